This is an optimization exercise on Yosys and OpenROAD, whose aim is small area, not a production implementation.
Where RTL was checked, it was by simulation tests only, not by an equivalence proof against the original.
The runs stand in the order in which they began. Some may have run side by side, so a run need not build on the results above it, and the first need not be the original design.
Some runs may be left out. An edit can pass the tests and still lose a function that they never use.
Function not checked in runs 1, 3, 5 and 6: the RTL went through the layout flow alone.

==> flow/design.v <==
module tcounter (
    input  wire        clk,
    input  wire        rst,
    input  wire        dpll_free,
    input  wire        rate_we,
    input  wire [63:0] rate_in,
    input  wire        cmd_valid,
    input  wire [1:0]  cmd_op,          
    input  wire [47:0] cmd_sec,         
    input  wire [31:0] cmd_ns,
    input  wire [15:0] cmd_subns,
    input  wire [63:0] cmd_offset,      
    input  wire [63:0] cmd_rate_limit,  
    output reg  [47:0] sec,
    output reg  [29:0] ns,
    output wire [15:0] subns,
    output reg         time_valid,
    output reg  [15:0] step_epoch,
    output reg  [63:0] rate,
    output reg         rate_clamp,
    output reg         slew_active,
    output wire [63:0] slew_rem,
    output reg         slew_done,
    output reg         rsp_valid,
    output reg  [1:0]  rsp_status,      
    output reg  [63:0] rsp_prev,
    output reg  [63:0] rsp_new
);
    localparam [1:0] OP_SET = 2'd0, OP_STEP = 2'd1, OP_SLEW = 2'd2, OP_CANCEL = 2'd3;
    localparam [1:0] ST_DONE = 2'd0, ST_BAD_PARAM = 2'd1, ST_BAD_STATE = 2'd2;
    localparam [63:0] RATE_NOM = 64'd450359962737050;
    localparam [63:0] RATE_MIN = 64'd450314926740776;
    localparam [63:0] RATE_MAX = 64'd450404998733324;
    localparam [63:0] RL_MIN   = 64'd40960;
    localparam [63:0] RL_MAX   = 64'd1844674407370955;
    localparam [29:0] NS_PER_S = 30'd1000000000;
    reg  [47:0]        frac;
    reg  signed [95:0] rem;           
    reg  [37:0]        slew_mag;      
    assign subns = frac[47:32];
    reg        p_valid;
    reg [1:0]  p_op;
    reg [1:0]  p_status;              
    reg [47:0] p_sec;
    reg [29:0] p_ns;
    reg [15:0] p_subns;
    reg signed [48:0] p_dsec;         
    reg [29:0] p_dns;                 
    reg [15:0] p_dsub;                
    reg [63:0] p_offset;
    reg [37:0] p_mag;
    wire signed [47:0] off_ns   = cmd_offset[63:16];
    wire        [47:0] off_abs  = off_ns[47] ? -off_ns : off_ns;
    wire        [47:0] abs_q    = off_abs / 48'd1000000000;
    wire        [47:0] abs_r    = off_abs % 48'd1000000000;
    reg  signed [48:0] dsec_c;
    reg         [29:0] dns_c;
    always @* begin
        if (!off_ns[47]) begin
            dsec_c = {1'b0, abs_q};
            dns_c  = abs_r[29:0];
        end else if (abs_r == 48'd0) begin
            dsec_c = -{1'b0, abs_q};
            dns_c  = 30'd0;
        end else begin
            dsec_c = -{1'b0, abs_q} - 49'sd1;
            dns_c  = NS_PER_S - abs_r[29:0];
        end
    end
    wire [63:0] mag_c = cmd_rate_limit / 64'd40960;
    reg [1:0] chk_c;
    always @* begin
        chk_c = ST_DONE;
        if (!dpll_free)
            chk_c = ST_BAD_STATE;
        else if (cmd_op == OP_SET && cmd_ns >= 32'd1000000000)
            chk_c = ST_BAD_PARAM;
        else if (cmd_op == OP_SLEW && (cmd_rate_limit < RL_MIN || cmd_rate_limit > RL_MAX))
            chk_c = ST_BAD_PARAM;
    end
    always @(posedge clk) begin
        if (rst) begin
            p_valid  <= 1'b0;
            p_op     <= 2'd0;
            p_status <= 2'd0;
            p_sec    <= 48'd0;
            p_ns     <= 30'd0;
            p_subns  <= 16'd0;
            p_dsec   <= 49'sd0;
            p_dns    <= 30'd0;
            p_dsub   <= 16'd0;
            p_offset <= 64'd0;
            p_mag    <= 38'd0;
        end else begin
            p_valid  <= cmd_valid;
            p_op     <= cmd_op;
            p_status <= chk_c;
            p_sec    <= cmd_sec;
            p_ns     <= cmd_ns[29:0];
            p_subns  <= cmd_subns;
            p_dsec   <= dsec_c;
            p_dns    <= dns_c;
            p_dsub   <= cmd_offset[15:0];
            p_offset <= cmd_offset;
            p_mag    <= mag_c[37:0];
        end
    end
    wire        [95:0] rem_abs = rem[95] ? -rem : rem;
    wire               full_tick = rem_abs >= {58'd0, slew_mag};
    reg  signed [95:0] slew_add;      
    reg  signed [95:0] rem_t;         
    reg                active_t;
    reg                ends_t;        
    always @* begin
        slew_add = 96'sd0;
        rem_t    = rem;
        active_t = slew_active;
        ends_t   = 1'b0;
        if (slew_active) begin
            if (full_tick) begin
                slew_add = rem[95] ? -$signed({58'd0, slew_mag}) : $signed({58'd0, slew_mag});
                rem_t    = rem - slew_add;
            end else begin
                slew_add = rem;
                rem_t    = 96'sd0;
                active_t = 1'b0;
                ends_t   = 1'b1;
            end
        end
    end
    wire [49:0] inc = rate[49:0] + slew_add[49:0];
    wire [78:0] sum   = {1'b0, ns, frac} + {29'd0, inc};
    wire        wrap  = sum[78:48] >= {1'b0, NS_PER_S};
    wire [29:0] ns_t  = wrap ? sum[77:48] - NS_PER_S : sum[77:48];
    wire [47:0] fr_t  = sum[47:0];
    wire [47:0] sec_t = sec + {47'd0, wrap};
    wire [48:0]        st_frac = {1'b0, fr_t} + {1'b0, p_dsub, 32'd0};
    wire [30:0]        st_ns0  = {1'b0, ns_t} + {1'b0, p_dns} + {30'd0, st_frac[48]};
    wire               st_wrap = st_ns0 >= {1'b0, NS_PER_S};
    wire [29:0]        st_ns   = st_wrap ? st_ns0[29:0] - NS_PER_S : st_ns0[29:0];
    wire signed [49:0] st_sec  = $signed({2'b00, sec_t}) + p_dsec + $signed({49'd0, st_wrap});
    wire               st_ok   = !st_sec[49] && !st_sec[48];
    wire signed [96:0] merged  = $signed({rem_t[95], rem_t}) + $signed({p_offset, 32'd0});
    wire               merge_ok = merged >= -(97'sd1 <<< 95) &&
                                  merged <= $signed({1'b0, 64'h7fffffffffffffff, 32'd0});
    function [63:0] to16;
        input signed [95:0] v;
        reg [95:0] a;
        begin
            a = v[95] ? -v : v;
            to16 = v[95] ? -a[95:32] : a[95:32];
        end
    endfunction
    assign slew_rem = to16(rem);
    wire apply_ok = p_valid && p_status == ST_DONE && dpll_free;
    always @(posedge clk) begin
        if (rst) begin
            sec         <= 48'd0;
            ns          <= 30'd0;
            frac        <= 48'd0;
            time_valid  <= 1'b0;
            step_epoch  <= 16'd0;
            rate        <= RATE_NOM;
            rate_clamp  <= 1'b0;
            rem         <= 96'sd0;
            slew_mag    <= 38'd0;
            slew_active <= 1'b0;
            slew_done   <= 1'b0;
            rsp_valid   <= 1'b0;
            rsp_status  <= 2'd0;
            rsp_prev    <= 64'd0;
            rsp_new     <= 64'd0;
        end else begin
            rate_clamp <= 1'b0;
            if (rate_we) begin
                if (rate_in < RATE_MIN) begin
                    rate       <= RATE_MIN;
                    rate_clamp <= 1'b1;
                end else if (rate_in > RATE_MAX) begin
                    rate       <= RATE_MAX;
                    rate_clamp <= 1'b1;
                end else begin
                    rate       <= rate_in;
                end
            end
            sec         <= sec_t;
            ns          <= ns_t;
            frac        <= fr_t;
            rem         <= rem_t;
            slew_active <= active_t;
            slew_done   <= ends_t;
            rsp_valid  <= p_valid;
            rsp_status <= ST_DONE;
            rsp_prev   <= 64'd0;
            rsp_new    <= 64'd0;
            if (p_valid) begin
                if (p_status != ST_DONE) begin
                    rsp_status <= p_status;
                end else if (!dpll_free) begin
                    rsp_status <= ST_BAD_STATE;
                end else begin
                    case (p_op)
                        OP_SET: begin
                            sec         <= p_sec;
                            ns          <= p_ns;
                            frac        <= {p_subns, 32'd0};
                            time_valid  <= 1'b1;
                            step_epoch  <= step_epoch + 16'd1;
                            rem         <= 96'sd0;
                            slew_active <= 1'b0;
                            slew_done   <= 1'b0;
                        end
                        OP_STEP: begin
                            if (st_ok) begin
                                sec        <= st_sec[47:0];
                                ns         <= st_ns;
                                frac       <= st_frac[47:0];
                                step_epoch <= step_epoch + 16'd1;
                            end else begin
                                rsp_status <= ST_BAD_PARAM;
                            end
                        end
                        OP_SLEW: begin
                            if (merge_ok) begin
                                rem         <= merged[95:0];
                                slew_mag    <= p_mag;
                                slew_active <= 1'b1;
                                slew_done   <= 1'b0;
                                rsp_prev    <= to16(rem_t);
                                rsp_new     <= to16(merged[95:0]);
                            end else begin
                                rsp_status <= ST_BAD_PARAM;
                            end
                        end
                        default: begin  
                            rem         <= 96'sd0;
                            slew_active <= 1'b0;
                            rsp_prev    <= to16(rem_t);
                        end
                    endcase
                end
            end
        end
    end
endmodule
==> flow/run.sh <==
#!/bin/bash
# synth_recipe.tcl (not shown) runs the flow's synth.tcl, then flattens the netlist and writes it again
# the make line also repeats each setting of config.mk as NAME=value (left out here)
make -C /OpenROAD-flow-scripts/flow DESIGN_CONFIG=/design/flow/config.mk WORK_HOME=/design/flow/orfs CLKGATE_MAP_FILE= SYNTH_SCRIPT=/design/flow/synth_recipe.tcl finish
==> flow/config.mk <==
export PLATFORM = sky130hd
export DESIGN_NAME = tcounter
export DESIGN_NICKNAME = tcounter
export VERILOG_FILES = /design/flow/design.v
export SDC_FILE = /design/flow/constraint.sdc
export NUM_CORES = 4
export LEC_CHECK = 0
export CAP_MARGIN = 20
export CORE_MARGIN = 2
export CORE_UTILIZATION = 40
export SLEW_MARGIN = 20
==> flow/constraint.sdc <==
create_clock -name core_clock -period 48.0 [get_ports {clk}]
set_input_delay 9.6000 -clock core_clock [delete_from_list [all_inputs] [get_ports {clk}]]
set_output_delay 9.6000 -clock core_clock [all_outputs]
set_load 0.01 [all_outputs]
==> key figures, run 1 <==
Timing
  • Fin Clk Skew: 81.7 ps
  • Hold Fails Final Rpt: 0
  • Slew margin rel.: 14.4%
  • Fmax: 22.2 MHz
  • Period utilization: 94.0%
  • Worst slew pin tran: 1270 ps
  • Unrepaired setup endpoints after global routing: no
  • Max-slew violations: 0
  • Post-layout minimum cycle time: 45120 ps
  • Count of final setup violators: 0
  • Final TNS setup: 0 ps

Route
  • Drt initial violations: 6876
  • Routed Antenna Nets: 0
  • Via count: 81000
  • Residual DRC: 0
  • First-pass DRT Iterations: 8
  • WL final: 313000 um
  • Drt via density: 5.98
  • Avg WL per Cell: 23.1 um

Clock tree
  • Worst-skew pair later-pin latency: 790 ps
  • Sinks on Clock Net: 755
  • Clock transition at the registers of the reported paths: 60 ps
  • CTS tree: built
  • Root Buffer: clkbuf_16
  • Cts hold-fix bufs: 0
  • Max clock buf depth: 3
  • PostCTS Resize Cnt: 0
  • Setup Buffers After CTS: 0
  • Clock buffer count from CTS: 90
  • H-tree depth: 3

Worst setup path
  • Crit-path max FO: 38
  • CP Class: in2reg
  • Buffers & Inverters on Critical Path: 8
  • Crit-path max cell delay: 780 ps
  • Arr. time, crit path: 45830 ps
  • Crit end category: flop
  • Critical path's slowest cell: o2111ai_2
  • Top delay family on crit path: compound AO/OA/AOI/OAI gates
  • Startpoint types: input pin
  • Crit-path most repeated cell: nand2_1
  • Req. time, crit path: 48710 ps

Yosys
  • Ys async rst share: 0%
  • Yosys warnings: 1
  • Main area contributors after synthesis: dfxtp_1 (19%), xnor2_1 (10%), ha_1 (6.5%), nor2_1 (5.7%), a21oi_1 (4.7%)
  • Post-synth EDFFs: 0
  • Seq/Total Area, Yosys: 19.4%
  • Register bit total from synthesis: 755
  • Gate Count Post-Synth: 10600
  • Cell taking the most area after synthesis: dfxtp_1
  • Yosys top cell area share: 19.4%
  • Synth Cell Area: 78000 um^2
  • Commonest cells post-synth: nor2_1 (1186), xnor2_1 (900), nand2_1 (838)
  • Most frequent cell after synthesis: nor2_1
  • Dominant synthesized flop cell: dfxtp_1
  • Avg Cell Area, Syn: 7.37 um^2
  • Synth cell types: 183

Floorplan
  • Die X: 445 um
  • Die Y: 445 um
  • Io pins: 668
  • Starting Density: 40.1%
  • Core area: 194000 um^2
  • FP Rows: 162
  • Die area: 198000 um^2

Global route
  • Vias in the first global route: 75500
  • GRT overflow: 0
  • Initial antenna violation count: 45
  • GRT Util Overall: 29.8%
  • Largest net degree at the start of global routing: 176
  • First-pass GRT wire length: 463000 um

Worst hold path
  • HP Class: reg2reg

Place
  • Final HPWL DP: 250000 um
  • GP Congestion: 0.990
  • Port buffer count: 667

Final layout
  • # nets final: 11600
  • Fillcell total: 19500
  • Proportion of layout cells with a drive suffix above 1: 6.00%
  • Area growth, synth to finish: 14.5%

Run
  • Max_cap viols: 0

Outcome
  • Outcome: finished clean
## layout make-up
type	instances	area, um^2	share of cell area [%]
Multi-Input combinational cell	8742	58300	65.3
Sequential cell	755	15100	16.9
Tap cell	2542	3180	3.56
Inverter	550	2070	2.32
Clock inverter	37	569	0.638
Timing Repair Buffer	759	7400	8.29
Clock buffer	124	2530	2.84
Antenna cell	36	90.1	0.101
## worst register-to-register path, delay by kind of cell, from the launching register on
family | cells | cell delay [ps]
AOI/OAI and AO/OA | 118 | 22230
and+or+nand+nor | 55 | 13020
adders and majority gates | 5 | 1430
buffers and inverters | 5 | 1280
xor gates and xnor gates | 4 | 830
DFF | 1 | 400
## through the flow
stage	worst slack (ps)	utilization, %	instances	cell area (um^2)	hold WS, ps
global placement	3480	44.3	13300	86000	441
finish	2880	45.9	13500	89300	436
global route	31.0	45.9	13500	89200	440
detailed placement	2010	44.3	13300	86000	445
floorplan	12840	-	10600	78000	437
CTS	2750	45.9	13500	89100	426
## flip-flops by register name (all words and copies together) (netlist names), 16 cells and up
| name | cells |
|---|---|
| frac | 48 |
| ns | 30 |
| p_dns | 30 |
| p_dsec | 49 |
| p_mag | 38 |
| p_ns | 30 |
| p_offset | 64 |
| p_sec | 48 |
| p_subns | 16 |
| rate | 64 |
| rem | 96 |
| rsp_new | 64 |
| rsp_prev | 64 |
| sec | 48 |
| slew_mag | 38 |
| step_epoch | 16 |
## final timing paths
path,slack (ps),startpoint,cells past startpoint,to
min,440,p_mag[18],2,slew_mag[18]
max reg2reg,8720,rem[4],187,step_epoch[15]
min reg2reg,440,p_mag[18],2,slew_mag[18]
max,2880,cmd_offset[16],98,p_dsec[47]
## per-layer routing
layer / global-route usage, % / vias up / part of all wire [%]
li1: - / 38700 / -
met1: 36.2 / 38800 / 41
met2: 50.6 / 2878 / 47
met3: 3.34 / 621 / 5.4
met4: 18.0 / 10 / 6.6
met5: 0 / - / 0.019
## layout by cell type (no fill, tap or decap), types with 111 or more instances in the layout
cell / Yosys / layout
or3_1: 137 / 137
nor3_1: 296 / 295
nor2b_1: 231 / 230
nor2_1: 1186 / 1182
a22oi_1: 127 / 127
ha_1: 405 / 404
a21o_1: 188 / 188
nand3_1: 309 / 308
o21bai_1: 190 / 190
dfxtp_1: 755 / 753
nor4_1: 111 / 111
mux2i_1: 120 / 120
and3_1: 141 / 141
o22ai_1: 111 / 111
nand2_1: 838 / 835
a21oi_1: 732 / 731
xor2_1: 272 / 269
a211oi_1: 120 / 120
xnor2_1: 900 / 897
o21ai_0: 519 / 515
and2_1: 116 / 116
inv_1: 538 / 538
clkdlybuf4s50_1: 0 / 664
## cell families (layout without fill, tap and decap cells)
family	Yosys count	in the layout	share of synthesized area, %
buf+inv	1073	1470	6.06
xor+xnor	1191	1191	13.6
other cells	0	36	0
compound gates	3046	3046	26.9
fa+ha+maj	429	429	6.92
simple gates	3919	3919	25.0
mux	157	157	2.12
flops	755	755	19.4
Power of run 1 is left out: the tool's default activity adds up to more than one toggle a clock period on the data nets, which glitch-free logic cannot reach.
==> inputs of run 2 (changes only) <==
==> flow/design.v (replaced) <==
module tcounter (
    input  wire        clk,
    input  wire        rst,
    input  wire        dpll_free,
    input  wire        rate_we,
    input  wire [63:0] rate_in,
    input  wire        cmd_valid,
    input  wire [1:0]  cmd_op,          
    input  wire [47:0] cmd_sec,
    input  wire [31:0] cmd_ns,
    input  wire [15:0] cmd_subns,
    input  wire [63:0] cmd_offset,      
    input  wire [63:0] cmd_rate_limit,  
    output reg  [47:0] sec,
    output reg  [29:0] ns,
    output wire [15:0] subns,
    output reg         time_valid,
    output reg  [15:0] step_epoch,
    output wire [63:0] rate,
    output reg         rate_clamp,
    output reg         slew_active,
    output wire [63:0] slew_rem,
    output reg         slew_done,
    output reg         rsp_valid,
    output reg  [1:0]  rsp_status,
    output reg  [63:0] rsp_prev,
    output wire [63:0] rsp_new
);
    localparam [1:0] OP_SET = 2'd0, OP_STEP = 2'd1, OP_SLEW = 2'd2, OP_CANCEL = 2'd3;
    localparam [1:0] ST_DONE = 2'd0, ST_BAD_PARAM = 2'd1, ST_BAD_STATE = 2'd2;
    localparam [63:0] RATE_NOM = 64'd450359962737050;
    localparam [63:0] RATE_MIN = 64'd450314926740776;
    localparam [63:0] RATE_MAX = 64'd450404998733324;
    localparam [63:0] RL_MIN   = 64'd40960;
    localparam [63:0] RL_MAX   = 64'd1844674407370955;
    localparam [29:0] NS_PER_S = 30'd1000000000;
    localparam [20:0] DIV_D    = 21'd1953125;           
    localparam [18:0] SEC_BIAS = 19'd140738;            
    reg  [37:0] rate_lo;
    assign rate = {RATE_NOM[63:38], rate_lo};
    reg  [47:0] frac;
    reg  [95:0] rem;            
    reg  [35:0] mag;            
    reg         rsp_new_en;
    assign subns = frac[47:32];
    reg        p_valid;
    reg [1:0]  p_op;
    reg [1:0]  p_status;
    reg [47:0] pa;              
    reg [29:0] pb;              
    reg [15:0] pc;              
    reg [5:0]  pd;              
    wire [48:0] ubias = {1'b0, ~cmd_offset[63], cmd_offset[62:16]} + 49'd511644672;
    reg  [39:0] dr;
    reg  [18:0] dq;
    reg  [22:0] dt;
    integer k;
    always @* begin
        dr = ubias[48:9];
        for (k = 18; k >= 0; k = k - 1) begin
            dt = {1'b0, dr[k +: 22]} - {2'b0, DIV_D};
            dq[k] = !dt[22];
            if (!dt[22]) dr[k +: 22] = dt[21:0];
        end
    end
    wire [18:0] dsec_c = dq - SEC_BIAS;
    wire [29:0] dns_c  = {dr[20:0], ubias[8:0]};
    reg  [37:0] mq;
    reg  [3:0]  mr;
    reg  [2:0]  mrem;
    integer j;
    always @* begin
        mrem = 3'd0;
        for (j = 37; j >= 0; j = j - 1) begin
            mr = {mrem, cmd_rate_limit[13 + j]};
            mq[j] = mr >= 4'd5;
            mrem = mq[j] ? mr - 4'd5 : mr[2:0];
        end
    end
    reg [1:0] chk_c;
    always @* begin
        chk_c = ST_DONE;
        if (!dpll_free)
            chk_c = ST_BAD_STATE;
        else if (cmd_op == OP_SET && cmd_ns >= 32'd1000000000)
            chk_c = ST_BAD_PARAM;
        else if (cmd_op == OP_SLEW && (cmd_rate_limit < RL_MIN || cmd_rate_limit > RL_MAX))
            chk_c = ST_BAD_PARAM;
    end
    always @(posedge clk) begin
        if (rst)
            p_valid <= 1'b0;
        else
            p_valid <= cmd_valid;
        p_op     <= cmd_op;
        p_status <= chk_c;
        case (cmd_op)
            OP_SET:  pa <= cmd_sec;
            OP_STEP: pa <= {{29{dsec_c[18]}}, dsec_c};
            default: pa <= cmd_offset[63:16];
        endcase
        case (cmd_op)
            OP_SET:  pb <= cmd_ns[29:0];
            OP_STEP: pb <= dns_c;
            default: pb <= mq[29:0];
        endcase
        pc <= (cmd_op == OP_SET) ? cmd_subns : cmd_offset[15:0];
        pd <= mq[35:30];
    end
    wire        rs    = rem[95];
    wire [36:0] lo_s  = {1'b0, rem[35:0]} + {1'b0, mag ^ {36{~rs}}} + {36'd0, ~rs};
    wire        c36   = lo_s[36];
    wire [59:0] hi_s  = rem[95:36] + {60{~rs}} + {59'd0, c36};
    wire        hi_z  = ~|rem[95:36];
    wire        hi_o  = &rem[95:36];
    wire        full  = rs ? (~hi_o | ~c36 | ~|lo_s[35:0]) : (~hi_z | c36);
    wire [95:0] rem_t = full ? {hi_s, lo_s[35:0]} : 96'd0;
    wire        active_t = slew_active & full;
    wire        ends_t   = slew_active & ~full;
    wire [49:0] sl_op = full ? ({14'd0, mag} ^ {50{rs}}) : rem[49:0];
    wire [49:0] inc   = {RATE_NOM[49:38], rate_lo} + sl_op + {49'd0, full & rs};
    wire [49:0] fsum  = {2'b0, frac} + inc;
    wire [30:0] ns_s  = {1'b0, ns} + {29'd0, fsum[49:48]};
    wire        w1    = ns_s[29:2] == NS_PER_S[29:2];
    wire [29:0] ns_t  = w1 ? {28'd0, ns_s[1:0]} : ns_s[29:0];
    wire [47:0] fr_t  = fsum[47:0];
    wire [47:0] sec_t = sec + {47'd0, w1};
    wire [16:0] st_fr  = {1'b0, fr_t[47:32]} + {1'b0, pc};
    wire [30:0] st_ns0 = {1'b0, ns_t} + {1'b0, pb} + {30'd0, st_fr[16]};
    wire        w2     = st_ns0 >= {1'b0, NS_PER_S};
    wire [29:0] st_ns  = w2 ? st_ns0[29:0] - NS_PER_S : st_ns0[29:0];
    wire [49:0] st_sec = {2'b00, sec_t} + {{2{pa[47]}}, pa} + {49'd0, w2};
    wire        st_ok  = st_sec[49:48] == 2'b00;
    wire [64:0] mg      = {rem_t[95], rem_t[95:32]} + {pa[47], pa, pc};
    wire        mg_ok   = (mg[64] == mg[63]) &&
                          !(mg[63:0] == 64'h7fffffffffffffff && |rem_t[31:0]);
    assign slew_rem = rem[95:32] + {63'd0, rs & |rem[31:0]};
    wire [63:0] prev_t = rem_t[95:32] + {63'd0, rem_t[95] & |rem_t[31:0]};
    assign rsp_new = rsp_new_en ? slew_rem : 64'd0;
    wire rate_lt = rate_in < RATE_MIN;
    wire rate_gt = rate_in > RATE_MAX;
    always @(posedge clk) begin
        if (rst) begin
            sec         <= 48'd0;
            ns          <= 30'd0;
            frac        <= 48'd0;
            time_valid  <= 1'b0;
            step_epoch  <= 16'd0;
            rate_lo     <= RATE_NOM[37:0];
            rate_clamp  <= 1'b0;
            rem         <= 96'd0;
            slew_active <= 1'b0;
            slew_done   <= 1'b0;
            rsp_valid   <= 1'b0;
            rsp_status  <= 2'd0;
            rsp_prev    <= 64'd0;
            rsp_new_en  <= 1'b0;
        end else begin
            rate_clamp <= rate_we & (rate_lt | rate_gt);
            if (rate_we)
                rate_lo <= rate_lt ? RATE_MIN[37:0] : rate_gt ? RATE_MAX[37:0] : rate_in[37:0];
            sec         <= sec_t;
            ns          <= ns_t;
            frac        <= fr_t;
            rem         <= rem_t;
            slew_active <= active_t;
            slew_done   <= ends_t;
            rsp_valid  <= p_valid;
            rsp_status <= ST_DONE;
            rsp_prev   <= 64'd0;
            rsp_new_en <= 1'b0;
            if (p_valid) begin
                if (p_status != ST_DONE) begin
                    rsp_status <= p_status;
                end else if (!dpll_free) begin
                    rsp_status <= ST_BAD_STATE;
                end else begin
                    case (p_op)
                        OP_SET: begin
                            sec         <= pa;
                            ns          <= pb;
                            frac        <= {pc, 32'd0};
                            time_valid  <= 1'b1;
                            step_epoch  <= step_epoch + 16'd1;
                            rem         <= 96'd0;
                            slew_active <= 1'b0;
                            slew_done   <= 1'b0;
                        end
                        OP_STEP: begin
                            if (st_ok) begin
                                sec        <= st_sec[47:0];
                                ns         <= st_ns;
                                frac       <= {st_fr[15:0], fr_t[31:0]};
                                step_epoch <= step_epoch + 16'd1;
                            end else begin
                                rsp_status <= ST_BAD_PARAM;
                            end
                        end
                        OP_SLEW: begin
                            if (mg_ok) begin
                                rem         <= {mg[63:0], rem_t[31:0]};
                                mag         <= {pd, pb};
                                slew_active <= 1'b1;
                                slew_done   <= 1'b0;
                                rsp_prev    <= prev_t;
                                rsp_new_en  <= 1'b1;
                            end else begin
                                rsp_status <= ST_BAD_PARAM;
                            end
                        end
                        default: begin
                            rem         <= 96'd0;
                            slew_active <= 1'b0;
                            rsp_prev    <= prev_t;
                        end
                    endcase
                end
            end
        end
    end
endmodule
==> run 2 against run 1 <==
Critical endpoint is now pa[42]. Non-clock buffer count rose by 63. Register-to-register slack improved by 330 ps. Wire length fell by 22%. Area after synthesis fell by 24%. First-iteration DRC count fell by 29%. Clock skew fell by 56 ps. Sequential share of layout area fell by 2.4 points. Critical path depth rose by 58. Still clean on timing, DRC and antenna.
==> key figures, run 2 <==
Outcome
  • Outcome: finished clean (unchanged)

Timing
  • Unrepaired setup endpoints after global routing: no (unchanged)
  • Slew margin rel.: 22.0% (was 14.4%)
  • Max-slew violations: 0 (unchanged)
  • Hold Fails Final Rpt: 0 (unchanged)
  • Count of final setup violators: 0 (unchanged)
  • Period utilization: 94.2% (was 94.0%)
  • Fin Clk Skew: 25.9 ps (was 81.7 ps)
  • Post-layout minimum cycle time: 45230 ps (was 45120 ps)
  • Fmax: 22.1 MHz (was 22.2 MHz)
  • Final TNS setup: 0 ps (unchanged)
  • Worst slew pin tran: 1160 ps (was 1270 ps)

Clock tree
  • Sinks on Clock Net: 489 (was 755)
  • Root Buffer: clkbuf_16 (unchanged)
  • Clock transition at the registers of the reported paths: 60 ps (about the same)
  • Clock buffer count from CTS: 54 (was 90)
  • H-tree depth: 2 (was 3)
  • Max clock buf depth: 3 (unchanged)
  • Worst-skew pair later-pin latency: 660 ps (was 790 ps)
  • CTS tree: built (unchanged)

Yosys
  • Main area contributors after synthesis: dfxtp_1 (15%), xnor2_1 (10%), ha_1 (8.8%), nor2_1 (5.7%), a21oi_1 (4.7%) (was dfxtp_1 (19%), xnor2_1 (10%), ha_1 (6.5%), nor2_1 (5.7%), a21oi_1 (4.7%))
  • Post-synthesis compound-gate area fraction: 27.7% (was 26.9%)
  • Register bit total from synthesis: 489 (was 755)
  • Avg Cell Area, Syn: 7.55 um^2 (was 7.37 um^2)
  • Simple-gate share of the synthesized area: 22.7% (was 25.0%)
  • Gate Count Post-Synth: 7844 (was 10600)
  • Dominant synthesized flop cell: dfxtp_1 (unchanged)
  • Commonest cells post-synth: nor2_1 (906), xnor2_1 (675), a21oi_1 (551) (was nor2_1 (1186), xnor2_1 (900), nand2_1 (838))
  • Cell taking the most area after synthesis: dfxtp_1 (unchanged)
  • Post-synthesis adder-cell area fraction: 10.5% (was 6.92%)
  • Synth cell types: 150 (was 183)
  • Post-synth EDFFs: 36 (was 0)
  • Yosys top cell area share: 15.3% (was 19.4%)
  • Seq/Total Area, Yosys: 17.1% (was 19.4%)
  • Largest family of logic cells by synthesized area: compound AO/OA/AOI/OAI gates (unchanged)
  • Mux share of post-synthesis cell area: 3.28% (was 2.12%)
  • Ys async rst share: 0% (unchanged)
  • Most frequent cell after synthesis: nor2_1 (unchanged)
  • Post-synthesis xor/xnor area fraction: 13.8% (was 13.6%)
  • Yosys warnings: 1 (unchanged)
  • Synth Cell Area: 59200 um^2 (was 78000 um^2)

Final layout
  • Max reg flops: 96 (unchanged)
  • Area growth, synth to finish: 18.2% (was 14.5%)
  • Largest registers: rem x96, rsp_prev x64
  • Storage element area: 10200 um^2 (was 15100 um^2)
  • Multi-input logic area: 46400 um^2 (was 58300 um^2)
  • Most common cell after layout, fill and taps aside: nor2_1 (unchanged)
  • Most frequent cells in the layout: nor2_1 (901), xnor2_1 (673), clkdlybuf4s50_1 (637) (was nor2_1 (1182), xnor2_1 (897), nand2_1 (835))
  • Top reg by flops: rem (unchanged)
  • Post-Layout Inst Area: 70000 um^2 (was 89300 um^2)
  • Fillcell total: 14800 (was 19500)
  • Proportion of layout cells with a drive suffix above 1: 6.95% (was 6.00%)
  • # nets final: 9176 (was 11600)

Floorplan
  • Core area: 147000 um^2 (was 194000 um^2)
  • FP Rows: 141 (was 162)
  • Die X: 389 um (was 445 um)
  • Die area: 151000 um^2 (was 198000 um^2)
  • Starting Density: 40.2% (was 40.1%)
  • Die Y: 389 um (was 445 um)
  • Io pins: 668 (unchanged)

Worst setup path
  • Arr. time, crit path: 45820 ps (was 45830 ps)
  • Crit end category: flop (unchanged)
  • Crit-path max FO: 30 (was 38)
  • CP Class: in2reg (unchanged)
  • Top delay family on crit path: compound AO/OA/AOI/OAI gates (unchanged)
  • Req. time, crit path: 48590 ps (was 48710 ps)
  • Buffers & Inverters on Critical Path: 12 (was 8)
  • Startpoint types: input pin (unchanged)
  • Crit-path max cell delay: 640 ps (was 780 ps)
  • Crit-path most repeated cell: ha_1 (was nand2_1)
  • Critical path's slowest cell: clkdlybuf4s50_1 (was o2111ai_2)

Route
  • WL final: 245000 um (was 313000 um)
  • Via count: 62200 (was 81000)
  • Drt via density: 5.98 (about the same)
  • First-pass DRT Iterations: 8 (unchanged)
  • Routed Antenna Nets: 0 (unchanged)
  • Drt initial violations: 4907 (was 6876)
  • Residual DRC: 0 (unchanged)
  • Avg WL per Cell: 23.6 um (was 23.1 um)

Place
  • Port buffer count: 641 (was 667)
  • Final HPWL DP: 200000 um (was 250000 um)
  • Post-DP Area: 68000 um^2 (was 86000 um^2)
  • GP Congestion: 0.992 (was 0.990)

Run
  • Max_cap viols: 0 (unchanged)

Global route
  • Vias in the first global route: 59400 (was 75500)
  • Initial antenna violation count: 5 (was 45)
  • GRT overflow: 0 (unchanged)
  • First-pass GRT wire length: 367000 um (was 463000 um)
  • GRT Util Overall: 30.9% (was 29.8%)
  • Largest net degree at the start of global routing: 79 (was 176)

Worst hold path
  • HP Class: reg2reg (unchanged)
[run 2: per-layer routing]
| layer | GRT usage (%) | wire length (um) |
|---|---|---|
| met1 | 39.9 | 105000 |
| met2 | 51.2 | 111000 |
| met3 | 5.71 | 18700 |
| met4 | 11.6 | 10300 |
| met5 | 0 | 35 |
[run 2: worst reg2reg max path: cells and delay by family, from the launching register on]
kind	cells	cell delay [ps]
xor+xnor	6	1100
compound gates	145	25990
simple gates	25	5700
flops	1	340
fa+ha+maj	8	2790
buf+inv	7	2910
[run 2: final timing paths]
| kind | startpoint | end | slack, ps | cells past startpoint |
|---|---|---|---|---|
| max | cmd_offset[27] | pa[42] | 2770 | 156 |
| min | pd[4] | mag[34] | 400 | 0 |
| max reg2reg | rem[95] | step_epoch[9] | 9050 | 191 |
| min reg2reg | pd[4] | mag[34] | 400 | 0 |
[run 2: layout make-up]
cell class | count | share of cell area [%]
Inverter | 355 | 1.90
Clock buffer | 67 | 2.10
Timing Repair Buffer | 822 | 11.1
Tap cell | 1930 | 3.45
Sequential cell | 489 | 14.5
Antenna cell | 3 | 0.0107
Clock inverter | 33 | 0.588
Multi-Input combinational cell | 6692 | 66.3
[run 2: cell families (layout without fill, tap and decap cells)]
logic type,after synthesis,in the layout
XOR/XNOR,919,919
adder cells (fa/ha/maj),467,467
buffers and inverters,687,1277
other,2,29
multiplexers,185,185
AND/OR/NAND/NOR,2766,2766
AO/OA/AOI/OAI,2329,2329
flip-flops,489,489
[run 2: per-stage QoR]
| step | utilization, % | hold WS, ps | setup slack (ps) | instances |
|---|---|---|---|---|
| floorplan | - | 386 | 2800 | 7868 |
| global placement | 46.2 | 390 | 2620 | 10300 |
| detailed placement | 46.2 | 389 | 1390 | 10300 |
| CTS | 47.4 | 404 | 1930 | 10400 |
| global route | 47.5 | 412 | 4.14 | 10400 |
| finish | 47.5 | 404 | 2770 | 10400 |
[run 2: repair_timing]
item / 4_1_cts / 5_1_grt
setup buffers: 0 / 5
hold buffers: 0 / 0
endpoints found under the setup margin: 0 / 66
resized for setup: 0 / 14
Power of run 2 is left out for the same reason.
==> inputs of run 3 (changes only) <==
==> flow/design.v (replaced) <==
module tcounter (
    input  wire        clk,
    input  wire        rst,
    input  wire        dpll_free,
    input  wire        rate_we,
    input  wire [63:0] rate_in,
    input  wire        cmd_valid,
    input  wire [1:0]  cmd_op,          
    input  wire [47:0] cmd_sec,
    input  wire [31:0] cmd_ns,
    input  wire [15:0] cmd_subns,
    input  wire [63:0] cmd_offset,      
    input  wire [63:0] cmd_rate_limit,  
    output reg  [47:0] sec,
    output reg  [29:0] ns,
    output wire [15:0] subns,
    output reg         time_valid,
    output reg  [15:0] step_epoch,
    output wire [63:0] rate,
    output reg         rate_clamp,
    output reg         slew_active,
    output wire [63:0] slew_rem,
    output reg         slew_done,
    output reg         rsp_valid,
    output reg  [1:0]  rsp_status,
    output reg  [63:0] rsp_prev,
    output wire [63:0] rsp_new
);
    localparam [1:0] OP_SET = 2'd0, OP_STEP = 2'd1, OP_SLEW = 2'd2, OP_CANCEL = 2'd3;
    localparam [1:0] ST_DONE = 2'd0, ST_BAD_PARAM = 2'd1, ST_BAD_STATE = 2'd2;
    localparam [63:0] RATE_NOM = 64'd450359962737050;
    localparam [63:0] RATE_MIN = 64'd450314926740776;
    localparam [63:0] RATE_MAX = 64'd450404998733324;
    localparam [63:0] RL_MIN   = 64'd40960;
    localparam [63:0] RL_MAX   = 64'd1844674407370955;
    localparam [29:0] NS_PER_S = 30'd1000000000;
    localparam [20:0] DIV_D    = 21'd1953125;           
    reg  [37:0] rate_lo;
    assign rate = {RATE_NOM[63:38], rate_lo};
    reg  [47:0] frac;
    reg  [95:0] rem;            
    reg  [35:0] mm1;            
    reg         rsp_new_en;
    assign subns = frac[47:32];
    reg         p_valid;
    reg [1:0]   p_op;
    reg [1:0]   p_status;
    reg [105:0] pl;             
    reg [42:0] ds, dc;
    reg [18:3] qp, qn;
    reg [3:0]  ep, eg;
    reg        ec;
    reg [23:0] da;
    integer k, i;
    always @* begin
        ds = {{4{cmd_offset[63]}}, cmd_offset[63:25]};
        dc = 43'd0;
        for (k = 18; k >= 3; k = k - 1) begin
            ep = ds[k+20 +: 4] ^ dc[k+20 +: 4];
            eg = ds[k+20 +: 4] & dc[k+20 +: 4];
            ec = eg[2] | (ep[2] & eg[1]) | (ep[2] & ep[1] & eg[0]);
            qp[k] = ~(ep[3] ^ ec);
            qn[k] = (ep[3] ^ ec) & ~&ep;
            for (i = 0; i < 24; i = i + 1)
                da[i] = (i < 21 && DIV_D[i]) ? qn[k] : qp[k];
            for (i = 23; i >= 0; i = i - 1) begin
                if (i < 23) dc[k+i+1] = (ds[k+i] & dc[k+i]) | (ds[k+i] & da[i]) | (dc[k+i] & da[i]);
                ds[k+i] = ds[k+i] ^ dc[k+i] ^ da[i];
            end
            dc[k] = qp[k];
        end
    end
    reg  [37:0] mq;
    reg  [2:0]  mr;
    reg         mb;
    integer j;
    always @* begin
        mr = 3'd0;
        for (j = 37; j >= 0; j = j - 1) begin
            mb = cmd_rate_limit[13 + j];
            mq[j] = mr[2] | (mr[1] & (mr[0] | mb));
            case ({mr, mb})
                4'b0000: mr = 3'd0; 4'b0001: mr = 3'd1;
                4'b0010: mr = 3'd2; 4'b0011: mr = 3'd3;
                4'b0100: mr = 3'd4; 4'b0101: mr = 3'd0;
                4'b0110: mr = 3'd1; 4'b0111: mr = 3'd2;
                4'b1000: mr = 3'd3; 4'b1001: mr = 3'd4;
                default: mr = 3'bxxx;
            endcase
        end
    end
    reg [35:0] mq_m1;
    reg        mbw;
    always @* begin
        mbw = 1'b1;
        for (j = 0; j < 36; j = j + 1) begin
            mq_m1[j] = mq[j] ^ mbw;
            mbw = mbw & ~mq[j];
        end
    end
    reg [1:0] chk_c;
    always @* begin
        chk_c = ST_DONE;
        if (!dpll_free)
            chk_c = ST_BAD_STATE;
        else if (cmd_op == OP_SET && cmd_ns >= 32'd1000000000)
            chk_c = ST_BAD_PARAM;
        else if (cmd_op == OP_SLEW && (cmd_rate_limit < RL_MIN || cmd_rate_limit > RL_MAX))
            chk_c = ST_BAD_PARAM;
    end
    always @(posedge clk) begin
        if (rst)
            p_valid <= 1'b0;
        else
            p_valid <= cmd_valid;
        p_op     <= cmd_op;
        p_status <= chk_c;
        case (cmd_op)
            OP_SET:  pl <= {12'd0, cmd_sec, cmd_ns[29:0], cmd_subns};
            OP_STEP: pl <= {ds[25:0], dc[25:3], qp, qn, cmd_offset[24:0]};
            default: pl <= {6'd0, mq_m1, cmd_offset};
        endcase
    end
    wire [47:0] pa_sec = pl[93:46];
    wire [29:0] pa_ns  = pl[45:16];
    wire [15:0] pa_sub = pl[15:0];
    wire [63:0] pa_off = pl[63:0];
    wire [35:0] pa_mm1 = pl[99:64];
    reg [25:0] fs, fc;
    reg [2:0]  fqp, fqn;
    reg [3:0]  fp, fg;
    reg        fe;
    reg [23:0] fa;
    integer fk, fi;
    always @* begin
        fs = pl[105:80];
        fc = {pl[79:57], 3'b000};
        for (fk = 2; fk >= 0; fk = fk - 1) begin
            fp = fs[fk+20 +: 4] ^ fc[fk+20 +: 4];
            fg = fs[fk+20 +: 4] & fc[fk+20 +: 4];
            fe = fg[2] | (fp[2] & fg[1]) | (fp[2] & fp[1] & fg[0]);
            fqp[fk] = ~(fp[3] ^ fe);
            fqn[fk] = (fp[3] ^ fe) & ~&fp;
            for (fi = 0; fi < 24; fi = fi + 1)
                fa[fi] = (fi < 21 && DIV_D[fi]) ? fqn[fk] : fqp[fk];
            for (fi = 23; fi >= 0; fi = fi - 1) begin
                if (fi < 23 && fk + fi + 1 < 26)
                    fc[fk+fi+1] = (fs[fk+fi] & fc[fk+fi]) | (fs[fk+fi] & fa[fi]) | (fc[fk+fi] & fa[fi]);
                fs[fk+fi] = fs[fk+fi] ^ fc[fk+fi] ^ fa[fi];
            end
            fc[fk] = fqp[fk];
        end
    end
    reg [21:0] d_r;
    reg        d_c;
    always @* begin
        d_c = 1'b0;
        for (fi = 0; fi < 22; fi = fi + 1) begin
            d_r[fi] = fs[fi] ^ fc[fi] ^ d_c;
            d_c = (fs[fi] & fc[fi]) | (fs[fi] & d_c) | (fc[fi] & d_c);
        end
    end
    wire d_neg = d_r[21];
    reg [20:0] d_rc;
    reg        d_c2;
    always @* begin
        d_c2 = 1'b0;
        for (fi = 0; fi < 21; fi = fi + 1) begin
            d_rc[fi] = d_r[fi] ^ (DIV_D[fi] & d_neg) ^ d_c2;
            d_c2 = (d_r[fi] & (DIV_D[fi] & d_neg)) | (d_r[fi] & d_c2) | ((DIV_D[fi] & d_neg) & d_c2);
        end
    end
    wire [29:0] dns = {d_rc, pl[24:16]};
    wire [18:0] qpa = {pl[56:41], fqp};
    wire [18:0] qna = {pl[40:25], fqn};
    reg [18:0] d_q;
    reg        d_c3;
    always @* begin
        d_c3 = ~d_neg;
        for (fi = 0; fi < 19; fi = fi + 1) begin
            d_q[fi] = qpa[fi] ^ ~qna[fi] ^ d_c3;
            d_c3 = (qpa[fi] & ~qna[fi]) | (qpa[fi] & d_c3) | (~qna[fi] & d_c3);
        end
    end
    wire        rs = rem[95];
    wire [35:0] cx = rem[35:0] ^ {36{rs}};
    reg         cgt, ceq;
    integer     ci;
    always @* begin
        cgt = 1'b0;
        ceq = 1'b1;
        for (ci = 35; ci >= 0; ci = ci - 1) begin
            cgt = cgt | (ceq & cx[ci] & ~mm1[ci]);
            ceq = ceq & ~(cx[ci] ^ mm1[ci]);
        end
    end
    wire hi_big = rs ? ~&rem[95:36] : |rem[95:36];
    wire full   = slew_active & (hi_big | cgt | (rs & ceq));
    wire active_t = slew_active & full;
    wire ends_t   = slew_active & ~full;
    wire [35:0] scx  = full ? (mm1 ^ {36{rs}}) : rem[35:0];
    wire        sc_c = full & ~rs;
    wire [49:0] t_a = {2'b00, frac};
    wire [49:0] t_b = {RATE_NOM[49:38], rate_lo};
    wire [49:0] t_o = {{14{rs}}, scx};
    reg  [49:0] t_s, t_cv, tk;
    reg         t_c;
    integer     ti;
    always @* begin
        t_cv[0] = sc_c;
        for (ti = 0; ti < 50; ti = ti + 1) begin
            t_s[ti] = t_a[ti] ^ t_b[ti] ^ t_o[ti];
            if (ti < 49) t_cv[ti+1] = (t_a[ti] & t_b[ti]) | (t_a[ti] & t_o[ti]) | (t_b[ti] & t_o[ti]);
        end
        t_c = 1'b0;
        for (ti = 0; ti < 50; ti = ti + 1) begin
            tk[ti] = t_s[ti] ^ t_cv[ti] ^ t_c;
            t_c = (t_s[ti] & t_cv[ti]) | (t_s[ti] & t_c) | (t_cv[ti] & t_c);
        end
    end
    wire [47:0] fr_t = tk[47:0];
    wire        c1   = tk[48];      
    wire        c2   = tk[49];      
    wire        eq999 = ns == 30'd999999999;
    wire        eq998 = ns == 30'd999999998;
    wire        w1    = c2 ? (eq998 | eq999) : eq999;
    reg  [29:0] n_inc;
    reg         n_p;
    integer     ni;
    always @* begin
        n_inc[0] = ns[0] ^ c1;
        n_p = 1'b1;
        for (ni = 1; ni < 30; ni = ni + 1) begin
            n_inc[ni] = ns[ni] ^ (n_p & (c2 | (c1 & ns[0])));
            n_p = n_p & ns[ni];
        end
    end
    wire [29:0] ns_t = w1 ? {29'd0, c2 & eq999} : n_inc;
    reg  [47:0] sec_t;
    reg         s_p;
    always @* begin
        s_p = w1;
        for (ni = 0; ni < 48; ni = ni + 1) begin
            sec_t[ni] = sec[ni] ^ s_p;
            s_p = s_p & sec[ni];
        end
    end
    reg [15:0] st_fr;
    reg        cf;
    always @* begin
        cf = 1'b0;
        for (ni = 0; ni < 16; ni = ni + 1) begin
            st_fr[ni] = fr_t[32+ni] ^ pa_sub[ni] ^ cf;
            cf = (fr_t[32+ni] & pa_sub[ni]) | (fr_t[32+ni] & cf) | (pa_sub[ni] & cf);
        end
    end
    reg [30:0] st_ns0;
    reg        sn_c;
    always @* begin
        sn_c = cf;
        for (ni = 0; ni < 30; ni = ni + 1) begin
            st_ns0[ni] = ns_t[ni] ^ dns[ni] ^ sn_c;
            sn_c = (ns_t[ni] & dns[ni]) | (ns_t[ni] & sn_c) | (dns[ni] & sn_c);
        end
        st_ns0[30] = sn_c;
    end
    wire        w2 = st_ns0 >= {1'b0, NS_PER_S};
    localparam [30:0] NEG_NS = 31'h7fffffff - {1'b0, NS_PER_S} + 31'd1;
    reg [29:0] st_nsm;
    reg        sm_c;
    always @* begin
        sm_c = 1'b0;
        for (ni = 0; ni < 30; ni = ni + 1) begin
            st_nsm[ni] = st_ns0[ni] ^ NEG_NS[ni] ^ sm_c;
            sm_c = (st_ns0[ni] & NEG_NS[ni]) | (st_ns0[ni] & sm_c) | (NEG_NS[ni] & sm_c);
        end
    end
    wire [29:0] st_ns = w2 ? st_nsm : st_ns0[29:0];
    wire [49:0] y_b = {{31{d_q[18]}}, d_q};
    reg  [49:0] y0;
    reg         y_c;
    always @* begin
        y_c = 1'b0;
        for (ni = 0; ni < 50; ni = ni + 1) begin
            y0[ni] = (ni < 48 ? sec[ni] : 1'b0) ^ y_b[ni] ^ y_c;
            y_c = ((ni < 48 ? sec[ni] : 1'b0) & y_b[ni]) | ((ni < 48 ? sec[ni] : 1'b0) & y_c) | (y_b[ni] & y_c);
        end
    end
    reg  [49:0] st_sec;
    reg         y_p, y_ci;
    always @* begin
        st_sec[0] = y0[0] ^ w1 ^ w2;
        y_ci = (w1 & w2) | (y0[0] & (w1 ^ w2));
        y_p = 1'b1;
        for (ni = 1; ni < 50; ni = ni + 1) begin
            st_sec[ni] = y0[ni] ^ (y_p & y_ci);
            y_p = y_p & y0[ni];
        end
    end
    wire st_ok = st_sec[49:48] == 2'b00;
    wire [95:0] r_b = {{60{~rs}}, mm1 ^ {36{~rs}}};
    reg  [95:0] r_s;
    reg         r_c;
    always @* begin
        r_c = rs;
        for (ni = 0; ni < 96; ni = ni + 1) begin
            r_s[ni] = rem[ni] ^ r_b[ni] ^ r_c;
            r_c = (rem[ni] & r_b[ni]) | (rem[ni] & r_c) | (r_b[ni] & r_c);
        end
    end
    wire [95:0] rem_t = full ? r_s : 96'd0;
    reg  [64:0] mg;
    reg         m_c;
    always @* begin
        m_c = 1'b0;
        for (ni = 0; ni < 65; ni = ni + 1) begin
            mg[ni] = rem_t[ni < 64 ? 32 + ni : 95] ^ pa_off[ni < 64 ? ni : 63] ^ m_c;
            m_c = (rem_t[ni < 64 ? 32 + ni : 95] & pa_off[ni < 64 ? ni : 63]) |
                  (rem_t[ni < 64 ? 32 + ni : 95] & m_c) | (pa_off[ni < 64 ? ni : 63] & m_c);
        end
    end
    wire mg_ok = (mg[64] == mg[63]) &&
                 !(mg[63:0] == 64'h7fffffffffffffff && |rem_t[31:0]);
    reg  [63:0] tr_now, tr_t;
    reg         tn_p, tt_p;
    always @* begin
        tn_p = rs & |rem[31:0];
        tt_p = rem_t[95] & |rem_t[31:0];
        for (ni = 0; ni < 64; ni = ni + 1) begin
            tr_now[ni] = rem[32+ni] ^ tn_p;
            tn_p = tn_p & rem[32+ni];
            tr_t[ni] = rem_t[32+ni] ^ tt_p;
            tt_p = tt_p & rem_t[32+ni];
        end
    end
    assign slew_rem = tr_now;
    assign rsp_new  = rsp_new_en ? tr_now : 64'd0;
    wire rate_lt = rate_in < RATE_MIN;
    wire rate_gt = rate_in > RATE_MAX;
    always @(posedge clk) begin
        if (rst) begin
            sec         <= 48'd0;
            ns          <= 30'd0;
            frac        <= 48'd0;
            time_valid  <= 1'b0;
            step_epoch  <= 16'd0;
            rate_lo     <= RATE_NOM[37:0];
            rate_clamp  <= 1'b0;
            rem         <= 96'd0;
            slew_active <= 1'b0;
            slew_done   <= 1'b0;
            rsp_valid   <= 1'b0;
            rsp_status  <= 2'd0;
            rsp_prev    <= 64'd0;
            rsp_new_en  <= 1'b0;
        end else begin
            rate_clamp <= rate_we & (rate_lt | rate_gt);
            if (rate_we)
                rate_lo <= rate_lt ? RATE_MIN[37:0] : rate_gt ? RATE_MAX[37:0] : rate_in[37:0];
            sec         <= sec_t;
            ns          <= ns_t;
            frac        <= fr_t;
            rem         <= rem_t;
            slew_active <= active_t;
            slew_done   <= ends_t;
            rsp_valid  <= p_valid;
            rsp_status <= ST_DONE;
            rsp_prev   <= 64'd0;
            rsp_new_en <= 1'b0;
            if (p_valid) begin
                if (p_status != ST_DONE) begin
                    rsp_status <= p_status;
                end else if (!dpll_free) begin
                    rsp_status <= ST_BAD_STATE;
                end else begin
                    case (p_op)
                        OP_SET: begin
                            sec         <= pa_sec;
                            ns          <= pa_ns;
                            frac        <= {pa_sub, 32'd0};
                            time_valid  <= 1'b1;
                            step_epoch  <= step_epoch + 16'd1;
                            rem         <= 96'd0;
                            slew_active <= 1'b0;
                            slew_done   <= 1'b0;
                        end
                        OP_STEP: begin
                            if (st_ok) begin
                                sec        <= st_sec[47:0];
                                ns         <= st_ns;
                                frac       <= {st_fr, fr_t[31:0]};
                                step_epoch <= step_epoch + 16'd1;
                            end else begin
                                rsp_status <= ST_BAD_PARAM;
                            end
                        end
                        OP_SLEW: begin
                            if (mg_ok) begin
                                rem         <= {mg[63:0], rem_t[31:0]};
                                mm1         <= pa_mm1;
                                slew_active <= 1'b1;
                                slew_done   <= 1'b0;
                                rsp_prev    <= tr_t;
                                rsp_new_en  <= 1'b1;
                            end else begin
                                rsp_status <= ST_BAD_PARAM;
                            end
                        end
                        default: begin
                            rem         <= 96'd0;
                            slew_active <= 1'b0;
                            rsp_prev    <= tr_t;
                        end
                    endcase
                end
            end
        end
    end
endmodule
==> run 3 against run 2 <==
Flip-flop and latch count grew 6. Utilization increased by 0.46 points. Clock skew up 6.5 ps. Area after synthesis decreased by 14%. Via count is 32% lower. Count of clock-buffer cells in the layout up 9. Die area shrank 13%. First-iteration DRC count shrank 30%. Global-route usage fell by 3.6 points. Critical path depth grew 9. Worst setup slack got worse by 1100 ps. Worst hold slack better by 66 ps. Critical path type is now reg2reg.
==> key figures, run 3 <==
Outcome
  • Outcome: finished clean (unchanged)

Worst setup path
  • CP Class: reg2reg (was in2reg)
  • Flop2flop setup slack: 1650 ps (was 9050 ps)
  • RR Endpoint: rsp_prev[63] (was step_epoch[9])
  • Crit-path max cell delay: 440 ps (was 640 ps)
  • Worst reg-to-reg path cell count: 165 (was 191)
  • Crit-path most repeated cell: ha_1 (unchanged)
  • Startpoint types: flop (was input pin)
  • CP Launch Point: mm1[0] (was cmd_offset[27])
  • Critical path's slowest cell: edfxtp_1 (was clkdlybuf4s50_1)
  • Req. time, crit path: 48530 ps (was 48590 ps)
  • Crit-path max FO: 4 (was 30)
  • Setup crit end: rsp_prev[63] (was pa[42])
  • Crit end category: flop (unchanged)
  • Arr. time, crit path: 46870 ps (was 45820 ps)
  • Worst R2R Start: mm1[0] (was rem[95])

Timing
  • Max-slew violations: 0 (unchanged)
  • Slew margin rel.: 23.0% (was 22.0%)
  • Hold Fails Final Rpt: 0 (unchanged)
  • Post-layout minimum cycle time: 46350 ps (was 45230 ps)
  • Unrepaired setup endpoints after global routing: no (unchanged)
  • Count of final setup violators: 0 (unchanged)
  • Period utilization: 96.6% (was 94.2%)
  • Final TNS setup: 0 ps (unchanged)
  • Worst slew pin tran: 1140 ps (was 1160 ps)
  • Fin Clk Skew: 32.3 ps (was 25.9 ps)
  • Fmax: 21.6 MHz (was 22.1 MHz)

Global route
  • Initial antenna violation count: 9 (was 5)
  • First-pass GRT wire length: 272000 um (was 367000 um)
  • Vias in the first global route: 42800 (was 59400)
  • GRT overflow: 0 (unchanged)
  • GRT Util Overall: 27.3% (was 30.9%)
  • Largest net degree at the start of global routing: 109 (was 79)

Route
  • Drt via density: 5.48 (was 5.98)
  • Drt initial violations: 3447 (was 4907)
  • WL final: 181000 um (was 245000 um)
  • Via count: 42100 (was 62200)
  • Avg WL per Cell: 23.5 um (was 23.6 um)
  • First-pass DRT Iterations: 5 (was 8)
  • Residual DRC: 0 (unchanged)
  • Routed Antenna Nets: 0 (unchanged)

Final layout
  • Area growth, synth to finish: 19.3% (was 18.2%)
  • Largest registers: pl x106, rem x96, rsp_prev x64 (was rem x96, rsp_prev x64)
  • Max reg flops: 106 (was 96)
  • Proportion of layout cells with a drive suffix above 1: 5.75% (was 6.95%)
  • # nets final: 7349 (was 9176)
  • Most frequent cells in the layout: fa_1 (690), clkdlybuf4s50_1 (636), inv_1 (626) (was nor2_1 (901), xnor2_1 (673), clkdlybuf4s50_1 (637))
  • Most common cell after layout, fill and taps aside: fa_1 (was nor2_1)
  • Top reg by flops: pl (was rem)

Yosys
  • Synth Cell Area: 51200 um^2 (was 59200 um^2)
  • Ys async rst share: 0% (unchanged)
  • Seq/Total Area, Yosys: 20.1% (was 17.1%)
  • Synth cell types: 124 (was 150)
  • Dominant synthesized flop cell: dfxtp_1 (unchanged)
  • Main area contributors after synthesis: fa_1 (28%), dfxtp_1 (18%), ha_1 (8.6%), inv_1 (4.6%), nor2_1 (3.8%) (was dfxtp_1 (15%), xnor2_1 (10%), ha_1 (8.8%), nor2_1 (5.7%), a21oi_1 (4.7%))
  • Most frequent cell after synthesis: fa_1 (was nor2_1)
  • Commonest cells post-synth: fa_1 (723), inv_1 (626), nor2_1 (521) (was nor2_1 (906), xnor2_1 (675), a21oi_1 (551))
  • Cell taking the most area after synthesis: fa_1 (was dfxtp_1)
  • Avg Cell Area, Syn: 9.30 um^2 (was 7.55 um^2)
  • Post-synth EDFFs: 36 (unchanged)
  • Register bit total from synthesis: 495 (was 489)
  • Gate Count Post-Synth: 5499 (was 7844)
  • Yosys warnings: 1 (unchanged)
  • Yosys top cell area share: 28.3% (was 15.3%)

Clock tree
  • Sinks on Clock Net: 495 (was 489)
  • H-tree depth: 2 (unchanged)
  • Clock transition at the registers of the reported paths: 70 ps (was 60 ps)
  • CTS tree: built (unchanged)
  • Setup Buffers After CTS: 0 (unchanged)
  • Max clock buf depth: 3 (unchanged)
  • Root Buffer: clkbuf_16 (unchanged)
  • Worst-skew pair later-pin latency: 650 ps (was 660 ps)
  • Clock buffer count from CTS: 56 (was 54)

Worst hold path
  • HP Class: reg2reg (unchanged)
  • HP Start: time_valid (was pd[4])

Floorplan
  • Starting Density: 40.2% (about the same)
  • Core area: 127000 um^2 (was 147000 um^2)
  • Die X: 362 um (was 389 um)
  • Io pins: 668 (unchanged)
  • Die Y: 362 um (was 389 um)
  • Die area: 131000 um^2 (was 151000 um^2)
  • FP Rows: 131 (was 141)

Place
  • GP Congestion: 0.970 (was 0.992)
  • Final HPWL DP: 149000 um (was 200000 um)
  • Port buffer count: 641 (unchanged)

Run
  • Max_cap viols: 0 (unchanged)
run 3: changes by cell type after synthesis, sizes merged, moves of 178 or more:
cell	change
a21oi	-242
fa	+674
a21o	-219
xnor2	-493
inv	+276
o21ai	-178
nand2	-223
nor2	-387
run 3: worst min path at each step:
| stage | end | slack, ps | cells past startpoint |
|---|---|---|---|
| 2_1_floorplan | mm1[32] | 410 | 0 |
| 3_3_place_gp | time_valid | 450 | 2 |
| 3_5_place_dp | time_valid | 460 | 2 |
| 4_1_cts | time_valid | 470 | 2 |
| 5_1_grt | time_valid | 520 | 2 |
| 6_report | time_valid | 470 | 2 |
run 3: timing repair:
action | in CTS | in global routing
endpoints found under the setup margin | 0 | 12
gates resized for setup | 0 | 35
hold buffers | 0 | 0
run 3: critical path, delay by kind of cell (launching register included):
| kind | cells | cell delay [ps] |
|---|---|---|
| XOR/XNOR | 1 | 60 |
| adder cells (fa/ha/maj) | 157 | 45030 |
| flip-flops | 1 | 440 |
| AND/OR/NAND/NOR | 4 | 480 |
| AO/OA/AOI/OAI | 1 | 130 |
| buffers and inverters | 2 | 130 |
run 3: cell type report:
class | count | area (um^2)
Fill cell | 12100 | 66200
Multi-Input combinational cell | 4078 | 37400
Sequential cell | 495 | 10300
Timing Repair Buffer | 709 | 6920
Inverter | 638 | 2400
Tap cell | 1662 | 2080
Clock buffer | 76 | 1610
Clock inverter | 24 | 334
Antenna cell | 5 | 12.5
run 3: kinds of logic (layout without fill, tap and decap cells):
kind of cell	Yosys count	after routing	share of synthesized area (%)
simple gates	1530	1530	14.6
flops	495	495	20.1
buf+inv	950	1447	7.51
other cells	2	31	0.0147
xor+xnor	271	271	4.76
fa+ha+maj	1086	1086	37.1
mux	82	82	1.69
compound gates	1083	1083	14.2
run 3: through the flow:
stage               worst slack (ps)  instance area (um^2)  hold WS (ps)  std cells  util (%)
floorplan                       23.8                 51300           408       5523         -
global placement                 506                 59000           452       7581      46.4
detailed placement               373                 59000           456       7582      46.4
CTS                              305                 60900           472       7682      47.9
global route                    18.1                 61000           515       7686      48.0
finish                          1650                 61000           470       7687      48.0
run 3: routing by layer:
layer	up-vias	GRT usage [%]	routed length [um]
li1	19500	-	-
met2	1520	44.8	83900
met5	-	0	0
met1	20800	36.0	76100
met3	252	5.51	13600
met4	0	9.39	7060
Power of run 3 is left out for the same reason.
==> inputs of run 4 (changes only) <==
--- a/flow/design.v
+++ b/flow/design.v
@@ -46,55 +46,72 @@
     reg [1:0]   p_op;
     reg [1:0]   p_status;
-    reg [105:0] pl;             
-    reg [42:0] ds, dc;
-    reg [18:3] qp, qn;
-    reg [3:0]  ep, eg;
-    reg        ec;
+    reg [99:0]  pl;             
+    reg [43:0] ds, dc;
+    reg [29:0] dg;
+    reg [6:0]  de;
+    reg        dpos, done_, dtwo;
     reg [23:0] da;
     integer k, i;
     always @* begin
-        ds = {{4{cmd_offset[63]}}, cmd_offset[63:25]};
-        dc = 43'd0;
-        for (k = 18; k >= 3; k = k - 1) begin
-            ep = ds[k+20 +: 4] ^ dc[k+20 +: 4];
-            eg = ds[k+20 +: 4] & dc[k+20 +: 4];
-            ec = eg[2] | (ep[2] & eg[1]) | (ep[2] & ep[1] & eg[0]);
-            qp[k] = ~(ep[3] ^ ec);
-            qn[k] = (ep[3] ^ ec) & ~&ep;
+        ds = {{5{cmd_offset[63]}}, cmd_offset[63:25]};
+        dc = 44'd0;
+        for (k = 9; k >= 0; k = k - 1) begin
+            de = ds[2*k+17 +: 7] + dc[2*k+17 +: 7];
+            dpos  = $signed(de) >= 7'sd5;
+            dtwo  = $signed(de) >= 7'sd20 || $signed(de) < -7'sd24;
+            done_ = ($signed(de) >= 7'sd5 && $signed(de) < 7'sd20) ||
+                    ($signed(de) >= -7'sd24 && $signed(de) < -7'sd8);
+            dg[3*k +: 3] = {dpos, done_, dtwo};
             for (i = 0; i < 24; i = i + 1)
-                da[i] = (i < 21 && DIV_D[i]) ? qn[k] : qp[k];
+                da[i] = dpos ^ ((done_ & (i < 21 && DIV_D[i])) | (dtwo & (i >= 1 && i <= 21 && DIV_D[i-1])));
             for (i = 23; i >= 0; i = i - 1) begin
-                if (i < 23) dc[k+i+1] = (ds[k+i] & dc[k+i]) | (ds[k+i] & da[i]) | (dc[k+i] & da[i]);
-                ds[k+i] = ds[k+i] ^ dc[k+i] ^ da[i];
+                if (i < 23) dc[2*k+i+1] = (ds[2*k+i] & dc[2*k+i]) | (ds[2*k+i] & da[i]) | (dc[2*k+i] & da[i]);
+                ds[2*k+i] = ds[2*k+i] ^ dc[2*k+i] ^ da[i];
             end
-            dc[k] = qp[k];
+            dc[2*k] = dpos;
         end
     end
-    reg  [37:0] mq;
-    reg  [2:0]  mr;
-    reg         mb;
+    wire [39:0] mq = {2'b00, cmd_rate_limit[50:13]};
+    reg  [2:0]  mres [0:9];
+    reg  [3:0]  mnib;
+    reg  [3:0]  msum;
+    reg  [2:0]  macc;
     integer j;
     always @* begin
-        mr = 3'd0;
-        for (j = 37; j >= 0; j = j - 1) begin
-            mb = cmd_rate_limit[13 + j];
-            mq[j] = mr[2] | (mr[1] & (mr[0] | mb));
-            case ({mr, mb})
-                4'b0000: mr = 3'd0; 4'b0001: mr = 3'd1;
-                4'b0010: mr = 3'd2; 4'b0011: mr = 3'd3;
-                4'b0100: mr = 3'd4; 4'b0101: mr = 3'd0;
-                4'b0110: mr = 3'd1; 4'b0111: mr = 3'd2;
-                4'b1000: mr = 3'd3; 4'b1001: mr = 3'd4;
-                default: mr = 3'bxxx;
+        for (j = 0; j < 10; j = j + 1) begin
+            mnib = mq[4*j +: 4];
+            case (mnib)
+                4'd0, 4'd5, 4'd10, 4'd15: mres[j] = 3'd0;
+                4'd1, 4'd6, 4'd11:        mres[j] = 3'd1;
+                4'd2, 4'd7, 4'd12:        mres[j] = 3'd2;
+                4'd3, 4'd8, 4'd13:        mres[j] = 3'd3;
+                default:                  mres[j] = 3'd4;
             endcase
         end
+        macc = mres[0];
+        for (j = 1; j < 10; j = j + 1) begin
+            msum = {1'b0, macc} + {1'b0, mres[j]};
+            macc = (msum >= 4'd5) ? msum[2:0] - 3'd5 : msum[2:0];
+        end
+    end
+    wire [4:0]  mlo = {1'b0, mq[3:0]} + {1'b0, 4'd11 - {1'b0, macc}};
+    reg  [35:0] mx;
+    reg         mbw;
+    always @* begin
+        mx[3:0] = mlo[3:0];
+        mbw = ~mlo[4];
+        for (j = 4; j < 36; j = j + 1) begin
+            mx[j] = mq[j] ^ mbw;
+            mbw = mbw & ~mq[j];
+        end
     end
-    reg [35:0] mq_m1;
-    reg        mbw;
+    reg  [35:0] mq_m1;
+    reg         mb, ms;
     always @* begin
-        mbw = 1'b1;
+        mb = 1'b0;
         for (j = 0; j < 36; j = j + 1) begin
-            mq_m1[j] = mq[j] ^ mbw;
-            mbw = mbw & ~mq[j];
+            ms = (j >= 2) ? mq_m1[j-2] : 1'b0;
+            mq_m1[j] = mx[j] ^ ms ^ mb;
+            mb = (~mx[j] & ms) | (~mx[j] & mb) | (ms & mb);
         end
     end
@@ -117,7 +134,7 @@
         p_status <= chk_c;
         case (cmd_op)
-            OP_SET:  pl <= {12'd0, cmd_sec, cmd_ns[29:0], cmd_subns};
-            OP_STEP: pl <= {ds[25:0], dc[25:3], qp, qn, cmd_offset[24:0]};
-            default: pl <= {6'd0, mq_m1, cmd_offset};
+            OP_SET:  pl <= {6'd0, cmd_sec, cmd_ns[29:0], cmd_subns};
+            OP_STEP: pl <= {1'b0, ds[21:0], dc[21:0], dg, cmd_offset[24:0]};
+            default: pl <= {mq_m1, cmd_offset};
         endcase
     end
@@ -127,27 +144,15 @@
     wire [63:0] pa_off = pl[63:0];
     wire [35:0] pa_mm1 = pl[99:64];
-    reg [25:0] fs, fc;
-    reg [2:0]  fqp, fqn;
-    reg [3:0]  fp, fg;
-    reg        fe;
-    reg [23:0] fa;
-    integer fk, fi;
-    always @* begin
-        fs = pl[105:80];
-        fc = {pl[79:57], 3'b000};
-        for (fk = 2; fk >= 0; fk = fk - 1) begin
-            fp = fs[fk+20 +: 4] ^ fc[fk+20 +: 4];
-            fg = fs[fk+20 +: 4] & fc[fk+20 +: 4];
-            fe = fg[2] | (fp[2] & fg[1]) | (fp[2] & fp[1] & fg[0]);
-            fqp[fk] = ~(fp[3] ^ fe);
-            fqn[fk] = (fp[3] ^ fe) & ~&fp;
-            for (fi = 0; fi < 24; fi = fi + 1)
-                fa[fi] = (fi < 21 && DIV_D[fi]) ? fqn[fk] : fqp[fk];
-            for (fi = 23; fi >= 0; fi = fi - 1) begin
-                if (fi < 23 && fk + fi + 1 < 26)
-                    fc[fk+fi+1] = (fs[fk+fi] & fc[fk+fi]) | (fs[fk+fi] & fa[fi]) | (fc[fk+fi] & fa[fi]);
-                fs[fk+fi] = fs[fk+fi] ^ fc[fk+fi] ^ fa[fi];
-            end
-            fc[fk] = fqp[fk];
+    wire [21:0] fs = pl[98:77];
+    wire [21:0] fc = pl[76:55];
+    wire [29:0] fdg = pl[54:25];
+    reg  [19:0] qpa, qna;
+    integer fi;
+    always @* begin
+        for (fi = 0; fi < 10; fi = fi + 1) begin
+            qpa[2*fi]   = fdg[3*fi+2] & fdg[3*fi+1];
+            qpa[2*fi+1] = fdg[3*fi+2] & fdg[3*fi];
+            qna[2*fi]   = ~fdg[3*fi+2] & fdg[3*fi+1];
+            qna[2*fi+1] = ~fdg[3*fi+2] & fdg[3*fi];
         end
     end
@@ -172,11 +177,9 @@
     end
     wire [29:0] dns = {d_rc, pl[24:16]};
-    wire [18:0] qpa = {pl[56:41], fqp};
-    wire [18:0] qna = {pl[40:25], fqn};
-    reg [18:0] d_q;
+    reg [19:0] d_q;
     reg        d_c3;
     always @* begin
         d_c3 = ~d_neg;
-        for (fi = 0; fi < 19; fi = fi + 1) begin
+        for (fi = 0; fi < 20; fi = fi + 1) begin
             d_q[fi] = qpa[fi] ^ ~qna[fi] ^ d_c3;
             d_c3 = (qpa[fi] & ~qna[fi]) | (qpa[fi] & d_c3) | (~qna[fi] & d_c3);
@@ -277,5 +280,5 @@
     end
     wire [29:0] st_ns = w2 ? st_nsm : st_ns0[29:0];
-    wire [49:0] y_b = {{31{d_q[18]}}, d_q};
+    wire [49:0] y_b = {{30{d_q[19]}}, d_q};
     reg  [49:0] y0;
     reg         y_c;
@@ -298,5 +301,6 @@
         end
     end
-    wire st_ok = st_sec[49:48] == 2'b00;
+    wire sec_wrap = w1 & &sec;
+    wire st_ok = st_sec[49:48] == {1'b0, sec_wrap};
     wire [95:0] r_b = {{60{~rs}}, mm1 ^ {36{~rs}}};
     reg  [95:0] r_s;
@@ -326,5 +330,5 @@
     always @* begin
         tn_p = rs & |rem[31:0];
-        tt_p = rem_t[95] & |rem_t[31:0];
+        tt_p = rs & |rem_t[31:0];
         for (ni = 0; ni < 64; ni = ni + 1) begin
             tr_now[ni] = rem[32+ni] ^ tn_p;
==> flow/flow/run.sh (new file) <==
#!/bin/bash
# Standard layout, with the port buffers made from the smallest buffer cell,
# and synthesis without the generic ABC pass before full-adder extraction.
set -o pipefail
export BUFFER_PORTS_ARGS="-buffer_cell sky130_fd_sc_hd__buf_1"
export SYNTH_ARGS="-noabc"
bash standard.sh > standard.log 2>&1
rc=$?
tail -40 standard.log
exit $rc
==> flow/standard.sh (new file) <==
#!/bin/bash
# synth_recipe.tcl (not shown) runs the flow's synth.tcl, then flattens the netlist and writes it again
# the make line also repeats each setting of config.mk as NAME=value (left out here)
make -C /OpenROAD-flow-scripts/flow DESIGN_CONFIG=/design/flow/config.mk WORK_HOME=/design/flow/orfs CLKGATE_MAP_FILE= SYNTH_SCRIPT=/design/flow/synth_recipe.tcl "${@:-finish}"
--- a/flow/config.mk
+++ b/flow/config.mk
@@ -9,3 +9,5 @@
 export CORE_MARGIN = 2
 export CORE_UTILIZATION = 40
+export CTS_CLUSTER_DIAMETER = 80
+export CTS_CLUSTER_SIZE = 20
 export SLEW_MARGIN = 20
removed: flow/run.sh
==> run 4 against run 3 <==
Still clean. Final cell count fell by 13%. Register-to-register slack improved by 3600 ps. Utilization fell by 3.1 points.
==> key figures, run 4 <==
Yosys
  • Ys async rst share: 0% (unchanged)
  • Commonest cells post-synth: fa_1 (609), dfxtp_1 (453), ha_1 (406) (was fa_1 (723), inv_1 (626), nor2_1 (521))
  • Cell taking the most area after synthesis: fa_1 (unchanged)
  • Register bit total from synthesis: 489 (was 495)
  • Post-synth EDFFs: 36 (unchanged)
  • Synth Cell Area: 45600 um^2 (was 51200 um^2)
  • Most frequent cell after synthesis: fa_1 (unchanged)
  • Avg Cell Area, Syn: 9.88 um^2 (was 9.30 um^2)
  • Seq/Total Area, Yosys: 22.2% (was 20.1%)
  • Main area contributors after synthesis: fa_1 (27%), dfxtp_1 (20%), ha_1 (11%), xnor2_1 (3.6%), nor2_1 (2.7%) (was fa_1 (28%), dfxtp_1 (18%), ha_1 (8.6%), inv_1 (4.6%), nor2_1 (3.8%))
  • Gate Count Post-Synth: 4617 (was 5499)
  • Yosys top cell area share: 26.7% (was 28.3%)
  • Dominant synthesized flop cell: dfxtp_1 (unchanged)
  • Synth cell types: 88 (was 124)
  • Yosys warnings: 2 (was 1)

Clock tree
  • PostCTS Resize Cnt: 0 (unchanged)
  • CTS tree: built (unchanged)
  • Clock transition at the registers of the reported paths: 80 ps (was 70 ps)
  • Worst-skew pair later-pin latency: 600 ps (was 650 ps)
  • Max clock buf depth: 3 (unchanged)
  • H-tree depth: 2 (unchanged)
  • Setup Buffers After CTS: 0 (unchanged)
  • Clock buffer count from CTS: 35 (was 56)
  • Sinks on Clock Net: 489 (was 495)
  • Root Buffer: clkbuf_16 (unchanged)
  • Cts hold-fix bufs: 0 (unchanged)

Final layout
  • Largest registers: pl x99, rem x96, rsp_prev x64 (was pl x106, rem x96, rsp_prev x64)
  • Fillcell total: 10900 (was 12100)
  • Final non-filler cell total: 6653 (was 7687)
  • Most frequent cells in the layout: buf_1 (637), fa_1 (609), dfxtp_1 (451) (was fa_1 (690), clkdlybuf4s50_1 (636), inv_1 (626))
  • Most common cell after layout, fill and taps aside: buf_1 (was fa_1)
  • # nets final: 6442 (was 7349)
  • Storage element area: 10200 um^2 (was 10300 um^2)
  • Top reg by flops: pl (unchanged)
  • Max reg flops: 99 (was 106)
  • Area growth, synth to finish: 11.0% (was 19.3%)
  • Proportion of layout cells with a drive suffix above 1: 3.86% (was 5.75%)
  • Multi-input logic area: 33500 um^2 (was 37400 um^2)

Place
  • Port buffer count: 641 (unchanged)
  • # placed instances: 6594 (was 7582)
  • Final HPWL DP: 130000 um (was 149000 um)
  • GP Congestion: 0.962 (was 0.970)

Route
  • Avg WL per Cell: 23.6 um (was 23.5 um)
  • Drt via density: 5.53 (was 5.48)
  • Via count: 36800 (was 42100)
  • Residual DRC: 0 (unchanged)
  • WL final: 157000 um (was 181000 um)
  • Routed Antenna Nets: 0 (unchanged)
  • First-pass DRT Iterations: 6 (was 5)
  • Drt initial violations: 3072 (was 3447)

Global route
  • Initial antenna violation count: 4 (was 9)
  • Vias in the first global route: 36600 (was 42800)
  • First-pass GRT wire length: 233000 um (was 272000 um)
  • Largest net degree at the start of global routing: 83 (was 109)
  • GRT Util Overall: 26.6% (was 27.3%)
  • GRT overflow: 0 (unchanged)

Worst setup path
  • Req. time, crit path: 48530 ps (about the same)
  • Startpoint types: flop (unchanged)
  • Crit-path max cell delay: 980 ps (was 440 ps)
  • Worst reg-to-reg path cell count: 118 (was 165)
  • Crit-path max FO: 60 (was 4)
  • Crit end category: flop (unchanged)
  • Arr. time, crit path: 43330 ps (was 46870 ps)
  • Crit-path most repeated cell: fa_1 (was ha_1)
  • CP Class: reg2reg (unchanged)
  • Critical path's slowest cell: nor2_1 (was edfxtp_1)

Floorplan
  • Core area: 113000 um^2 (was 127000 um^2)
  • Die Y: 342 um (was 362 um)
  • Io pins: 668 (unchanged)
  • Die area: 117000 um^2 (was 131000 um^2)
  • Starting Density: 40.4% (was 40.2%)
  • FP Rows: 123 (was 131)
  • Die X: 342 um (was 362 um)

Worst hold path
  • WHS Path Cells: 2 (unchanged)
  • HP Class: reg2reg (unchanged)

Timing
  • Post-layout minimum cycle time: 42790 ps (was 46350 ps)
  • Slew margin rel.: 21.7% (was 23.0%)
  • Final TNS setup: 0 ps (unchanged)
  • Count of final setup violators: 0 (unchanged)
  • Unrepaired setup endpoints after global routing: no (unchanged)
  • Max-slew violations: 0 (unchanged)
  • Worst slew pin tran: 1170 ps (was 1140 ps)
  • Period utilization: 89.1% (was 96.6%)
  • Fin Clk Skew: 37.1 ps (was 32.3 ps)
  • Hold Fails Final Rpt: 0 (unchanged)
  • Fmax: 23.4 MHz (was 21.6 MHz)

Run
  • Max_cap viols: 0 (unchanged)

Outcome
  • Outcome: finished clean (unchanged)
[run 4: changes by cell type after synthesis, sizes merged, moves of 31 or more]
cell   change
ha        +53
nand2     -31
a21oi    -102
a22oi     -38
fa       -114
a22o      +61
inv      -338
nor2     -192
buf       -42
[run 4: layout make-up]
class / instances / area share [%]
Clock buffer: 44 / 1.94
Clock inverter: 12 / 0.314
Inverter: 293 / 2.17
Timing Repair Buffer: 694 / 5.56
Sequential cell: 489 / 20.1
Multi-Input combinational cell: 3619 / 66.2
Tap cell: 1500 / 3.71
Antenna cell: 2 / 0.00989
[run 4: through the flow]
step	area, um^2	setup WS (ps)	utilization, %	hold WS (ps)
after floorplan	45700	4210	-	386
after global placement	49400	6170	43.8	454
after detailed placement	49400	5590	43.8	464
after CTS	50600	5510	44.8	480
after global routing	50600	3380	44.9	529
final	50600	5210	44.9	474
[run 4: worst max-delay path: cells and delay by family (launching register included)]
kind / cells / cell delay (ps)
simple gates: 14 / 4700
compound gates: 14 / 3430
buf+inv: 6 / 1060
flops: 1 / 850
mux: 1 / 400
fa+ha+maj: 83 / 32130
[run 4: cell families after synthesis]
| logic type | after synthesis | share of synthesized area, % |
|---|---|---|
| adder cells (fa/ha/maj) | 1019 | 37.9 |
| buffers and inverters | 536 | 4.79 |
| AO/OA/AOI/OAI | 849 | 12.3 |
| multiplexers | 105 | 2.49 |
| other | 2 | 0.0165 |
| flip-flops | 489 | 22.2 |
| AND/OR/NAND/NOR | 1342 | 14.8 |
| XOR/XNOR | 275 | 5.35 |
[run 4: path summary, 6_finish.rpt]
check | startpoint | endpoint | slack (ps)
hold reg to reg | time_valid | time_valid | 470
setup / recovery | rem[95] | sec[4] | 5210
hold / removal | time_valid | time_valid | 470
setup reg to reg | rem[95] | sec[4] | 5210
[run 4: metal layers]
| layer | vias up | track usage, % | part of all wire (%) |
|---|---|---|---|
| met5 | - | 0 | 0.0083 |
| met4 | 2 | 9.54 | 4.1 |
| met3 | 235 | 6.53 | 8.8 |
| met2 | 1457 | 42.9 | 46 |
| met1 | 18100 | 34.7 | 41 |
| li1 | 17000 | - | - |
Power of run 4 is left out for the same reason.
==> inputs of run 5 (changes only) <==
--- a/flow/design.v
+++ b/flow/design.v
@@ -134,6 +134,6 @@
         p_status <= chk_c;
         case (cmd_op)
-            OP_SET:  pl <= {6'd0, cmd_sec, cmd_ns[29:0], cmd_subns};
-            OP_STEP: pl <= {1'b0, ds[21:0], dc[21:0], dg, cmd_offset[24:0]};
+            OP_SET:  pl <= {mq_m1[35:30], cmd_sec, cmd_ns[29:0], cmd_subns};
+            OP_STEP: pl <= {mq_m1[35], ds[21:0], dc[21:0], dg, cmd_offset[24:0]};
             default: pl <= {mq_m1, cmd_offset};
         endcase
==> flow/flow/run.sh (replaced) <==
#!/bin/bash
# Layout of the design with the standard flow, changed in two ways:
#  - the port buffers are made from the smallest buffer cell (buf_1);
#  - the netlist is synthesized like the standard synthesis but without
#    Yosys's generic ABC pass before full-adder extraction (SYNTH_ARGS
#    -noabc), which keeps the written-out adders as full-adder cells. Its
#    registers are then given the standard synthesis's names (they are the
#    same registers; only the cell-type suffix of a few names differs). If
#    the register sets do not match, the standard netlist is kept.
set -o pipefail
export BUFFER_PORTS_ARGS="-buffer_cell sky130_fd_sc_hd__buf_1"
here=$(pwd)
res=orfs/results/$FLOW_PLATFORM/tcounter/base

# 1. the standard synthesis
bash standard.sh synth > synth_std.log 2>&1 || { tail -30 synth_std.log; exit 1; }
cp $res/1_2_yosys.v std_yosys.v

# 2. the same synthesis without the early generic ABC pass, in alt/
sed "s#WORK_HOME=\([^ ]*\)/orfs#WORK_HOME=\1/alt#" standard.sh > alt_synth.sh
if SYNTH_ARGS="-noabc" bash alt_synth.sh synth > synth_alt.log 2>&1; then
    alt=alt/results/$FLOW_PLATFORM/tcounter/base/1_2_yosys.v
    if python3 flow/rename_regs.py std_yosys.v $alt alt_yosys.v > rename.log 2>&1; then
        cp alt_yosys.v $res/1_2_yosys.v
        touch $res/1_2_yosys.v
        echo "using the alternative netlist" >> rename.log
    else
        echo "keeping the standard netlist" >> rename.log
    fi
else
    echo "alternative synthesis failed; keeping the standard netlist" > rename.log
fi
cat rename.log

# 3. the rest of the standard flow
bash standard.sh > standard.log 2>&1
rc=$?
tail -40 standard.log
exit $rc
==> flow/flow/rename_regs.py (new file) <==
"""Give the registers of an alternative netlist the instance names the
standard synthesis gave them.

usage: rename_regs.py STANDARD.v ALTERNATIVE.v OUT.v

Register instances are named '<register bit>$<cell kind>' by the synthesis
script. The two netlists must hold the same register bits, each in the same
library cell; then each alternative instance is renamed to the standard name
of its bit. Exits non-zero (writing nothing) if the sets differ.
"""
import re
import sys

INST = re.compile(r'^(\s*)(sky130_fd_sc_hd__\w+)\s+(\\\S+|[A-Za-z_][\w$]*)(\s*\()', re.M)


def regs(text):
    out = {}
    for m in INST.finditer(text):
        cell, name = m.group(2), m.group(3)
        if not re.search(r'__(e?df|sdf|dl)', cell):
            continue
        base = re.sub(r'\$_[A-Z0-9_]+_$', '', name)
        if base in out:
            raise SystemExit('duplicate register base name %s' % base)
        out[base] = (cell, name)
    return out


std_text = open(sys.argv[1]).read()
alt_text = open(sys.argv[2]).read()
std = regs(std_text)
alt = regs(alt_text)
print('registers: standard %d, alternative %d' % (len(std), len(alt)))
if set(std) != set(alt):
    print('register bits differ:', sorted(set(std) ^ set(alt))[:20])
    sys.exit(1)
bad = [b for b in std if std[b][0] != alt[b][0]]
if bad:
    print('cell types differ:', [(b, std[b][0], alt[b][0]) for b in bad[:20]])
    sys.exit(1)
if any(not n.startswith('\\') and n != std[b][1] for b, (c, n) in alt.items()):
    print('unexpected plain register names')
    sys.exit(1)
ren = {alt[b][1]: std[b][1] for b in alt if alt[b][1] != std[b][1]}
print('renamed %d instances' % len(ren))


def fix(m):
    name = m.group(3)
    new = ren.get(name, name)
    if new.startswith('\\') and not m.group(4).startswith(' '):
        return m.group(1) + m.group(2) + ' ' + new + ' ' + m.group(4).lstrip()
    return m.group(1) + m.group(2) + ' ' + new + m.group(4)


out = INST.sub(fix, alt_text)
check = regs(out)
assert {b: v for b, v in check.items()} == std, 'renaming failed'
open(sys.argv[3], 'w').write(out)
==> run 5 against run 4 <==
Final cell count fell by 1.0%. Register-to-register slack improved by 370 ps. Cell area fell by 0.29%. Die area fell by 0.39%. Utilization fell by 0.068 points. Non-clock buffer count fell by 11. Area after synthesis fell by 0.39%. Worst setup slack improved by 370 ps. Synthesized cell count fell by 1.8%. Clock skew rose by 0.64 ps. Flip-flop and latch count did not move. Critical path depth fell by 2.
==> key figures, run 5 <==
Outcome
  • Outcome: finished clean (unchanged)

Yosys
  • Avg Cell Area, Syn: 10.0 um^2 (was 9.88 um^2)
  • Yosys warnings: 2 (unchanged)
  • Synth Cell Area: 45400 um^2 (was 45600 um^2)
  • Gate Count Post-Synth: 4533 (was 4617)

Global route
  • Most used routing layer: met2 (unchanged)
  • Initial antenna violation count: 6 (was 4)
  • First-pass GRT wire length: 229000 um (was 233000 um)
  • Met3 GRT Util: 5.99% (was 6.53%)
  • GRT overflow: 0 (unchanged)
  • Met2 GRT Util: 42.4% (was 42.9%)
  • GRT Util Overall: 26.1% (was 26.6%)
  • Met1 Resource Use GR: 33.9% (was 34.7%)
  • Largest net degree at the start of global routing: 74 (was 83)
  • Vias in the first global route: 36200 (was 36600)

Worst setup path
  • Crit end category: flop (unchanged)
  • Crit-path max cell delay: 820 ps (was 980 ps)
  • Crit-path most repeated cell: fa_1 (unchanged)
  • Startpoint types: flop (unchanged)
  • Req. time, crit path: 48520 ps (was 48530 ps)
  • Arr. time, crit path: 42940 ps (was 43330 ps)
  • Critical path's slowest cell: a2111oi_0 (was nor2_1)
  • CP Class: reg2reg (unchanged)
  • Top delay family on crit path: adder cells (unchanged)
  • Crit-path max FO: 50 (was 60)
  • Buffers & Inverters on Critical Path: 3 (was 6)

Floorplan
  • Starting Density: 40.3% (was 40.4%)
  • Die area: 116000 um^2 (was 117000 um^2)
  • FP Rows: 123 (unchanged)
  • Core area: 113000 um^2 (about the same)
  • Die Y: 341 um (was 342 um)
  • Io pins: 668 (unchanged)
  • Die X: 341 um (was 342 um)

Final layout
  • Proportion of layout cells with a drive suffix above 1: 3.98% (was 3.86%)
  • # nets final: 6368 (was 6442)
  • Most common cell after layout, fill and taps aside: buf_1 (unchanged)
  • Area growth, synth to finish: 11.1% (was 11.0%)
  • Top reg by flops: pl (unchanged)
  • Max reg flops: 100 (was 99)
  • Largest registers: pl x100, rem x96, rsp_prev x64 (was pl x99, rem x96, rsp_prev x64)
  • Most frequent cells in the layout: buf_1 (637), fa_1 (609), dfxtp_1 (451) (unchanged)
  • Fillcell total: 10900 (about the same)

Clock tree
  • PostCTS Resize Cnt: 0 (unchanged)
  • CTS tree: built (unchanged)
  • Clock transition at the registers of the reported paths: 80 ps (about the same)
  • Worst-skew pair later-pin latency: 600 ps (about the same)
  • Cts hold-fix bufs: 0 (unchanged)
  • H-tree depth: 2 (unchanged)
  • Root Buffer: clkbuf_16 (unchanged)
  • Sinks on Clock Net: 489 (unchanged)
  • Clock buffer count from CTS: 36 (was 35)
  • Max clock buf depth: 3 (unchanged)
  • Setup Buffers After CTS: 0 (unchanged)

Timing
  • Hold Fails Final Rpt: 0 (unchanged)
  • Fmax: 23.6 MHz (was 23.4 MHz)
  • Max-slew violations: 0 (unchanged)
  • Post-layout minimum cycle time: 42420 ps (was 42790 ps)
  • Fin Clk Skew: 37.7 ps (was 37.1 ps)
  • Slew margin rel.: 30.4% (was 21.7%)
  • Period utilization: 88.4% (was 89.1%)
  • Count of final setup violators: 0 (unchanged)
  • Final TNS setup: 0 ps (unchanged)
  • Unrepaired setup endpoints after global routing: no (unchanged)
  • Worst slew pin tran: 1040 ps (was 1170 ps)

Route
  • Drt via density: 5.47 (was 5.53)
  • Routed Antenna Nets: 0 (unchanged)
  • Drt initial violations: 2669 (was 3072)
  • Residual DRC: 0 (unchanged)
  • Avg WL per Cell: 23.3 um (was 23.6 um)
  • WL final: 153000 um (was 157000 um)
  • First-pass DRT Iterations: 8 (was 6)
  • Via count: 36000 (was 36800)

Place
  • GP Congestion: 0.941 (was 0.962)
  • Port buffer count: 641 (unchanged)
  • Final HPWL DP: 129000 um (was 130000 um)

Run
  • Max_cap viols: 0 (unchanged)

Worst hold path
  • HP Class: reg2reg (unchanged)
run 5: path summary, 6_finish.rpt:
check	start	endpoint	slack (ps)	cells past startpoint
worst max-delay path	rem[95]	step_epoch[11]	5580	116
worst min-delay path	time_valid	time_valid	510	2
worst max register to register	rem[95]	step_epoch[11]	5580	116
worst min register to register	time_valid	time_valid	510	2
run 5: final cells by class:
type                            count  area, um^2  share of cell area [%]
Antenna cell                        4        10.0                  0.0198
Clock buffer                       43         990                    1.96
Inverter                          301        1130                    2.24
Clock inverter                     18         205                   0.407
Timing Repair Buffer              683        2740                    5.42
Multi-Input combinational cell   3547       33400                    66.1
Tap cell                         1500        1880                    3.72
Sequential cell                   489       10200                    20.1
run 5: worst min-delay path, delay by kind of cell, from the launching register on:
kind / cells / cell delay, ps
AND/OR/NAND/NOR: 2 / 140
flip-flops: 1 / 330
run 5: metrics by stage:
stage               setup WS, ps  util, %  hold slack, ps  instances  instance area [um^2]
finish                      5580     44.8             506       6585                 50500
global route                3730     44.8             537       6584                 50500
CTS                         5550     44.8             507       6580                 50400
detailed placement          5620     43.7             493       6519                 49200
global placement            6310     43.7             476       6519                 49200
floorplan                   4030        -             386       4560                 45500
run 5: metal layers:
layer | vias to the layer above | wire [um]
met5 | - | 13
li1 | 16700 | -
met2 | 1319 | 70900
met1 | 17700 | 63400
met3 | 230 | 12600
met4 | 2 | 6320
Power of run 5 is left out for the same reason.
==> inputs of run 6 (changes only) <==
--- a/flow/config.mk
+++ b/flow/config.mk
@@ -10,4 +10,4 @@
 export CORE_UTILIZATION = 40
 export CTS_CLUSTER_DIAMETER = 80
-export CTS_CLUSTER_SIZE = 20
+export CTS_CLUSTER_SIZE = 30
 export SLEW_MARGIN = 20
==> run 6 against run 5 <==
First-iteration DRC count down 1.3%. Register-to-register slack worse by 30 ps. Final cell count about the same. Area after synthesis unchanged. Die area unchanged. Non-clock buffer count unchanged. Clock skew down 2.2 ps. Global-route usage down 0.13 points. Worst hold slack better by 6.7 ps. Worst setup slack worse by 33 ps. Via count down 0.35%. Highest routed layer unchanged.
==> key figures, run 6 <==
Timing
  • Period utilization: 88.4% (about the same)
  • Fin Clk Skew: 35.5 ps (was 37.7 ps)
  • Worst slew pin tran: 1040 ps (about the same)
  • Slew margin rel.: 30.6% (was 30.4%)
  • Post-layout minimum cycle time: 42450 ps (was 42420 ps)
  • Setup WS post-layout: 5550 ps (was 5580 ps)
  • Unrepaired setup endpoints after global routing: no (unchanged)
  • Fmax: 23.6 MHz (about the same)
  • Hold Fails Final Rpt: 0 (unchanged)
  • Final TNS setup: 0 ps (unchanged)
  • Count of final setup violators: 0 (unchanged)
  • Max-slew violations: 0 (unchanged)

Global route
  • GRT Util Overall: 26.0% (was 26.1%)
  • Initial antenna violation count: 7 (was 6)
  • GRT overflow: 0 (unchanged)
  • First-pass GRT wire length: 228000 um (was 229000 um)
  • Largest net degree at the start of global routing: 74 (unchanged)
  • Vias in the first global route: 36200 (about the same)

Worst setup path
  • CP Class: reg2reg (unchanged)
  • Startpoint types: flop (unchanged)
  • Worst reg-to-reg path cell count: 116 (unchanged)
  • Critical path's slowest cell: a2111oi_0 (unchanged)
  • Crit end category: flop (unchanged)
  • Req. time, crit path: 48570 ps (was 48520 ps)
  • Crit-path max cell delay: 820 ps (about the same)
  • Crit-path max FO: 50 (unchanged)
  • Crit-path most repeated cell: fa_1 (unchanged)
  • Arr. time, crit path: 43020 ps (was 42940 ps)

Place
  • DP Worst Slack: 5620 ps (unchanged)
  • Final HPWL DP: 129000 um (unchanged)
  • Post-DP Area: 49200 um^2 (unchanged)
  • # placed instances: 6519 (unchanged)
  • GP Congestion: 0.941 (unchanged)
  • Port buffer count: 641 (unchanged)

Clock tree
  • Setup Buffers After CTS: 0 (unchanged)
  • PostCTS Resize Cnt: 0 (unchanged)
  • Clock transition at the registers of the reported paths: 100 ps (was 80 ps)
  • Clock buffer count from CTS: 31 (was 36)
  • CTS tree: built (unchanged)
  • Worst-skew pair later-pin latency: 660 ps (was 600 ps)
  • Cts hold-fix bufs: 0 (unchanged)
  • Root Buffer: clkbuf_16 (unchanged)
  • Max clock buf depth: 3 (unchanged)
  • Sinks on Clock Net: 489 (unchanged)
  • H-tree depth: 1 (was 2)

Floorplan
  • Die X: 341 um (unchanged)
  • Core area: 113000 um^2 (unchanged)
  • FP Rows: 123 (unchanged)
  • Die Y: 341 um (unchanged)
  • Io pins: 668 (unchanged)
  • Die area: 116000 um^2 (unchanged)
  • Starting Density: 40.3% (unchanged)

Route
  • Avg WL per Cell: 23.2 um (was 23.3 um)
  • Residual DRC: 0 (unchanged)
  • First-pass DRT Iterations: 5 (was 8)
  • Drt via density: 5.45 (was 5.47)
  • Via count: 35900 (was 36000)
  • WL final: 153000 um (about the same)
  • Routed Antenna Nets: 0 (unchanged)
  • Drt initial violations: 2635 (was 2669)

Worst hold path
  • HP Class: reg2reg (unchanged)
  • WHS Path Cells: 2 (unchanged)

Final layout
  • Most frequent cells in the layout: buf_1 (637), fa_1 (609), dfxtp_1 (451) (unchanged)
  • Largest registers: pl x100, rem x96, rsp_prev x64 (unchanged)
  • Max reg flops: 100 (unchanged)
  • Most common cell after layout, fill and taps aside: buf_1 (unchanged)
  • Final non-filler cell total: 6582 (was 6585)
  • # nets final: 6363 (was 6368)
  • Area growth, synth to finish: 10.9% (was 11.1%)
  • Post-Layout Inst Area: 50400 um^2 (was 50500 um^2)
  • Top reg by flops: pl (unchanged)
  • Proportion of layout cells with a drive suffix above 1: 3.98% (about the same)

Yosys
  • Avg Cell Area, Syn: 10.0 um^2 (unchanged)
  • Gate Count Post-Synth: 4533 (unchanged)
  • Yosys warnings: 2 (unchanged)
  • Synth Cell Area: 45400 um^2 (unchanged)

Run
  • Max_cap viols: 0 (unchanged)

Outcome
  • Outcome: finished clean (unchanged)
## run 6: worst max-delay path, delay by kind of cell (launching register included)
family | cells | cell delay [ps]
fa+ha+maj | 83 | 32320
simple gates | 21 | 5670
compound gates | 8 | 2280
buf+inv | 3 | 830
flops | 1 | 760
mux | 1 | 420
## run 6: final cells by class
type                       count  area [um^2]
timing repair buffer         683         2740
sequential                   489        10200
clock buffer                  32          790
inverter                     301         1130
clock inverter                26          335
antenna                        4         10.0
fill                       10900        62300
tap                         1500         1880
multi-input combinational   3547        33400
## run 6: worst paths after layout
kind                          to  slack, ps       start
hold / removal        rate_lo[6]        510  rate_lo[6]
hold reg to reg       rate_lo[6]        510  rate_lo[6]
setup / recovery  step_epoch[11]       5550     rem[95]
setup reg to reg  step_epoch[11]       5550     rem[95]
## run 6: per-stage QoR
step           util (%)  hold slack (ps)
2_1_floorplan         -              386
3_3_place_gp       43.7              476
3_5_place_dp       43.7              493
6_report           44.7              513
4_1_cts            44.7              511
5_1_grt            44.7              540
## run 6: layer usage
layer  global-route usage [%]  part of all wire (%)
met1                     33.6                    41
met2                     42.2                    46
met3                     6.12                   8.3
met4                     9.74                   4.2
met5                        0                0.0072
Power of run 6 is left out for the same reason.
==> inputs of run 7 (changes only) <==
--- a/flow/design.v
+++ b/flow/design.v
@@ -14,5 +14,5 @@
     output reg  [47:0] sec,
     output reg  [29:0] ns,
-    output wire [15:0] subns,
+    output reg  [15:0] subns,
     output reg         time_valid,
     output reg  [15:0] step_epoch,
@@ -38,9 +38,8 @@
     reg  [37:0] rate_lo;
     assign rate = {RATE_NOM[63:38], rate_lo};
-    reg  [47:0] frac;
+    reg  [31:0] frac_lo;        
     reg  [95:0] rem;            
     reg  [35:0] mm1;            
     reg         rsp_new_en;
-    assign subns = frac[47:32];
     reg         p_valid;
     reg [1:0]   p_op;
@@ -48,5 +47,5 @@
     reg [99:0]  pl;             
     reg [43:0] ds, dc;
-    reg [29:0] dg;
+    reg [26:0] dg;
     reg [6:0]  de;
     reg        dpos, done_, dtwo;
@@ -56,5 +55,5 @@
         ds = {{5{cmd_offset[63]}}, cmd_offset[63:25]};
         dc = 44'd0;
-        for (k = 9; k >= 0; k = k - 1) begin
+        for (k = 8; k >= 0; k = k - 1) begin
             de = ds[2*k+17 +: 7] + dc[2*k+17 +: 7];
             dpos  = $signed(de) >= 7'sd5;
@@ -135,5 +134,5 @@
         case (cmd_op)
             OP_SET:  pl <= {mq_m1[35:30], cmd_sec, cmd_ns[29:0], cmd_subns};
-            OP_STEP: pl <= {mq_m1[35], ds[21:0], dc[21:0], dg, cmd_offset[24:0]};
+            OP_STEP: pl <= {mq_m1[35:32], ds[21:0], dc[21:0], dg, cmd_offset[24:0]};
             default: pl <= {mq_m1, cmd_offset};
         endcase
@@ -144,11 +143,13 @@
     wire [63:0] pa_off = pl[63:0];
     wire [35:0] pa_mm1 = pl[99:64];
-    wire [21:0] fs = pl[98:77];
-    wire [21:0] fc = pl[76:55];
-    wire [29:0] fdg = pl[54:25];
+    wire [21:0] fs = pl[95:74];
+    wire [21:0] fc = pl[73:52];
+    wire [26:0] fdg = pl[51:25];
     reg  [19:0] qpa, qna;
     integer fi;
     always @* begin
-        for (fi = 0; fi < 10; fi = fi + 1) begin
+        qpa[19:18] = 2'b00;
+        qna[19:18] = 2'b00;
+        for (fi = 0; fi < 9; fi = fi + 1) begin
             qpa[2*fi]   = fdg[3*fi+2] & fdg[3*fi+1];
             qpa[2*fi+1] = fdg[3*fi+2] & fdg[3*fi];
@@ -204,5 +205,5 @@
     wire [35:0] scx  = full ? (mm1 ^ {36{rs}}) : rem[35:0];
     wire        sc_c = full & ~rs;
-    wire [49:0] t_a = {2'b00, frac};
+    wire [49:0] t_a = {2'b00, subns, frac_lo};
     wire [49:0] t_b = {RATE_NOM[49:38], rate_lo};
     wire [49:0] t_o = {{14{rs}}, scx};
@@ -346,5 +347,6 @@
             sec         <= 48'd0;
             ns          <= 30'd0;
-            frac        <= 48'd0;
+            subns       <= 16'd0;
+            frac_lo     <= 32'd0;
             time_valid  <= 1'b0;
             step_epoch  <= 16'd0;
@@ -364,5 +366,5 @@
             sec         <= sec_t;
             ns          <= ns_t;
-            frac        <= fr_t;
+            {subns, frac_lo} <= fr_t;
             rem         <= rem_t;
             slew_active <= active_t;
@@ -382,5 +384,6 @@
                             sec         <= pa_sec;
                             ns          <= pa_ns;
-                            frac        <= {pa_sub, 32'd0};
+                            subns       <= pa_sub;
+                            frac_lo     <= 32'd0;
                             time_valid  <= 1'b1;
                             step_epoch  <= step_epoch + 16'd1;
@@ -393,5 +396,5 @@
                                 sec        <= st_sec[47:0];
                                 ns         <= st_ns;
-                                frac       <= {st_fr, fr_t[31:0]};
+                                subns      <= st_fr;
                                 step_epoch <= step_epoch + 16'd1;
                             end else begin
--- a/flow/config.mk
+++ b/flow/config.mk
@@ -10,4 +10,4 @@
 export CORE_UTILIZATION = 40
 export CTS_CLUSTER_DIAMETER = 80
-export CTS_CLUSTER_SIZE = 30
+export CTS_CLUSTER_SIZE = 20
 export SLEW_MARGIN = 20
==> run 7 against run 6 <==
Register-to-register slack lost 940 ps. Count of clock-buffer cells in the layout grew 13. Still clean on timing, DRC and antenna. Via count grew 0.95%. Flip-flop and latch count is the same. Die area shrank 1.8%.
==> key figures, run 7 <==
Final layout
  • Largest registers: pl x100, rem x96, rsp_prev x64 (unchanged)
  • Proportion of layout cells with a drive suffix above 1: 4.17% (was 3.98%)
  • Area growth, synth to finish: 11.8% (was 10.9%)
  • Most frequent cells in the layout: buf_1 (637), fa_1 (588), dfxtp_1 (452) (was buf_1 (637), fa_1 (609), dfxtp_1 (451))
  • Most common cell after layout, fill and taps aside: buf_1 (unchanged)
  • Top reg by flops: pl (unchanged)
  • Storage element area: 10200 um^2 (about the same)
  • Max reg flops: 100 (unchanged)
  • Fillcell total: 10800 (was 10900)
  • Multi-input logic area: 32600 um^2 (was 33400 um^2)
  • # nets final: 6357 (was 6363)

Clock tree
  • Root Buffer: clkbuf_16 (unchanged)
  • PostCTS Resize Cnt: 0 (unchanged)
  • Max clock buf depth: 3 (unchanged)
  • CTS tree: built (unchanged)
  • Clock transition at the registers of the reported paths: 80 ps (was 100 ps)
  • Setup Buffers After CTS: 0 (unchanged)
  • Clock buffer count from CTS: 38 (was 31)
  • H-tree depth: 2 (was 1)
  • Cts hold-fix bufs: 0 (unchanged)
  • Sinks on Clock Net: 489 (unchanged)
  • Worst-skew pair later-pin latency: 600 ps (was 660 ps)

Floorplan
  • Die Y: 338 um (was 341 um)
  • Die area: 114000 um^2 (was 116000 um^2)
  • FP Rows: 122 (was 123)
  • Die X: 338 um (was 341 um)
  • Core area: 111000 um^2 (was 113000 um^2)
  • Io pins: 668 (unchanged)
  • Starting Density: 40.3% (about the same)

Worst setup path
  • Critical path's slowest cell: o41ai_2 (was a2111oi_0)
  • Crit-path most repeated cell: fa_1 (unchanged)
  • Crit-path max FO: 67 (was 50)
  • CP Class: reg2reg (unchanged)
  • Crit end category: flop (unchanged)
  • Req. time, crit path: 48470 ps (was 48570 ps)
  • Crit-path max cell delay: 800 ps (was 820 ps)
  • Startpoint types: flop (unchanged)
  • Arr. time, crit path: 43860 ps (was 43020 ps)

Outcome
  • Outcome: finished clean (unchanged)

Timing
  • Count of final setup violators: 0 (unchanged)
  • Unrepaired setup endpoints after global routing: no (unchanged)
  • Hold Fails Final Rpt: 0 (unchanged)
  • Max-slew violations: 0 (unchanged)
  • Period utilization: 90.4% (was 88.4%)
  • Hold Slack: 501 ps (was 513 ps)
  • Slew margin rel.: 28.2% (was 30.6%)
  • Final TNS setup: 0 ps (unchanged)
  • Worst slew pin tran: 1080 ps (was 1040 ps)
  • Fmax: 23.0 MHz (was 23.6 MHz)
  • Fin Clk Skew: 41.5 ps (was 35.5 ps)
  • Post-layout minimum cycle time: 43390 ps (was 42450 ps)

Place
  • Final HPWL DP: 129000 um (about the same)
  • Port buffer count: 641 (unchanged)
  • GP Congestion: 0.943 (was 0.941)

Worst hold path
  • HP Class: reg2reg (unchanged)

Route
  • Routed Antenna Nets: 0 (unchanged)
  • WL final: 154000 um (was 153000 um)
  • First-pass DRT Iterations: 8 (was 5)
  • Avg WL per Cell: 23.4 um (was 23.2 um)
  • Drt initial violations: 3069 (was 2635)
  • Via count: 36200 (was 35900)
  • Drt via density: 5.49 (was 5.45)
  • Residual DRC: 0 (unchanged)

Global route
  • GRT Util Overall: 26.8% (was 26.0%)
  • First-pass GRT wire length: 228000 um (about the same)
  • GRT overflow: 0 (unchanged)
  • Largest net degree at the start of global routing: 84 (was 74)
  • Vias in the first global route: 35900 (was 36200)
  • Initial antenna violation count: 18 (was 7)

Yosys
  • Synth Cell Area: 44600 um^2 (was 45400 um^2)
  • Avg Cell Area, Syn: 9.84 um^2 (was 10.0 um^2)
  • Gate Count Post-Synth: 4533 (unchanged)
  • Yosys warnings: 2 (unchanged)

Run
  • Max_cap viols: 0 (unchanged)
## run 7: metrics by stage
| step | cells | worst slack (ps) | instance area [um^2] | util, % |
|---|---|---|---|---|
| after detailed placement | 6525 | 4850 | 48500 | 43.9 |
| after floorplan | 4557 | 2700 | 44700 | - |
| after global placement | 6524 | 5630 | 48500 | 43.8 |
| after CTS | 6589 | 4730 | 49800 | 45.0 |
| final | 6603 | 4610 | 49900 | 45.1 |
| after global routing | 6601 | 2670 | 49900 | 45.1 |
## run 7: path summary, 6_finish.rpt
kind / from / depth (start not counted) / to / slack (ps)
setup / recovery: rem[95] / 125 / step_epoch[15] / 4610
hold / removal: time_valid / 2 / time_valid / 500
setup reg to reg: rem[95] / 125 / step_epoch[15] / 4610
hold reg to reg: time_valid / 2 / time_valid / 500
## run 7: layout make-up
cell class | count | share of cell area, %
clock buffers | 45 | 2.08
inverters | 321 | 2.42
clock inverters | 19 | 0.474
well taps | 1488 | 3.73
flip-flops and latches | 489 | 20.4
repair buffers | 686 | 5.53
diodes | 12 | 0.0602
multi-input cells | 3543 | 65.3
## run 7: worst max-delay path: cells and delay by family (launching register included)
family	cells	cell delay, ps
AO/OA/AOI/OAI	13	3450
XOR/XNOR	1	150
adder cells (fa/ha/maj)	83	32390
buffers and inverters	6	1590
flip-flops	1	750
multiplexers	1	260
AND/OR/NAND/NOR	21	4540
## run 7: per-layer routing
layer | GRT usage [%] | up-vias | routed length [um]
met3 | 7.01 | 238 | 13700
met1 | 34.2 | 17900 | 62200
met4 | 9.31 | 6 | 6320
li1 | - | 16700 | -
met2 | 43.8 | 1347 | 71900
met5 | 0 | - | 41
Power of run 7 is left out for the same reason.
==> inputs of run 8 (changes only) <==
--- a/flow/design.v
+++ b/flow/design.v
@@ -48,5 +48,5 @@
     reg [43:0] ds, dc;
     reg [26:0] dg;
-    reg [6:0]  de;
+    reg [5:0]  de;
     reg        dpos, done_, dtwo;
     reg [23:0] da;
@@ -56,9 +56,9 @@
         dc = 44'd0;
         for (k = 8; k >= 0; k = k - 1) begin
-            de = ds[2*k+17 +: 7] + dc[2*k+17 +: 7];
-            dpos  = $signed(de) >= 7'sd5;
-            dtwo  = $signed(de) >= 7'sd20 || $signed(de) < -7'sd24;
-            done_ = ($signed(de) >= 7'sd5 && $signed(de) < 7'sd20) ||
-                    ($signed(de) >= -7'sd24 && $signed(de) < -7'sd8);
+            de = ds[2*k+18 +: 6] + dc[2*k+18 +: 6];
+            dpos  = $signed(de) >= 6'sd3;
+            dtwo  = $signed(de) >= 6'sd10 || $signed(de) < -6'sd12;
+            done_ = ($signed(de) >= 6'sd3 && $signed(de) < 6'sd10) ||
+                    ($signed(de) >= -6'sd12 && $signed(de) < -6'sd4);
             dg[3*k +: 3] = {dpos, done_, dtwo};
             for (i = 0; i < 24; i = i + 1)
--- a/flow/config.mk
+++ b/flow/config.mk
@@ -9,5 +9,6 @@
 export CORE_MARGIN = 2
 export CORE_UTILIZATION = 40
-export CTS_CLUSTER_DIAMETER = 80
-export CTS_CLUSTER_SIZE = 20
+export CTS_BUF_LIST = sky130_fd_sc_hd__clkbuf_8
+export CTS_CLUSTER_DIAMETER = 60
+export CTS_CLUSTER_SIZE = 14
 export SLEW_MARGIN = 20
==> run 8 against run 7 <==
Critical path depth fell by 8. Global-route usage rose by 0.67 points. Worst hold slack got worse by 110 ps.
==> key figures, run 8 <==
Timing
  • Unrepaired setup endpoints after global routing: no (unchanged)
  • Worst slew pin tran: 1130 ps (was 1080 ps)
  • Count of final setup violators: 0 (unchanged)
  • Hold Fails Final Rpt: 0 (unchanged)
  • Max-slew violations: 0 (unchanged)
  • Fmax: 23.0 MHz (about the same)
  • Fin Clk Skew: 62.2 ps (was 41.5 ps)
  • Post-layout minimum cycle time: 43430 ps (was 43390 ps)
  • Slew margin rel.: 24.7% (was 28.2%)
  • Final TNS setup: 0 ps (unchanged)
  • Period utilization: 90.5% (was 90.4%)

Run
  • Max_cap viols: 0 (unchanged)

Worst setup path
  • RR Endpoint: step_epoch[11] (was step_epoch[15])
  • Critical path's slowest cell: nor4_1 (was o41ai_2)
  • CP Class: reg2reg (unchanged)
  • Req. time, crit path: 48540 ps (was 48470 ps)
  • Arr. time, crit path: 43970 ps (was 43860 ps)
  • Crit end category: flop (unchanged)
  • Flop2flop setup slack: 4570 ps (was 4610 ps)
  • Crit-path max FO: 59 (was 67)
  • Worst reg-to-reg path cell count: 117 (was 125)
  • Startpoint types: flop (unchanged)
  • Worst R2R Start: rem[95] (unchanged)
  • Crit-path most repeated cell: fa_1 (unchanged)
  • Crit-path max cell delay: 980 ps (was 800 ps)

Floorplan
  • FP Rows: 123 (was 122)
  • Core area: 112000 um^2 (was 111000 um^2)
  • Starting Density: 40.3% (about the same)
  • Io pins: 668 (unchanged)
  • Die Y: 341 um (was 338 um)
  • Die area: 116000 um^2 (was 114000 um^2)
  • Die X: 341 um (was 338 um)

Clock tree
  • CTS tree: built (unchanged)
  • Clock buffer count from CTS: 55 (was 38)
  • Sinks on Clock Net: 489 (unchanged)
  • Max clock buf depth: 3 (unchanged)
  • Clock transition at the registers of the reported paths: 90 ps (was 80 ps)
  • Cts hold-fix bufs: 0 (unchanged)
  • PostCTS Resize Cnt: 0 (unchanged)
  • Root Buffer: clkbuf_8 (was clkbuf_16)
  • Worst-skew pair later-pin latency: 740 ps (was 600 ps)
  • Setup Buffers After CTS: 0 (unchanged)
  • H-tree depth: 2 (unchanged)

Final layout
  • Most common cell after layout, fill and taps aside: buf_1 (unchanged)
  • Area growth, synth to finish: 11.1% (was 11.8%)
  • Max reg flops: 100 (unchanged)
  • Fillcell total: 11000 (was 10800)
  • Most frequent cells in the layout: buf_1 (637), fa_1 (588), dfxtp_1 (451) (was buf_1 (637), fa_1 (588), dfxtp_1 (452))
  • Largest registers: pl x100, rem x96, rsp_prev x64 (unchanged)
  • Proportion of layout cells with a drive suffix above 1: 4.38% (was 4.17%)
  • Top reg by flops: pl (unchanged)
  • # nets final: 6522 (was 6357)

Route
  • Via count: 37600 (was 36200)
  • First-pass DRT Iterations: 9 (was 8)
  • Residual DRC: 0 (unchanged)
  • Avg WL per Cell: 23.6 um (was 23.4 um)
  • WL final: 161000 um (was 154000 um)
  • Routed Antenna Nets: 0 (unchanged)
  • Drt initial violations: 2895 (was 3069)
  • Drt via density: 5.53 (was 5.49)

Place
  • Final HPWL DP: 132000 um (was 129000 um)
  • GP Congestion: 0.957 (was 0.943)
  • Port buffer count: 641 (unchanged)

Global route
  • Vias in the first global route: 37200 (was 35900)
  • GRT Util Overall: 27.4% (was 26.8%)
  • GRT overflow: 0 (unchanged)
  • Largest net degree at the start of global routing: 96 (was 84)
  • First-pass GRT wire length: 239000 um (was 228000 um)
  • Initial antenna violation count: 10 (was 18)

Yosys
  • Gate Count Post-Synth: 4708 (was 4533)
  • Yosys warnings: 2 (unchanged)
  • Avg Cell Area, Syn: 9.62 um^2 (was 9.84 um^2)
  • Synth Cell Area: 45300 um^2 (was 44600 um^2)

Worst hold path
  • WHS Path Cells: 0 (was 2)
  • Hold Crit Endpoint: mm1[32] (was time_valid)
  • HP Start: pl[96] (was time_valid)
  • HP Class: reg2reg (unchanged)

Outcome
  • Outcome: finished clean (unchanged)
## run 8: worst max-delay path by stage
stage | end | slack [ps] | cells after the start | start
after floorplan | mm1[0] | 2630 | 114 | rem[95]
after global placement | step_epoch[11] | 5460 | 117 | rem[95]
after detailed placement | step_epoch[11] | 4750 | 117 | rem[95]
after CTS | step_epoch[11] | 4640 | 117 | rem[95]
after global routing | step_epoch[11] | 2630 | 117 | rem[95]
final | step_epoch[11] | 4570 | 117 | rem[95]
## run 8: final cells by class
cell class / count / area, um^2 / share of cell area [%]
multi-input combinational: 3678 / 33100 / 65.7
inverter: 342 / 1280 / 2.55
timing repair buffer: 686 / 2770 / 5.50
antenna: 8 / 20.0 / 0.0398
clock buffer: 59 / 812 / 1.61
sequential: 489 / 10200 / 20.2
tap: 1500 / 1880 / 3.73
clock inverter: 39 / 360 / 0.716
## run 8: layer usage
metal  GRT usage [%]  vias up  share of wire (%)
li1                -    17400                  -
met1            35.7    18500                 41
met2            44.3     1452                 46
met3            6.20      277                8.3
met4            10.6        4                4.5
met5               0        -              0.017
## run 8: through the flow
step                std cells  setup slack [ps]  hold WS, ps  instance area, um^2  utilization (%)
CTS                      6792              4640          397                50300             44.7
floorplan                4732              2630          386                45400                -
detailed placement       6694              4750          389                49100             43.7
global placement         6694              5460          395                49100             43.7
global route             6799              2630          418                50300             44.7
finish                   6801              4570          395                50300             44.7
## run 8: critical path, delay by kind of cell (launching register included)
family	cells	cell delay, ps
DFF	1	800
and+or+nand+nor	15	4810
AOI/OAI and AO/OA	12	2990
buffers and inverters	4	1110
xor gates and xnor gates	1	180
muxes	1	570
adders and majority gates	84	32690
Power of run 8 is left out for the same reason.
==> inputs of run 9 (changes only) <==
==> flow/flow/run.sh (replaced) <==
#!/bin/bash
# Layout of the design with the standard flow, changed in three ways:
#  - the port buffers are made from the smallest buffer cell (buf_1);
#  - the netlist is synthesized like the standard synthesis but without
#    Yosys's generic ABC pass before full-adder extraction (SYNTH_ARGS
#    -noabc), which keeps the written-out adders as full-adder cells,
#  - and with an area-oriented script (flow/area.abc) for the final ABC
#    mapping instead of ORFS's speed script.
# The alternative netlist's registers are given the standard synthesis's
# instance names (they are the same registers; only the cell-kind suffix of
# some names differs). If anything does not match, the standard netlist is
# kept. Each tool's output goes to a log file here.
set -o pipefail
export BUFFER_PORTS_ARGS="-buffer_cell sky130_fd_sc_hd__buf_1"
here=$(pwd)
res=orfs/results/$FLOW_PLATFORM/tcounter/base

# 1. the standard synthesis
bash standard.sh synth > synth_std.log 2>&1 || { tail -30 synth_std.log; exit 1; }
cp $res/1_2_yosys.v std_yosys.v

# 2. the alternative synthesis, in alt/
ok=0
if python3 flow/make_synth_tcl.py synth_recipe.tcl $FLOW_HOME/scripts/synth.tcl alt_synth.tcl > make_synth_tcl.log 2>&1; then
    sed -e "s#WORK_HOME=\([^ ]*\)/orfs#WORK_HOME=\1/alt#" \
        -e "s#SYNTH_SCRIPT=[^ ]*synth_recipe.tcl#SYNTH_SCRIPT=$here/alt_synth.tcl#" standard.sh > alt_synth.sh
    if SYNTH_ARGS="-noabc" ALT_ABC_SCRIPT="$here/flow/area.abc" bash alt_synth.sh synth > synth_alt.log 2>&1; then
        alt=alt/results/$FLOW_PLATFORM/tcounter/base/1_2_yosys.v
        if python3 flow/rename_regs.py std_yosys.v $alt alt_yosys.v > rename.log 2>&1; then
            cp alt_yosys.v $res/1_2_yosys.v
            touch $res/1_2_yosys.v
            ok=1
        fi
    fi
fi
if [ $ok = 1 ]; then echo "using the alternative netlist" >> rename.log
else echo "keeping the standard netlist" >> rename.log; fi
cat rename.log

# 3. the rest of the standard flow
bash standard.sh > standard.log 2>&1
rc=$?
tail -40 standard.log
exit $rc
==> flow/flow/area.abc (new file) <==
&get -n
&st
&syn2
&dch
&nf
&st
&syn2
&dch
&nf
&put
buffer -c
topo
stime -c
upsize -c
dnsize -c
==> flow/flow/make_synth_tcl.py (new file) <==
"""Write the alternative synthesis script: bench's synthesis script with
ORFS's synth.tcl inlined, its final ABC mapping run with our script.

usage: make_synth_tcl.py FLOW_SYNTH.tcl ORFS_SYNTH.tcl OUT.tcl
"""
import sys

bench = open(sys.argv[1]).read()
orfs = open(sys.argv[2]).read()
src = 'source $::env(SCRIPTS_DIR)/synth.tcl\n'
pre = 'source $::env(SCRIPTS_DIR)/synth_preamble.tcl\n'
if src not in bench or pre not in orfs:
    sys.exit('unexpected script layout')
orfs = orfs.replace(pre, pre + 'set abc_args [lreplace $abc_args 1 1 $::env(ALT_ABC_SCRIPT)]\n', 1)
open(sys.argv[3], 'w').write(bench.replace(src, orfs + '\n', 1))
--- a/flow/config.mk
+++ b/flow/config.mk
@@ -9,6 +9,5 @@
 export CORE_MARGIN = 2
 export CORE_UTILIZATION = 40
-export CTS_BUF_LIST = sky130_fd_sc_hd__clkbuf_8
-export CTS_CLUSTER_DIAMETER = 60
-export CTS_CLUSTER_SIZE = 14
+export CTS_CLUSTER_DIAMETER = 80
+export CTS_CLUSTER_SIZE = 20
 export SLEW_MARGIN = 20
==> run 9 against run 8 <==
Fmax is 1.5% lower. Die area is 4.6% lower. Via count is 5.6% lower. Count of clock-buffer cells in the layout is 19 lower. Worst hold slack better by 26 ps. Clock skew is 4.2 ps lower. Register-to-register slack worse by 670 ps. Non-clock buffer count is 2 higher. Global-route usage is 0.20 points lower. Still clean on timing, DRC and antenna. Cell area is 4.3% lower. Flip-flop and latch count stayed put.
==> key figures, run 9 <==
Outcome
  • Outcome: finished clean (unchanged)

Place
  • Final HPWL DP: 124000 um (was 132000 um)
  • GP Congestion: 0.961 (was 0.957)
  • Post-DP Area: 47000 um^2 (was 49100 um^2)
  • Port buffer count: 641 (unchanged)

Global route
  • Largest net degree at the start of global routing: 80 (was 96)
  • First-pass GRT wire length: 228000 um (was 239000 um)
  • GRT Util Overall: 27.2% (was 27.4%)
  • Vias in the first global route: 35700 (was 37200)
  • GRT overflow: 0 (unchanged)
  • Initial antenna violation count: 3 (was 10)

Floorplan
  • Starting Density: 40.4% (was 40.3%)
  • Core area: 107000 um^2 (was 112000 um^2)
  • Die Y: 333 um (was 341 um)
  • FP Rows: 120 (was 123)
  • Die X: 333 um (was 341 um)
  • Die area: 111000 um^2 (was 116000 um^2)
  • Io pins: 668 (unchanged)

Worst setup path
  • Buffers & Inverters on Critical Path: 4 (unchanged)
  • Crit-path max FO: 43 (was 59)
  • CP Class: reg2reg (unchanged)
  • Crit-path max cell delay: 880 ps (was 980 ps)
  • Worst R2R Start: rem[95] (unchanged)
  • Startpoint types: flop (unchanged)
  • Worst reg-to-reg path cell count: 132 (was 117)
  • Arr. time, crit path: 44570 ps (was 43970 ps)
  • Top delay family on crit path: adder cells (unchanged)
  • Flop2flop setup slack: 3910 ps (was 4570 ps)
  • Crit-path most repeated cell: fa_1 (unchanged)
  • Crit end category: flop (unchanged)
  • Critical path's slowest cell: or2_2 (was nor4_1)
  • Req. time, crit path: 48480 ps (was 48540 ps)
  • RR Endpoint: step_epoch[9] (was step_epoch[11])

Route
  • Drt via density: 5.56 (was 5.53)
  • Avg WL per Cell: 23.8 um (was 23.6 um)
  • Residual DRC: 0 (unchanged)
  • First-pass DRT Iterations: 9 (unchanged)
  • Routed Antenna Nets: 0 (unchanged)
  • Via count: 35500 (was 37600)
  • WL final: 152000 um (was 161000 um)
  • Drt initial violations: 2832 (was 2895)

Yosys
  • Gate Count Post-Synth: 4416 (was 4708)
  • Yosys warnings: 2 (unchanged)
  • Avg Cell Area, Syn: 9.78 um^2 (was 9.62 um^2)
  • Synth Cell Area: 43200 um^2 (was 45300 um^2)

Final layout
  • Most frequent cells in the layout: buf_1 (639), fa_1 (588), dfxtp_1 (451) (was buf_1 (637), fa_1 (588), dfxtp_1 (451))
  • Proportion of layout cells with a drive suffix above 1: 4.04% (was 4.38%)
  • Top reg by flops: pl (unchanged)
  • Post-Layout Inst Area: 48200 um^2 (was 50300 um^2)
  • Largest registers: pl x100, rem x96, rsp_prev x64 (unchanged)
  • Area growth, synth to finish: 11.6% (was 11.1%)
  • # nets final: 6226 (was 6522)
  • Fin util: 45.0% (was 44.7%)
  • Max reg flops: 100 (unchanged)
  • Most common cell after layout, fill and taps aside: buf_1 (unchanged)

Clock tree
  • Setup Buffers After CTS: 0 (unchanged)
  • Clock transition at the registers of the reported paths: 90 ps (about the same)
  • Cts hold-fix bufs: 0 (unchanged)
  • Max clock buf depth: 3 (unchanged)
  • Worst-skew pair later-pin latency: 620 ps (was 740 ps)
  • H-tree depth: 2 (unchanged)
  • Clock buffer count from CTS: 36 (was 55)
  • CTS tree: built (unchanged)
  • Sinks on Clock Net: 489 (unchanged)
  • PostCTS Resize Cnt: 0 (unchanged)
  • Root Buffer: clkbuf_16 (was clkbuf_8)

Timing
  • Final TNS setup: 0 ps (unchanged)
  • Hold Fails Final Rpt: 0 (unchanged)
  • Fmax: 22.7 MHz (was 23.0 MHz)
  • Post-layout minimum cycle time: 44090 ps (was 43430 ps)
  • Slew margin rel.: 22.2% (was 24.7%)
  • Count of final setup violators: 0 (unchanged)
  • Max-slew violations: 0 (unchanged)
  • Fin Clk Skew: 58.0 ps (was 62.2 ps)
  • Worst slew pin tran: 1160 ps (was 1130 ps)
  • Period utilization: 91.9% (was 90.5%)
  • Unrepaired setup endpoints after global routing: no (unchanged)

Worst hold path
  • HP Class: reg2reg (unchanged)
  • Hold Crit Endpoint: mm1[34] (was mm1[32])
  • HP Start: pl[98] (was pl[96])
  • WHS Path Cells: 0 (unchanged)

Run
  • Max_cap viols: 0 (unchanged)
## run 9: worst register-to-register path: cells and delay by family, from the launching register on
| kind | cells | cell delay, ps |
|---|---|---|
| adders and majority gates | 85 | 33190 |
| and+or+nand+nor | 28 | 6960 |
| AOI/OAI and AO/OA | 14 | 2440 |
| DFF | 1 | 680 |
| buffers and inverters | 4 | 580 |
| xor gates and xnor gates | 1 | 160 |
## run 9: per-stage QoR
stage	worst slack, ps	cells	hold slack (ps)
after floorplan	2960	4440	386
final	3910	6383	421
after CTS	3950	6380	425
after detailed placement	4070	6319	405
after global placement	4570	6319	393
after global routing	2170	6382	428
## run 9: cell type report
cell class,instances,area [um^2]
fill,10400,58900
multi-input combinational,3437,31200
sequential,489,10200
timing repair buffer,688,2780
tap,1403,1760
inverter,304,1140
clock buffer,40,926
clock inverter,21,241
antenna,1,2.50
## run 9: worst max path at each step
stage	cells after the start	start	slack, ps	to
after floorplan	136	rem[95]	2960	step_epoch[9]
after global placement	132	rem[95]	4570	step_epoch[9]
after detailed placement	132	rem[95]	4070	step_epoch[9]
after CTS	132	rem[95]	3950	step_epoch[9]
after global routing	132	rem[95]	2170	step_epoch[9]
final	132	rem[95]	3910	step_epoch[9]
## run 9: layer usage
layer,track usage [%],vias to the layer above,part of all wire (%)
met3,6.16,209,8.9
met1,35.2,17500,40
met5,0,-,0.018
li1,-,16300,-
met2,45.1,1454,47
met4,8.86,4,3.6
Power of run 9 is left out for the same reason.
==> inputs of run 10 (changes only) <==
--- a/flow/config.mk
+++ b/flow/config.mk
@@ -9,5 +9,5 @@
 export CORE_MARGIN = 2
 export CORE_UTILIZATION = 40
-export CTS_CLUSTER_DIAMETER = 80
-export CTS_CLUSTER_SIZE = 20
+export CTS_CLUSTER_DIAMETER = 60
+export CTS_CLUSTER_SIZE = 30
 export SLEW_MARGIN = 20
==> run 10 against run 9 <==
Clock skew fell by 16 ps. Final cell count rose by 0.28%. Via count grew 0.47%. Fmax about the same. Register-to-register slack got worse by 30 ps.
==> key figures, run 10 <==
Timing
  • Slew margin rel.: 21.8% (was 22.2%)
  • Unrepaired setup endpoints after global routing: no (unchanged)
  • Hold Slack: 433 ps (was 421 ps)
  • Post-layout minimum cycle time: 44120 ps (was 44090 ps)
  • Max-slew violations: 0 (unchanged)
  • Worst slew pin tran: 1160 ps (about the same)
  • Fin Clk Skew: 42.0 ps (was 58.0 ps)
  • Final TNS setup: 0 ps (unchanged)
  • Hold Fails Final Rpt: 0 (unchanged)
  • Count of final setup violators: 0 (unchanged)
  • Period utilization: 91.9% (about the same)
  • Fmax: 22.7 MHz (about the same)

Clock tree
  • Clock transition at the registers of the reported paths: 100 ps (was 90 ps)
  • Root Buffer: clkbuf_16 (unchanged)
  • Setup Buffers After CTS: 0 (unchanged)
  • Worst-skew pair later-pin latency: 630 ps (was 620 ps)
  • PostCTS Resize Cnt: 0 (unchanged)
  • Clock buffer count from CTS: 44 (was 36)
  • Sinks on Clock Net: 489 (unchanged)
  • H-tree depth: 2 (unchanged)
  • CTS tree: built (unchanged)
  • Max clock buf depth: 3 (unchanged)
  • Cts hold-fix bufs: 0 (unchanged)

Worst setup path
  • Crit-path most repeated cell: fa_1 (unchanged)
  • Critical path's slowest cell: or2_2 (unchanged)
  • CP Class: reg2reg (unchanged)
  • Crit-path max cell delay: 870 ps (was 880 ps)
  • Arr. time, crit path: 44620 ps (was 44570 ps)
  • Crit-path max FO: 43 (unchanged)
  • Startpoint types: flop (unchanged)
  • Req. time, crit path: 48490 ps (was 48480 ps)
  • Crit end category: flop (unchanged)

Worst hold path
  • HP Class: reg2reg (unchanged)

Final layout
  • Top reg by flops: pl (unchanged)
  • Largest registers: pl x100, rem x96, rsp_prev x64 (unchanged)
  • Most frequent cells in the layout: buf_1 (639), fa_1 (588), dfxtp_1 (451) (unchanged)
  • Proportion of layout cells with a drive suffix above 1: 4.46% (was 4.04%)
  • Area growth, synth to finish: 12.8% (was 11.6%)
  • Max reg flops: 100 (unchanged)
  • Most common cell after layout, fill and taps aside: buf_1 (unchanged)
  • # nets final: 6234 (was 6226)
  • Fin util: 45.5% (was 45.0%)
  • Ant diodes: 0 (was 1)
  • Post-Layout Inst Area: 48700 um^2 (was 48200 um^2)
  • Fillcell total: 10400 (about the same)

Place
  • GP Congestion: 0.961 (unchanged)
  • Final HPWL DP: 124000 um (unchanged)
  • Post-DP Area: 47000 um^2 (unchanged)
  • Port buffer count: 641 (unchanged)

Global route
  • GRT overflow: 0 (unchanged)
  • GRT Util Overall: 27.3% (was 27.2%)
  • Initial antenna violation count: 4 (was 3)
  • First-pass GRT wire length: 228000 um (about the same)
  • Largest net degree at the start of global routing: 80 (unchanged)
  • Vias in the first global route: 35900 (was 35700)

Route
  • Drt via density: 5.57 (was 5.56)
  • Routed Antenna Nets: 0 (unchanged)
  • First-pass DRT Iterations: 9 (unchanged)
  • Residual DRC: 0 (unchanged)
  • Avg WL per Cell: 23.8 um (about the same)
  • Via count: 35700 (was 35500)
  • Drt initial violations: 2878 (was 2832)
  • WL final: 152000 um (about the same)

Floorplan
  • Die X: 333 um (unchanged)
  • Core area: 107000 um^2 (unchanged)
  • Die area: 111000 um^2 (unchanged)
  • Io pins: 668 (unchanged)
  • FP Rows: 120 (unchanged)
  • Die Y: 333 um (unchanged)
  • Starting Density: 40.4% (unchanged)

Yosys
  • Synth Cell Area: 43200 um^2 (unchanged)
  • Yosys warnings: 2 (unchanged)
  • Avg Cell Area, Syn: 9.78 um^2 (unchanged)
  • Gate Count Post-Synth: 4416 (unchanged)

Outcome
  • Outcome: finished clean (unchanged)

Run
  • Max_cap viols: 0 (unchanged)
==> run 10: cell type report <==
| cell class | count | area [um^2] | area share (%) |
|---|---|---|---|
| clock buffer | 45 | 1130 | 2.31 |
| clock inverter | 35 | 576 | 1.18 |
| inverter | 304 | 1140 | 2.34 |
| multi-input combinational | 3437 | 31200 | 64.0 |
| sequential | 489 | 10200 | 20.8 |
| tap | 1403 | 1760 | 3.60 |
| timing repair buffer | 688 | 2780 | 5.71 |
==> run 10: worst max-delay path: cells and delay by family (launching register included) <==
kind	cells	cell delay [ps]
AND/OR/NAND/NOR	28	6930
flip-flops	1	690
buffers and inverters	4	580
AO/OA/AOI/OAI	14	2420
adder cells (fa/ha/maj)	85	33160
XOR/XNOR	1	150
==> run 10: final timing paths <==
| check | startpoint | to | slack (ps) | cells past startpoint |
|---|---|---|---|---|
| max reg2reg | rem[95] | step_epoch[9] | 3880 | 132 |
| max | rem[95] | step_epoch[9] | 3880 | 132 |
| min reg2reg | pl[98] | mm1[34] | 430 | 0 |
| min | pl[98] | mm1[34] | 430 | 0 |
==> run 10: stage by stage <==
step | std cells | setup slack [ps]
global placement | 6319 | 4570
global route | 6401 | 2170
finish | 6401 | 3880
CTS | 6399 | 3960
floorplan | 4440 | 2960
detailed placement | 6319 | 4070
==> run 10: per-layer routing <==
layer | vias up | GRT usage, % | part of all wire (%)
li1 | 16300 | - | -
met1 | 17600 | 35.2 | 40
met3 | 227 | 6.41 | 8.8
met5 | - | 0 | 0.029
met2 | 1493 | 45.0 | 47
met4 | 6 | 9.30 | 3.8
Power of run 10 is left out for the same reason.
==> inputs of run 11 (changes only) <==
--- a/flow/config.mk
+++ b/flow/config.mk
@@ -10,4 +10,4 @@
 export CORE_UTILIZATION = 40
 export CTS_CLUSTER_DIAMETER = 60
-export CTS_CLUSTER_SIZE = 30
+export CTS_CLUSTER_SIZE = 40
 export SLEW_MARGIN = 20
==> run 11 against run 10 <==
Still clean. Non-clock buffer count is the same. Register-to-register slack is essentially flat. Via count shrank 0.31%. Worst hold slack lost 5.7 ps. Synthesized cell count is the same. First-iteration DRC count shrank 0.69%. Critical path depth is the same. Worst setup slack gained 4.5 ps. Die area is the same. Sequential share of layout area is the same. Final cell count is the same. Area after synthesis is the same. Critical path type unchanged. Largest cell class unchanged.
==> key figures, run 11 <==
Clock tree
  • Setup Buffers After CTS: 0 (unchanged)
  • Sinks on Clock Net: 489 (unchanged)
  • Cts hold-fix bufs: 0 (unchanged)
  • Max clock buf depth: 3 (unchanged)
  • Worst-skew pair later-pin latency: 630 ps (about the same)
  • Root Buffer: clkbuf_16 (unchanged)
  • Clock buffer count from CTS: 44 (unchanged)
  • Clock transition at the registers of the reported paths: 100 ps (about the same)
  • H-tree depth: 2 (unchanged)
  • PostCTS Resize Cnt: 0 (unchanged)
  • CTS tree: built (unchanged)

Worst setup path
  • Worst R2R Start: rem[95] (unchanged)
  • CP Class: reg2reg (unchanged)
  • Crit-path max FO: 43 (unchanged)
  • Startpoint types: flop (unchanged)
  • Crit end category: flop (unchanged)
  • Worst reg-to-reg path cell count: 132 (unchanged)
  • RR Endpoint: step_epoch[9] (unchanged)
  • Critical path's slowest cell: or2_2 (unchanged)
  • Flop2flop setup slack: 3880 ps (about the same)
  • Crit-path most repeated cell: fa_1 (unchanged)
  • Arr. time, crit path: 44610 ps (was 44620 ps)
  • Crit-path max cell delay: 870 ps (about the same)
  • Req. time, crit path: 48500 ps (was 48490 ps)

Yosys
  • Yosys warnings: 2 (unchanged)
  • Gate Count Post-Synth: 4416 (unchanged)
  • Synth Cell Area: 43200 um^2 (unchanged)
  • Avg Cell Area, Syn: 9.78 um^2 (unchanged)

Final layout
  • Ant diodes: 0 (unchanged)
  • # nets final: 6234 (unchanged)
  • Fillcell total: 10400 (unchanged)
  • Area growth, synth to finish: 12.8% (unchanged)
  • Most common cell after layout, fill and taps aside: buf_1 (unchanged)
  • Storage element area: 10200 um^2 (unchanged)
  • Top reg by flops: pl (unchanged)
  • Proportion of layout cells with a drive suffix above 1: 4.46% (unchanged)
  • Largest registers: pl x100, rem x96, rsp_prev x64 (unchanged)
  • Multi-input logic area: 31200 um^2 (unchanged)
  • Most frequent cells in the layout: buf_1 (639), fa_1 (588), dfxtp_1 (451) (unchanged)
  • Max reg flops: 100 (unchanged)
  • Fin util: 45.5% (unchanged)

Timing
  • Count of final setup violators: 0 (unchanged)
  • Unrepaired setup endpoints after global routing: no (unchanged)
  • Slew margin rel.: 22.3% (was 21.8%)
  • Hold Slack: 427 ps (was 433 ps)
  • Post-layout minimum cycle time: 44120 ps (about the same)
  • Fmax: 22.7 MHz (about the same)
  • Period utilization: 91.9% (about the same)
  • Fin Clk Skew: 41.2 ps (was 42.0 ps)
  • Max-slew violations: 0 (unchanged)
  • Worst slew pin tran: 1160 ps (about the same)
  • Final TNS setup: 0 ps (unchanged)
  • Hold Fails Final Rpt: 0 (unchanged)

Floorplan
  • Starting Density: 40.4% (unchanged)
  • Die area: 111000 um^2 (unchanged)
  • Die Y: 333 um (unchanged)
  • Io pins: 668 (unchanged)
  • Core area: 107000 um^2 (unchanged)
  • Die X: 333 um (unchanged)
  • FP Rows: 120 (unchanged)

Worst hold path
  • HP Class: reg2reg (unchanged)
  • WHS Path Cells: 0 (unchanged)
  • HP Start: pl[98] (unchanged)
  • Hold Crit Endpoint: mm1[34] (unchanged)

Outcome
  • Outcome: finished clean (unchanged)

Route
  • Drt initial violations: 2858 (was 2878)
  • Routed Antenna Nets: 0 (unchanged)
  • Via count: 35500 (was 35700)
  • Residual DRC: 0 (unchanged)
  • First-pass DRT Iterations: 8 (was 9)
  • Avg WL per Cell: 23.7 um (was 23.8 um)
  • WL final: 152000 um (about the same)
  • Drt via density: 5.55 (was 5.57)

Place
  • Final HPWL DP: 124000 um (unchanged)
  • Port buffer count: 641 (unchanged)
  • GP Congestion: 0.961 (unchanged)

Global route
  • Initial antenna violation count: 4 (unchanged)
  • GRT Util Overall: 27.3% (unchanged)
  • First-pass GRT wire length: 228000 um (unchanged)
  • Largest net degree at the start of global routing: 80 (unchanged)
  • GRT overflow: 0 (unchanged)
  • Vias in the first global route: 35900 (about the same)

Run
  • Max_cap viols: 0 (unchanged)
run 11: per-layer routing:
layer | share of wire, % | GRT usage (%) | routed length (um) | up-vias
met5 | 0.029 | 0 | 44 | -
met4 | 3.8 | 9.30 | 5740 | 6
met3 | 8.7 | 6.41 | 13200 | 235
met2 | 47 | 45.0 | 71400 | 1424
met1 | 40 | 35.2 | 61500 | 17600
li1 | - | - | - | 16300
run 11: layout make-up:
type / instances / area share (%)
Clock buffer: 45 / 2.31
Tap cell: 1403 / 3.60
Clock inverter: 35 / 1.18
Multi-Input combinational cell: 3437 / 64.0
Inverter: 304 / 2.34
Timing Repair Buffer: 688 / 5.71
Sequential cell: 489 / 20.8
run 11: worst max-delay path by stage:
stage	startpoint	to	slack (ps)	depth (start not counted)
finish	rem[95]	step_epoch[9]	3880	132
global route	rem[95]	step_epoch[9]	2170	132
CTS	rem[95]	step_epoch[9]	3960	132
detailed placement	rem[95]	step_epoch[9]	4070	132
global placement	rem[95]	step_epoch[9]	4570	132
floorplan	rem[95]	step_epoch[9]	2960	136
run 11: stage by stage:
step / instance area [um^2] / setup slack [ps] / cells
2_1_floorplan: 43300 / 2960 / 4440
3_3_place_gp: 47000 / 4570 / 6319
3_5_place_dp: 47000 / 4070 / 6319
4_1_cts: 48700 / 3960 / 6399
5_1_grt: 48700 / 2170 / 6401
6_report: 48700 / 3880 / 6401
run 11: worst max-delay path: cells and delay by family, from the launching register on:
family,cells,cell delay (ps)
AO/OA/AOI/OAI,14,2430
XOR/XNOR,1,150
adder cells (fa/ha/maj),85,33170
buffers and inverters,4,590
flip-flops,1,680
AND/OR/NAND/NOR,28,6940
Power of run 11 is left out for the same reason.

==> static timing again, ports no longer ideal <==
The results above use ideal ports. As a check the final layouts listed here were re-extracted and re-timed, cells and wires unchanged. Step 1: set_driving_cell puts a clkbuf_16 on clk and a buf_2 on each other input, an assumption about the parent block. Step 2 adds t to the input delays and takes it off the output delays; t is the mean of the earliest and latest rising clock arrival at the registers after step 1. Input paths then give back, and output paths get back, about the clock's delay inside the block. a / b / c = no drivers / after step 1 / after step 2; a / b = the first two.
| run | t (ns) | setup WS [ns] | clock arrival spread, ns |
|---|---|---|---|
| run 1 | 0.838 | 2.883 / 2.897 / 2.059 | 0.082 / 0.081 |
| run 2 | 0.719 | 2.766 / 2.693 / 1.974 | 0.026 / 0.026 |
| run 3 | 0.712 | 1.655 / 1.655 / 1.655 | 0.032 / 0.032 |
| run 4 | 0.640 | 5.209 / 5.209 / 5.209 | 0.038 / 0.038 |
| run 5 | 0.645 | 5.580 / 5.580 / 5.580 | 0.037 / 0.037 |
| run 6 | 0.703 | 5.547 / 5.547 / 5.547 | 0.037 / 0.037 |
| run 7 | 0.642 | 4.612 / 4.612 / 4.612 | 0.042 / 0.042 |
| run 8 | 0.772 | 4.572 / 4.572 / 4.572 | 0.062 / 0.063 |
| run 9 | 0.651 | 3.905 / 3.905 / 3.905 | 0.058 / 0.058 |
| run 10 | 0.674 | 3.879 / 3.879 / 3.879 | 0.042 / 0.042 |
| run 11 | 0.673 | 3.883 / 3.883 / 3.883 | 0.041 / 0.041 |
After both steps every run listed still meets setup and hold. The setup slack of run 1, which loses most, moves by +0.014 ns with the drivers and by -0.824 ns with both steps.
